This is an optimization exercise on Yosys and OpenROAD, whose aim is small area, a short achievable clock period and few clock cycles, not a production implementation.
Where RTL was checked, it was by simulation tests only, not by an equivalence proof against the original.
Runs are listed by start time; runs that overlapped did not see each other's results, and the first one shown may already differ from the original design.
The series may have gaps, and a smaller design here may also do less where the tests do not look.
The RTL of run 2 was laid out without a check of its function.

==> flow/design.v <==
module scn_digest (
    input  wire         clk,
    input  wire         rst,
    input  wire         in_valid,
    output wire         in_ready,
    input  wire [255:0] in_data,
    input  wire         in_last,
    output reg          out_valid,
    output wire [383:0] out_digest
);
    localparam [63:0] IV0 = 64'hcbbb9d5dc1059ed8;
    localparam [63:0] IV1 = 64'h629a292a367cd507;
    localparam [63:0] IV2 = 64'h9159015a3070dd17;
    localparam [63:0] IV3 = 64'h152fecd8f70e5939;
    localparam [63:0] IV4 = 64'h67332667ffc00b31;
    localparam [63:0] IV5 = 64'h8eb44a8768581511;
    localparam [63:0] IV6 = 64'hdb0c2e0d64f98fa7;
    localparam [63:0] IV7 = 64'h47b5481dbefa4fa4;
    function [63:0] rotr(input [63:0] x, input integer n);
        rotr = (x >> n) | (x << (64 - n));
    endfunction
    function [63:0] be_word(input [255:0] dsc, input integer k);
        integer m;
        begin
            for (m = 0; m < 8; m = m + 1)
                be_word[63 - 8 * m -: 8] = dsc[64 * k + 8 * m +: 8];
        end
    endfunction
    reg  [6:0]  r;             
    reg         idle;          
    reg         fin;           
    reg         first;         
    reg         nxt;           
    reg         ended;         
    reg         padded;        
    reg  [23:0] cnt;           
    reg  [1023:0] w;           
    reg  [63:0] a, b, c, d, e, f, g, h;
    reg  [63:0] hkw;           
    reg  [63:0] H0, H1, H2, H3, H4, H5, H6, H7;
    wire r77 = (r == 7'd77);
    wire r78 = (r == 7'd78);
    wire r79 = (r == 7'd79);
    wire slot = r78 | (r == 7'd2) | (r == 7'd6) | (r == 7'd10);
    wire k3   = (r == 7'd10);
    wire tail = r77 | r78 | r79;
    wire pad_slot = ended & ~(r78 & fin);
    assign in_ready = slot & ~pad_slot;
    wire opt_take = r78 & fin & ~idle;
    wire take = in_ready & in_valid;
    wire adv  = ~(in_ready & ~in_valid & ~opt_take);
    wire [63:0] S0  = rotr(a, 28) ^ rotr(a, 34) ^ rotr(a, 39);
    wire [63:0] S1  = rotr(e, 14) ^ rotr(e, 18) ^ rotr(e, 41);
    wire [63:0] ch  = (e & f) ^ (~e & g);
    wire [63:0] maj = (a & b) ^ (a & c) ^ (b & c);
    wire [63:0] hs0 = first ? IV0 : H0;
    wire [63:0] hs4 = first ? IV4 : H4;
    wire [63:0] h0m = r79 ? hs0 : 64'd0;
    wire [63:0] h4m = r79 ? hs4 : 64'd0;
    wire [63:0] e_s1 = d ^ hkw ^ h4m;
    wire [63:0] e_c1 = ((d & hkw) | (d & h4m) | (hkw & h4m)) << 1;
    wire [63:0] e_s2 = e_s1 ^ e_c1 ^ S1;
    wire [63:0] e_c2 = ((e_s1 & e_c1) | (e_s1 & S1) | (e_c1 & S1)) << 1;
    wire [63:0] e_s3 = e_s2 ^ e_c2 ^ ch;
    wire [63:0] e_c3 = ((e_s2 & e_c2) | (e_s2 & ch) | (e_c2 & ch)) << 1;
    wire [63:0] e_new = e_s3 + e_c3;
    wire [63:0] a_s1 = S1 ^ ch ^ S0;
    wire [63:0] a_c1 = ((S1 & ch) | (S1 & S0) | (ch & S0)) << 1;
    wire [63:0] a_s2 = hkw ^ h0m ^ maj;
    wire [63:0] a_c2 = ((hkw & h0m) | (hkw & maj) | (h0m & maj)) << 1;
    wire [63:0] a_s3 = a_s1 ^ a_c1 ^ a_s2;
    wire [63:0] a_c3 = ((a_s1 & a_c1) | (a_s1 & a_s2) | (a_c1 & a_s2)) << 1;
    wire [63:0] a_s4 = a_s3 ^ a_c3 ^ a_c2;
    wire [63:0] a_c4 = ((a_s3 & a_c3) | (a_s3 & a_c2) | (a_c3 & a_c2)) << 1;
    wire [63:0] a_new = a_s4 + a_c4;
    wire [63:0] ha_raw = r77 ? H3 : r78 ? H2 : H1;
    wire [63:0] ha_iv  = r77 ? IV3 : r78 ? IV2 : IV1;
    wire [63:0] ha_sum = (first ? ha_iv : ha_raw) + a;
    wire [63:0] he_raw = r77 ? H7 : r78 ? H6 : H5;
    wire [63:0] he_iv  = r77 ? IV7 : r78 ? IV6 : IV5;
    wire [63:0] he_op  = first ? he_iv : he_raw;
    wire [63:0] ws1 = rotr(w[959:896], 19) ^ rotr(w[959:896], 61) ^ (w[959:896] >> 6);
    wire [63:0] ws0 = rotr(w[127:64], 1) ^ rotr(w[127:64], 8) ^ (w[127:64] >> 7);
    wire [63:0] q0 = tail ? e     : ws1;
    wire [63:0] q1 = tail ? he_op : w[639:576];
    wire [63:0] q2 = tail ? 64'd0 : ws0;
    wire [63:0] q3 = tail ? 64'd0 : w[63:0];
    wire [63:0] q_s1 = q0 ^ q1 ^ q2;
    wire [63:0] q_c1 = ((q0 & q1) | (q0 & q2) | (q1 & q2)) << 1;
    wire [63:0] q_s2 = q_s1 ^ q_c1 ^ q3;
    wire [63:0] q_c2 = ((q_s1 & q_c1) | (q_s1 & q3) | (q_c1 & q3)) << 1;
    wire [63:0] wn = q_s2 + q_c2;
    reg  [63:0] k_nx;
    always @(*) begin
        case (r)
            7'd0: k_nx = 64'h7137449123ef65cd;
            7'd1: k_nx = 64'hb5c0fbcfec4d3b2f;
            7'd2: k_nx = 64'he9b5dba58189dbbc;
            7'd3: k_nx = 64'h3956c25bf348b538;
            7'd4: k_nx = 64'h59f111f1b605d019;
            7'd5: k_nx = 64'h923f82a4af194f9b;
            7'd6: k_nx = 64'hab1c5ed5da6d8118;
            7'd7: k_nx = 64'hd807aa98a3030242;
            7'd8: k_nx = 64'h12835b0145706fbe;
            7'd9: k_nx = 64'h243185be4ee4b28c;
            7'd10: k_nx = 64'h550c7dc3d5ffb4e2;
            7'd11: k_nx = 64'h72be5d74f27b896f;
            7'd12: k_nx = 64'h80deb1fe3b1696b1;
            7'd13: k_nx = 64'h9bdc06a725c71235;
            7'd14: k_nx = 64'hc19bf174cf692694;
            7'd15: k_nx = 64'he49b69c19ef14ad2;
            7'd16: k_nx = 64'hefbe4786384f25e3;
            7'd17: k_nx = 64'h0fc19dc68b8cd5b5;
            7'd18: k_nx = 64'h240ca1cc77ac9c65;
            7'd19: k_nx = 64'h2de92c6f592b0275;
            7'd20: k_nx = 64'h4a7484aa6ea6e483;
            7'd21: k_nx = 64'h5cb0a9dcbd41fbd4;
            7'd22: k_nx = 64'h76f988da831153b5;
            7'd23: k_nx = 64'h983e5152ee66dfab;
            7'd24: k_nx = 64'ha831c66d2db43210;
            7'd25: k_nx = 64'hb00327c898fb213f;
            7'd26: k_nx = 64'hbf597fc7beef0ee4;
            7'd27: k_nx = 64'hc6e00bf33da88fc2;
            7'd28: k_nx = 64'hd5a79147930aa725;
            7'd29: k_nx = 64'h06ca6351e003826f;
            7'd30: k_nx = 64'h142929670a0e6e70;
            7'd31: k_nx = 64'h27b70a8546d22ffc;
            7'd32: k_nx = 64'h2e1b21385c26c926;
            7'd33: k_nx = 64'h4d2c6dfc5ac42aed;
            7'd34: k_nx = 64'h53380d139d95b3df;
            7'd35: k_nx = 64'h650a73548baf63de;
            7'd36: k_nx = 64'h766a0abb3c77b2a8;
            7'd37: k_nx = 64'h81c2c92e47edaee6;
            7'd38: k_nx = 64'h92722c851482353b;
            7'd39: k_nx = 64'ha2bfe8a14cf10364;
            7'd40: k_nx = 64'ha81a664bbc423001;
            7'd41: k_nx = 64'hc24b8b70d0f89791;
            7'd42: k_nx = 64'hc76c51a30654be30;
            7'd43: k_nx = 64'hd192e819d6ef5218;
            7'd44: k_nx = 64'hd69906245565a910;
            7'd45: k_nx = 64'hf40e35855771202a;
            7'd46: k_nx = 64'h106aa07032bbd1b8;
            7'd47: k_nx = 64'h19a4c116b8d2d0c8;
            7'd48: k_nx = 64'h1e376c085141ab53;
            7'd49: k_nx = 64'h2748774cdf8eeb99;
            7'd50: k_nx = 64'h34b0bcb5e19b48a8;
            7'd51: k_nx = 64'h391c0cb3c5c95a63;
            7'd52: k_nx = 64'h4ed8aa4ae3418acb;
            7'd53: k_nx = 64'h5b9cca4f7763e373;
            7'd54: k_nx = 64'h682e6ff3d6b2b8a3;
            7'd55: k_nx = 64'h748f82ee5defb2fc;
            7'd56: k_nx = 64'h78a5636f43172f60;
            7'd57: k_nx = 64'h84c87814a1f0ab72;
            7'd58: k_nx = 64'h8cc702081a6439ec;
            7'd59: k_nx = 64'h90befffa23631e28;
            7'd60: k_nx = 64'ha4506cebde82bde9;
            7'd61: k_nx = 64'hbef9a3f7b2c67915;
            7'd62: k_nx = 64'hc67178f2e372532b;
            7'd63: k_nx = 64'hca273eceea26619c;
            7'd64: k_nx = 64'hd186b8c721c0c207;
            7'd65: k_nx = 64'heada7dd6cde0eb1e;
            7'd66: k_nx = 64'hf57d4f7fee6ed178;
            7'd67: k_nx = 64'h06f067aa72176fba;
            7'd68: k_nx = 64'h0a637dc5a2c898a6;
            7'd69: k_nx = 64'h113f9804bef90dae;
            7'd70: k_nx = 64'h1b710b35131c471b;
            7'd71: k_nx = 64'h28db77f523047d84;
            7'd72: k_nx = 64'h32caab7b40c72493;
            7'd73: k_nx = 64'h3c9ebe0a15c9bebc;
            7'd74: k_nx = 64'h431d67c49c100d4c;
            7'd75: k_nx = 64'h4cc5d4becb3e42b6;
            7'd76: k_nx = 64'h597f299cfc657e2a;
            7'd77: k_nx = 64'h5fcb6fab3ad6faec;
            7'd78: k_nx = 64'h6c44198c4a475817;
            7'd79: k_nx = 64'h428a2f98d728ae22;
            default: k_nx = 64'h0;
        endcase
    end
    wire [63:0] hn  = r79 ? (fin ? IV7 : H7) : g;
    wire [63:0] wnx = w[831:768];
    wire [63:0] k_s = hn ^ k_nx ^ wnx;
    wire [63:0] k_c = ((hn & k_nx) | (hn & wnx) | (k_nx & wnx)) << 1;
    wire [63:0] hkw_new = k_s + k_c;
    wire [63:0] ld0 = pad_slot ? (padded ? 64'd0 : 64'h8000000000000000) : be_word(in_data, 0);
    wire [63:0] ld1 = pad_slot ? 64'd0 : be_word(in_data, 1);
    wire [63:0] ld2 = pad_slot ? 64'd0 : be_word(in_data, 2);
    wire [63:0] ld3 = pad_slot ? (k3 ? {32'd0, cnt, 8'd0} : 64'd0) : be_word(in_data, 3);
    always @(posedge clk) begin
        if (adv) begin
            if (slot) begin
                w[767:0]    <= w[831:64];
                w[831:768]  <= ld0;
                w[895:832]  <= ld1;
                w[959:896]  <= ld2;
                w[1023:960] <= ld3;
            end else begin
                w[959:0]    <= w[1023:64];
                w[1023:960] <= wn;
            end
            hkw <= hkw_new;
            if (r79) begin
                a <= fin ? IV0 : a_new;
                b <= fin ? IV1 : ha_sum;
                c <= fin ? IV2 : H2;
                d <= fin ? IV3 : H3;
                e <= fin ? IV4 : e_new;
                f <= fin ? IV5 : wn;
                g <= fin ? IV6 : H6;
                h <= fin ? IV7 : H7;
            end else begin
                a <= a_new; b <= a; c <= b; d <= c;
                e <= e_new; f <= e; g <= f; h <= g;
            end
            if (r77) begin H3 <= ha_sum; H7 <= wn; end
            if (r78) begin H2 <= ha_sum; H6 <= wn; end
            if (r79) begin H1 <= ha_sum; H5 <= wn; H0 <= a_new; H4 <= e_new; end
        end
    end
    always @(posedge clk) begin
        if (rst) begin
            r         <= 7'd78;
            idle      <= 1'b1;
            fin       <= 1'b1;
            first     <= 1'b1;
            nxt       <= 1'b0;
            ended     <= 1'b0;
            padded    <= 1'b0;
            cnt       <= 24'd0;
            out_valid <= 1'b0;
        end else begin
            out_valid <= 1'b0;
            if (adv) begin
                r <= r + 7'd1;
                if (take) begin
                    cnt   <= (r78 & fin) ? 24'd1 : cnt + 24'd1;
                    ended <= in_last;
                end
                if (slot & pad_slot)
                    padded <= 1'b1;
                if (r78) begin
                    nxt <= ~fin | take;
                    if (fin) begin
                        padded <= 1'b0;
                        if (!take) begin
                            cnt   <= 24'd0;
                            ended <= 1'b0;
                        end
                    end
                end
                if (k3)
                    fin <= ended;
                if (r79) begin
                    out_valid <= fin & ~idle;
                    if (nxt) begin
                        r     <= 7'd0;
                        idle  <= 1'b0;
                        first <= fin;
                        fin   <= 1'b0;
                    end else begin
                        r     <= 7'd78;
                        idle  <= 1'b1;
                    end
                end
            end
        end
    end
    genvar gi;
    generate
        for (gi = 0; gi < 8; gi = gi + 1) begin : g_dig
            assign out_digest[      8 * gi +: 8] = H0[63 - 8 * gi -: 8];
            assign out_digest[ 64 + 8 * gi +: 8] = H1[63 - 8 * gi -: 8];
            assign out_digest[128 + 8 * gi +: 8] = H2[63 - 8 * gi -: 8];
            assign out_digest[192 + 8 * gi +: 8] = H3[63 - 8 * gi -: 8];
            assign out_digest[256 + 8 * gi +: 8] = H4[63 - 8 * gi -: 8];
            assign out_digest[320 + 8 * gi +: 8] = H5[63 - 8 * gi -: 8];
        end
    endgenerate
endmodule
==> flow/run.sh <==
#!/bin/bash
# synth_recipe.tcl (not shown) runs the flow's synth.tcl, then flattens the netlist and writes it again
# the make line also repeats each setting of config.mk as NAME=value (left out here)
make -C /OpenROAD-flow-scripts/flow DESIGN_CONFIG=/design/flow/config.mk WORK_HOME=/design/flow/orfs CLKGATE_MAP_FILE= SYNTH_SCRIPT=/design/flow/synth_recipe.tcl finish
==> flow/config.mk <==
export PLATFORM = sky130hd
export DESIGN_NAME = scn_digest
export DESIGN_NICKNAME = scn_digest
export VERILOG_FILES = /design/flow/design.v
export SDC_FILE = /design/flow/constraint.sdc
export NUM_CORES = 4
export LEC_CHECK = 0
export CAP_MARGIN = 20
export CORE_MARGIN = 2
export CORE_UTILIZATION = 40
export SLEW_MARGIN = 20
export SYNTH_MEMORY_MAX_BITS = 16384
==> flow/constraint.sdc <==
create_clock -name core_clock -period 11.0 [get_ports {clk}]
set_input_delay 2.2000 -clock core_clock [delete_from_list [all_inputs] [get_ports {clk}]]
set_output_delay 2.2000 -clock core_clock [all_outputs]
set_load 0.01 [all_outputs]
==> impl_metrics.toml, run 1 <==
[status]
status = "timing/DRC/antenna clean"

[floorplan]
die_height_um = 561
num_rows = 204
pin_count = 646
die_w_um = 561
start_util_pct = 40.2
die_area_mm2 = 0.315
fp.coreArea_mm2 = 0.309

[placement]
gp_congestion = 0.998
io_buffer_count = 645
dp_hpwl_um = 465000

[critical_path]
slowest_stage = "nand2_1"
path_buf_inv = 4
arrival_ps = 9990
critical_path_required_ps = 11800
cp_common_cell = "buf_4"
worstSetupStartpointType = "flip-flop"
critPathMaxStageDelay_ps = 730
path_max_fanout = 61
worst-setup-path-type = "flip-flop to flip-flop"
worst_setup_path_end_kind = "flip-flop"
cpLargestDelayFamily = "simple AND/OR/NAND/NOR gates"

[detailed_routing]
drc = 0
wirelength_um = 593000
drtIter0Drc = 13600
ant_nets = 0
avgRoutedWirePerCell_um = 37.9
first_pass_iters = 7
vias = 95300
avgViaCountPerCell = 6.09

[synth]
synth.area.top_cells = "edfxtp_1, fa_1, xnor2_1, ha_1, nand2_1"
synth.distinct_cells = 101
avgSynthCellArea_um2 = 11.4
ys.flop_type = "edfxtp_1"
synthArstFlopShare_pct = 0
ys_ff_latch = 2150
ys_seq_area_share_pct = 51.1
syn-instance-count = 10900
synth_edf_count = 2048
synth_area_leader_cell = "edfxtp_1"
syn-num-nets = 12100
yosysWarningCount = 1
syn_area_mm2 = 0.124
synth_top_area_share_pct = 49.5

[cts]
htree_levels = 4
cts_buffers = 237
ctsHoldBuffers = 0
clk_pin_slew_ps = 80
insertion_delay_ps = 980
cts_tree = "built"
clockBufferDepth = 4
postCtsSetupBuffers = 0
cts-root-buf = "clkbuf_16"
cts.sinks = 2150
cts-resized-gates = 0

[layout]
fin_nets = 12600
final_util_pct = 46.5
drive_gt1_share_pct = 6.71
fill_cells = 28400
final_common_cell = "edfxtp_1"
largest_reg_flops = 1024
syn2layout_area_growth_pct = 15.6
regMostFlops = "w"
mostFrequentLayoutCells = "edfxtp_1, nand2_1, inv_1"

[timing]
fin_crit_sh_pct = 83.5
tightest_slew_ps = 1400
maxSlewViolCount = 0
setup_viol = 0
rsz0062_at_grt = "false"
fin_skew_ps = 99.2
post-route-min-period_ps = 9190
setup_tns_ps = 0
relSlewSlack_pct = 5.84
fmaxAchievable_mhz = 109
hold_violations = 0

[global_routing]
grt_max_degree = 179
grt_pass1_vias = 91400
grtUsageTotal_pct = 36.7
grt_pass1_wl_um = 790000
grt_overflow_total = 0
antenna_found_initial = 40

[run]
maxCapViolCount = 0

[hold_path]
hold_class = "flip-flop to flip-flop"
[through the flow]
step	setup WS [ps]	hold slack [ps]	cell area, um^2	cells
floorplan	229	400	124000	10900
global placement	2330	400	136000	15200
detailed placement	2170	405	136000	15200
CTS	2140	350	144000	15600
global route	1550	357	144000	15700
finish	1810	375	144000	15700
[layout make-up]
| type | instances | area, um^2 | share of cell area [%] |
|---|---|---|---|
| multi-input combinational | 7050 | 54600 | 38.0 |
| inverter | 975 | 3690 | 2.57 |
| clock inverter | 157 | 1680 | 1.17 |
| clock buffer | 284 | 6230 | 4.34 |
| timing repair buffer | 912 | 8650 | 6.03 |
| antenna | 16 | 40.0 | 0.0279 |
| tap | 4120 | 5150 | 3.59 |
| sequential | 2150 | 63500 | 44.3 |
[Yosys cell counts (17+ instances only)]
| master | instances |
|---|---|
| nand4_1 | 84 |
| a22oi_1 | 19 |
| o221ai_1 | 44 |
| a31oi_1 | 104 |
| a22o_1 | 301 |
| o22a_1 | 52 |
| o22ai_1 | 85 |
| nand2b_1 | 97 |
| nor2b_1 | 46 |
| or3_1 | 49 |
| nor3b_1 | 47 |
| fa_1 | 633 |
| edfxtp_1 | 2048 |
| ha_1 | 337 |
| nand2_1 | 989 |
| buf_1 | 22 |
| clkbuf_1 | 616 |
| xor2_1 | 322 |
| and2_1 | 116 |
| nor3_1 | 90 |
| a211oi_1 | 66 |
| o21bai_1 | 62 |
| nor2_1 | 463 |
| o21ai_0 | 701 |
| or2_2 | 23 |
| o21a_1 | 44 |
| xnor2_1 | 517 |
| a221oi_1 | 32 |
| nand3_1 | 147 |
| o211ai_1 | 53 |
| dfxtp_1 | 102 |
| a21oi_1 | 705 |
| nand3b_1 | 102 |
| and3_1 | 46 |
| buf_2 | 49 |
| mux2i_1 | 82 |
| o31ai_1 | 35 |
| a21o_1 | 272 |
| o21ai_1 | 31 |
| nor4_1 | 17 |
| inv_1 | 965 |
[worst reg2reg max path, delay by kind of cell (launching register included)]
kind                       cells  cell delay (ps)
adders and majority gates      3             1250
xor gates and xnor gates       1              420
AOI/OAI and AO/OA              8             2670
DFF                            1              440
and+or+nand+nor               10             3520
buffers and inverters          4              810
[cells by family after synthesis]
logic type               after synthesis  synth area share [%]
XOR/XNOR                             839                  5.91
adder cells (fa/ha/maj)              971                  13.6
multiplexers                          85                 0.688
AO/OA/AOI/OAI                       2794                  14.5
buffers and inverters               1675                  5.16
flip-flops                          2150                  51.1
AND/OR/NAND/NOR                     2361                  8.95
[layer usage]
layer / track usage, % / vias to the layer above / wire, um
met5: 0 / - / 94
li1: - / 39500 / -
met2: 53.7 / 5469 / 254000
met1: 51.5 / 49400 / 249000
met3: 8.16 / 931 / 57000
met4: 17.9 / 14 / 33700
[worst paths after layout]
path | cells past startpoint | start | to | slack [ps]
setup / recovery | 26 | r[6] | w[1022] | 1810
hold / removal | 0 | w[735] | w[671] | 380
setup reg to reg | 26 | r[6] | w[1022] | 1810
hold reg to reg | 0 | w[735] | w[671] | 380
Testbench counts, summed over its fixed seeds: cycles 50,184.
Power of run 1 is not shown: default switching activity piles up to over one toggle a cycle in this logic, so the estimate is an artifact.
==> run 2, diff against run 1 <==
--- a/flow/design.v
+++ b/flow/design.v
@@ -39,9 +39,5 @@
     reg  [63:0] hkw;           
     reg  [63:0] H0, H1, H2, H3, H4, H5, H6, H7;
-    wire r77 = (r == 7'd77);
-    wire r78 = (r == 7'd78);
-    wire r79 = (r == 7'd79);
-    wire slot = r78 | (r == 7'd2) | (r == 7'd6) | (r == 7'd10);
-    wire k3   = (r == 7'd10);
+    reg  r77, r78, r79, slot, k3;
     wire tail = r77 | r78 | r79;
     wire pad_slot = ended & ~(r78 & fin);
@@ -92,87 +88,88 @@
     wire [63:0] wn = q_s2 + q_c2;
     reg  [63:0] k_nx;
+    reg  [63:0] k_rom;         
     always @(*) begin
         case (r)
-            7'd0: k_nx = 64'h7137449123ef65cd;
-            7'd1: k_nx = 64'hb5c0fbcfec4d3b2f;
-            7'd2: k_nx = 64'he9b5dba58189dbbc;
-            7'd3: k_nx = 64'h3956c25bf348b538;
-            7'd4: k_nx = 64'h59f111f1b605d019;
-            7'd5: k_nx = 64'h923f82a4af194f9b;
-            7'd6: k_nx = 64'hab1c5ed5da6d8118;
-            7'd7: k_nx = 64'hd807aa98a3030242;
-            7'd8: k_nx = 64'h12835b0145706fbe;
-            7'd9: k_nx = 64'h243185be4ee4b28c;
-            7'd10: k_nx = 64'h550c7dc3d5ffb4e2;
-            7'd11: k_nx = 64'h72be5d74f27b896f;
-            7'd12: k_nx = 64'h80deb1fe3b1696b1;
-            7'd13: k_nx = 64'h9bdc06a725c71235;
-            7'd14: k_nx = 64'hc19bf174cf692694;
-            7'd15: k_nx = 64'he49b69c19ef14ad2;
-            7'd16: k_nx = 64'hefbe4786384f25e3;
-            7'd17: k_nx = 64'h0fc19dc68b8cd5b5;
-            7'd18: k_nx = 64'h240ca1cc77ac9c65;
-            7'd19: k_nx = 64'h2de92c6f592b0275;
-            7'd20: k_nx = 64'h4a7484aa6ea6e483;
-            7'd21: k_nx = 64'h5cb0a9dcbd41fbd4;
-            7'd22: k_nx = 64'h76f988da831153b5;
-            7'd23: k_nx = 64'h983e5152ee66dfab;
-            7'd24: k_nx = 64'ha831c66d2db43210;
-            7'd25: k_nx = 64'hb00327c898fb213f;
-            7'd26: k_nx = 64'hbf597fc7beef0ee4;
-            7'd27: k_nx = 64'hc6e00bf33da88fc2;
-            7'd28: k_nx = 64'hd5a79147930aa725;
-            7'd29: k_nx = 64'h06ca6351e003826f;
-            7'd30: k_nx = 64'h142929670a0e6e70;
-            7'd31: k_nx = 64'h27b70a8546d22ffc;
-            7'd32: k_nx = 64'h2e1b21385c26c926;
-            7'd33: k_nx = 64'h4d2c6dfc5ac42aed;
-            7'd34: k_nx = 64'h53380d139d95b3df;
-            7'd35: k_nx = 64'h650a73548baf63de;
-            7'd36: k_nx = 64'h766a0abb3c77b2a8;
-            7'd37: k_nx = 64'h81c2c92e47edaee6;
-            7'd38: k_nx = 64'h92722c851482353b;
-            7'd39: k_nx = 64'ha2bfe8a14cf10364;
-            7'd40: k_nx = 64'ha81a664bbc423001;
-            7'd41: k_nx = 64'hc24b8b70d0f89791;
-            7'd42: k_nx = 64'hc76c51a30654be30;
-            7'd43: k_nx = 64'hd192e819d6ef5218;
-            7'd44: k_nx = 64'hd69906245565a910;
-            7'd45: k_nx = 64'hf40e35855771202a;
-            7'd46: k_nx = 64'h106aa07032bbd1b8;
-            7'd47: k_nx = 64'h19a4c116b8d2d0c8;
-            7'd48: k_nx = 64'h1e376c085141ab53;
-            7'd49: k_nx = 64'h2748774cdf8eeb99;
-            7'd50: k_nx = 64'h34b0bcb5e19b48a8;
-            7'd51: k_nx = 64'h391c0cb3c5c95a63;
-            7'd52: k_nx = 64'h4ed8aa4ae3418acb;
-            7'd53: k_nx = 64'h5b9cca4f7763e373;
-            7'd54: k_nx = 64'h682e6ff3d6b2b8a3;
-            7'd55: k_nx = 64'h748f82ee5defb2fc;
-            7'd56: k_nx = 64'h78a5636f43172f60;
-            7'd57: k_nx = 64'h84c87814a1f0ab72;
-            7'd58: k_nx = 64'h8cc702081a6439ec;
-            7'd59: k_nx = 64'h90befffa23631e28;
-            7'd60: k_nx = 64'ha4506cebde82bde9;
-            7'd61: k_nx = 64'hbef9a3f7b2c67915;
-            7'd62: k_nx = 64'hc67178f2e372532b;
-            7'd63: k_nx = 64'hca273eceea26619c;
-            7'd64: k_nx = 64'hd186b8c721c0c207;
-            7'd65: k_nx = 64'heada7dd6cde0eb1e;
-            7'd66: k_nx = 64'hf57d4f7fee6ed178;
-            7'd67: k_nx = 64'h06f067aa72176fba;
-            7'd68: k_nx = 64'h0a637dc5a2c898a6;
-            7'd69: k_nx = 64'h113f9804bef90dae;
-            7'd70: k_nx = 64'h1b710b35131c471b;
-            7'd71: k_nx = 64'h28db77f523047d84;
-            7'd72: k_nx = 64'h32caab7b40c72493;
-            7'd73: k_nx = 64'h3c9ebe0a15c9bebc;
-            7'd74: k_nx = 64'h431d67c49c100d4c;
-            7'd75: k_nx = 64'h4cc5d4becb3e42b6;
-            7'd76: k_nx = 64'h597f299cfc657e2a;
-            7'd77: k_nx = 64'h5fcb6fab3ad6faec;
-            7'd78: k_nx = 64'h6c44198c4a475817;
-            7'd79: k_nx = 64'h428a2f98d728ae22;
-            default: k_nx = 64'h0;
+            7'd0: k_rom = 64'hb5c0fbcfec4d3b2f;
+            7'd1: k_rom = 64'he9b5dba58189dbbc;
+            7'd2: k_rom = 64'h3956c25bf348b538;
+            7'd3: k_rom = 64'h59f111f1b605d019;
+            7'd4: k_rom = 64'h923f82a4af194f9b;
+            7'd5: k_rom = 64'hab1c5ed5da6d8118;
+            7'd6: k_rom = 64'hd807aa98a3030242;
+            7'd7: k_rom = 64'h12835b0145706fbe;
+            7'd8: k_rom = 64'h243185be4ee4b28c;
+            7'd9: k_rom = 64'h550c7dc3d5ffb4e2;
+            7'd10: k_rom = 64'h72be5d74f27b896f;
+            7'd11: k_rom = 64'h80deb1fe3b1696b1;
+            7'd12: k_rom = 64'h9bdc06a725c71235;
+            7'd13: k_rom = 64'hc19bf174cf692694;
+            7'd14: k_rom = 64'he49b69c19ef14ad2;
+            7'd15: k_rom = 64'hefbe4786384f25e3;
+            7'd16: k_rom = 64'h0fc19dc68b8cd5b5;
+            7'd17: k_rom = 64'h240ca1cc77ac9c65;
+            7'd18: k_rom = 64'h2de92c6f592b0275;
+            7'd19: k_rom = 64'h4a7484aa6ea6e483;
+            7'd20: k_rom = 64'h5cb0a9dcbd41fbd4;
+            7'd21: k_rom = 64'h76f988da831153b5;
+            7'd22: k_rom = 64'h983e5152ee66dfab;
+            7'd23: k_rom = 64'ha831c66d2db43210;
+            7'd24: k_rom = 64'hb00327c898fb213f;
+            7'd25: k_rom = 64'hbf597fc7beef0ee4;
+            7'd26: k_rom = 64'hc6e00bf33da88fc2;
+            7'd27: k_rom = 64'hd5a79147930aa725;
+            7'd28: k_rom = 64'h06ca6351e003826f;
+            7'd29: k_rom = 64'h142929670a0e6e70;
+            7'd30: k_rom = 64'h27b70a8546d22ffc;
+            7'd31: k_rom = 64'h2e1b21385c26c926;
+            7'd32: k_rom = 64'h4d2c6dfc5ac42aed;
+            7'd33: k_rom = 64'h53380d139d95b3df;
+            7'd34: k_rom = 64'h650a73548baf63de;
+            7'd35: k_rom = 64'h766a0abb3c77b2a8;
+            7'd36: k_rom = 64'h81c2c92e47edaee6;
+            7'd37: k_rom = 64'h92722c851482353b;
+            7'd38: k_rom = 64'ha2bfe8a14cf10364;
+            7'd39: k_rom = 64'ha81a664bbc423001;
+            7'd40: k_rom = 64'hc24b8b70d0f89791;
+            7'd41: k_rom = 64'hc76c51a30654be30;
+            7'd42: k_rom = 64'hd192e819d6ef5218;
+            7'd43: k_rom = 64'hd69906245565a910;
+            7'd44: k_rom = 64'hf40e35855771202a;
+            7'd45: k_rom = 64'h106aa07032bbd1b8;
+            7'd46: k_rom = 64'h19a4c116b8d2d0c8;
+            7'd47: k_rom = 64'h1e376c085141ab53;
+            7'd48: k_rom = 64'h2748774cdf8eeb99;
+            7'd49: k_rom = 64'h34b0bcb5e19b48a8;
+            7'd50: k_rom = 64'h391c0cb3c5c95a63;
+            7'd51: k_rom = 64'h4ed8aa4ae3418acb;
+            7'd52: k_rom = 64'h5b9cca4f7763e373;
+            7'd53: k_rom = 64'h682e6ff3d6b2b8a3;
+            7'd54: k_rom = 64'h748f82ee5defb2fc;
+            7'd55: k_rom = 64'h78a5636f43172f60;
+            7'd56: k_rom = 64'h84c87814a1f0ab72;
+            7'd57: k_rom = 64'h8cc702081a6439ec;
+            7'd58: k_rom = 64'h90befffa23631e28;
+            7'd59: k_rom = 64'ha4506cebde82bde9;
+            7'd60: k_rom = 64'hbef9a3f7b2c67915;
+            7'd61: k_rom = 64'hc67178f2e372532b;
+            7'd62: k_rom = 64'hca273eceea26619c;
+            7'd63: k_rom = 64'hd186b8c721c0c207;
+            7'd64: k_rom = 64'heada7dd6cde0eb1e;
+            7'd65: k_rom = 64'hf57d4f7fee6ed178;
+            7'd66: k_rom = 64'h06f067aa72176fba;
+            7'd67: k_rom = 64'h0a637dc5a2c898a6;
+            7'd68: k_rom = 64'h113f9804bef90dae;
+            7'd69: k_rom = 64'h1b710b35131c471b;
+            7'd70: k_rom = 64'h28db77f523047d84;
+            7'd71: k_rom = 64'h32caab7b40c72493;
+            7'd72: k_rom = 64'h3c9ebe0a15c9bebc;
+            7'd73: k_rom = 64'h431d67c49c100d4c;
+            7'd74: k_rom = 64'h4cc5d4becb3e42b6;
+            7'd75: k_rom = 64'h597f299cfc657e2a;
+            7'd76: k_rom = 64'h5fcb6fab3ad6faec;
+            7'd77: k_rom = 64'h6c44198c4a475817;
+            7'd78: k_rom = 64'h428a2f98d728ae22;
+            7'd79: k_rom = 64'h7137449123ef65cd;
+            default: k_rom = 64'h0;
         endcase
     end
@@ -199,4 +196,5 @@
             end
             hkw <= hkw_new;
+            k_nx <= k_rom;
             if (r79) begin
                 a <= fin ? IV0 : a_new;
@@ -220,4 +218,9 @@
         if (rst) begin
             r         <= 7'd78;
+            r77       <= 1'b0;
+            r78       <= 1'b1;
+            r79       <= 1'b0;
+            slot      <= 1'b1;
+            k3        <= 1'b0;
             idle      <= 1'b1;
             fin       <= 1'b1;
@@ -232,4 +235,9 @@
             if (adv) begin
                 r <= r + 7'd1;
+                r77  <= (r == 7'd76);
+                r78  <= (r == 7'd77) | (r79 & ~nxt);
+                r79  <= r78;
+                slot <= (r == 7'd77) | (r79 & ~nxt) | (r == 7'd1) | (r == 7'd5) | (r == 7'd9);
+                k3   <= (r == 7'd9);
                 if (take) begin
                     cnt   <= (r78 & fin) ? 24'd1 : cnt + 24'd1;
--- a/flow/config.mk
+++ b/flow/config.mk
@@ -9,4 +9,5 @@
 export CORE_MARGIN = 2
 export CORE_UTILIZATION = 40
+export SETUP_SLACK_MARGIN = 5
 export SLEW_MARGIN = 20
 export SYNTH_MEMORY_MAX_BITS = 16384
==> run 2 against run 1 <==
  * First-iteration DRC count shrank 1.8%
  * Design area grew 5.0%
  * Sequential share of layout area shrank 1.6 points
  * Critical path depth shrank 8
  * Highest routed layer unchanged
==> impl_metrics.toml, run 2 <==
[synth]
muxShareOfSynthArea_pct = 1.75
ys_ff_latch = 2155
syn-instance-count = 11000
synthAdderAreaFrac_pct = 13.4
ys_seq_area_share_pct = 51.0
synthXorXnorAreaFrac_pct = 5.86
ys.flop_type = "edfxtp_1"
synth_edf_count = 2112
synth.area.top_cells = "edfxtp_1, fa_1, xnor2_1, ha_1, inv_1"
syn-num-nets = 12200
yosysWarningCount = 1
synthTopCellsByCount = "edfxtp_1, inv_1, nand2_1"
synth-simple-area-share_pct = 8.20
synth_comb_area_leader = "compound AO/OA/AOI/OAI gates"
synthArstFlopShare_pct = 0
synth.distinct_cells = 94
synth_area_leader_cell = "edfxtp_1"
avgSynthCellArea_um2 = 11.4
synth_compound_area_share_pct = 14.3
syn_area_mm2 = 0.126
synth.most_common_cell = "edfxtp_1"
synth_top_area_share_pct = 50.3

[timing]
maxSlewViolCount = 0
setup_tns_ps = 0
fmaxAchievable_mhz = 166
rsz0062_at_grt = "true"
post-route-min-period_ps = 6030
fin_skew_ps = 108
hold_violations = 0
fin_crit_sh_pct = 54.8
tightest_slew_ps = 1320
relSlewSlack_pct = 11.9
setup_viol = 0

[placement]
io_buffer_count = 645
dp_hpwl_um = 461000
gp_congestion = 1.03

[detailed_routing]
avgViaCountPerCell = 6.06
vias = 97300
avgRoutedWirePerCell_um = 37.8
wirelength_um = 607000
drtIter0Drc = 13400
first_pass_iters = 6
ant_nets = 0
drc = 0

[critical_path]
crit_start = "r79"
critPathMaxStageDelay_ps = 540
cpLargestDelayFamily = "simple AND/OR/NAND/NOR gates"
slowest_stage = "fa_1"
arrival_ps = 6630
worst_setup_path_end_kind = "flip-flop"
path_max_fanout = 65
path_cells = "inv_16 > buf_4 > buf_6 > or3_1 > o21ai_0 > fa_1 > inv_1 > ha_1 > and3_1 > nand4_1 > nor2_1 > nand3_1 > a21oi_1 > nor3_4 > o211ai_1 > nand3_1 > nand3b_1 > xor2_1"
worstSetupStartpointType = "flip-flop"
cp_common_cell = "nand3_1"
worstReg2RegStart = "r79"
critical_path_required_ps = 11600
worst-setup-path-type = "flip-flop to flip-flop"
path_buf_inv = 4

[cts]
htree_levels = 4
cts-root-buf = "clkbuf_16"
clk_pin_slew_ps = 70
cts_buffers = 238
clockBufferDepth = 4
ctsHoldBuffers = 0
insertion_delay_ps = 970
cts_tree = "built"
cts.sinks = 2155

[global_routing]
grtUsageTotal_pct = 37.0
grt_pass1_vias = 92800
antenna_found_initial = 69
grt_max_degree = 192
grt_pass1_wl_um = 802000
grt_overflow_total = 0

[floorplan]
num_rows = 206
start_util_pct = 40.1
pin_count = 646
die_area_mm2 = 0.319
die_height_um = 565
fp.coreArea_mm2 = 0.314
die_w_um = 565

[layout]
regMostFlops = "w"
largest_reg_flops = 1024
mostFrequentLayoutCells = "edfxtp_1, inv_1, nand2_1"
syn2layout_area_growth_pct = 19.7
final_common_cell = "edfxtp_1"
fin_nets = 12900
drive_gt1_share_pct = 11.5

[status]
status = "timing/DRC/antenna clean"

[run]
maxCapViolCount = 0

[hold_path]
hold_start = "w[482]"
hold_class = "flip-flop to flip-flop"
==> run 2: cell count changes after synthesis, sizes merged, moves of 93 or more <==
cell,before,now
inv,971,1114
mux2,3,96
a22o,301,109
o2bb2ai,2,263
xnor2,517,613
nand3b,102,6
nand2,993,875
==> run 2: per-layer routing <==
layer / up-vias / global-route usage (%) / routed length, um
met4: 22 / 17.4 / 33600
li1: 40300 / - / -
met3: 945 / 7.43 / 59500
met1: 50500 / 53.0 / 256000
met5: - / 0 / 307
met2: 5552 / 53.5 / 257000
==> run 2: logic make-up after synthesis <==
kind of cell | after synthesis
XOR/XNOR | 843
AO/OA/AOI/OAI | 2739
adder cells (fa/ha/maj) | 970
buffers and inverters | 1835
AND/OR/NAND/NOR | 2264
flip-flops | 2155
multiplexers | 203
==> run 2: final cells by class <==
cell class              instances  area, um^2
fillers                     28400      163000
flip-flops and latches       2155       64300
multi-input cells            7020       57200
repair buffers               1151       11800
clock buffers                 304        6330
well taps                    4160        5200
inverters                    1116        4230
clock inverters               135        1550
diodes                         25        62.6
repair inverters                2        17.5
==> run 2: repair_timing <==
action / in CTS / in global routing
endpoints found under the setup margin: 971 / 252
setup buffers: 151 / 78
pin swaps: 52 / 86
resized for setup: 280 / 239
gates cloned: 20 / 7
==> run 2: per-stage QoR <==
stage / hold slack, ps / cell area [um^2] / utilization [%] / std cells / setup WS (ps)
2_1_floorplan: 400 / 126000 / - / 11000 / 2260
3_3_place_gp: 400 / 137000 / 43.7 / 15300 / 3440
3_5_place_dp: 405 / 137000 / 43.7 / 15300 / 3410
4_1_cts: 357 / 149000 / 47.3 / 16000 / 4880
5_1_grt: 372 / 151000 / 48.0 / 16000 / 4930
6_report: 365 / 151000 / 48.0 / 16100 / 4970
==> run 2: path summary, 6_finish.rpt <==
| path | depth (start not counted) | slack, ps | to |
|---|---|---|---|
| worst max-delay path | 18 | 4970 | hkw[58] |
| worst min-delay path | 0 | 360 | w[418] |
| worst max register to register | 18 | 4970 | hkw[58] |
| worst min register to register | 0 | 360 | w[418] |
Power of run 2 is left out for the same reason.
==> run 3, diff against run 2 <==
--- a/flow/design.v
+++ b/flow/design.v
@@ -35,51 +35,52 @@
     reg         padded;        
     reg  [23:0] cnt;           
+    reg         r77, r78, r79;     
+    reg         slot;              
+    reg         k3;                
+    reg         rdy;               
+    reg         must;              
+    reg         cv_h, cv_iv;       
+    reg         nx_h, nx_iv;       
     reg  [1023:0] w;           
     reg  [63:0] a, b, c, d, e, f, g, h;
     reg  [63:0] hkw;           
+    reg  [63:0] k_nx;          
     reg  [63:0] H0, H1, H2, H3, H4, H5, H6, H7;
-    reg  r77, r78, r79, slot, k3;
+    assign in_ready = rdy;
+    wire take = rdy & in_valid;
+    wire adv  = ~must | in_valid;
+    wire pad_slot = ended & ~(r78 & fin);
     wire tail = r77 | r78 | r79;
-    wire pad_slot = ended & ~(r78 & fin);
-    assign in_ready = slot & ~pad_slot;
-    wire opt_take = r78 & fin & ~idle;
-    wire take = in_ready & in_valid;
-    wire adv  = ~(in_ready & ~in_valid & ~opt_take);
     wire [63:0] S0  = rotr(a, 28) ^ rotr(a, 34) ^ rotr(a, 39);
     wire [63:0] S1  = rotr(e, 14) ^ rotr(e, 18) ^ rotr(e, 41);
     wire [63:0] ch  = (e & f) ^ (~e & g);
     wire [63:0] maj = (a & b) ^ (a & c) ^ (b & c);
-    wire [63:0] hs0 = first ? IV0 : H0;
-    wire [63:0] hs4 = first ? IV4 : H4;
-    wire [63:0] h0m = r79 ? hs0 : 64'd0;
-    wire [63:0] h4m = r79 ? hs4 : 64'd0;
-    wire [63:0] e_s1 = d ^ hkw ^ h4m;
-    wire [63:0] e_c1 = ((d & hkw) | (d & h4m) | (hkw & h4m)) << 1;
-    wire [63:0] e_s2 = e_s1 ^ e_c1 ^ S1;
-    wire [63:0] e_c2 = ((e_s1 & e_c1) | (e_s1 & S1) | (e_c1 & S1)) << 1;
-    wire [63:0] e_s3 = e_s2 ^ e_c2 ^ ch;
-    wire [63:0] e_c3 = ((e_s2 & e_c2) | (e_s2 & ch) | (e_c2 & ch)) << 1;
-    wire [63:0] e_new = e_s3 + e_c3;
-    wire [63:0] a_s1 = S1 ^ ch ^ S0;
-    wire [63:0] a_c1 = ((S1 & ch) | (S1 & S0) | (ch & S0)) << 1;
-    wire [63:0] a_s2 = hkw ^ h0m ^ maj;
-    wire [63:0] a_c2 = ((hkw & h0m) | (hkw & maj) | (h0m & maj)) << 1;
-    wire [63:0] a_s3 = a_s1 ^ a_c1 ^ a_s2;
-    wire [63:0] a_c3 = ((a_s1 & a_c1) | (a_s1 & a_s2) | (a_c1 & a_s2)) << 1;
-    wire [63:0] a_s4 = a_s3 ^ a_c3 ^ a_c2;
-    wire [63:0] a_c4 = ((a_s3 & a_c3) | (a_s3 & a_c2) | (a_c3 & a_c2)) << 1;
-    wire [63:0] a_new = a_s4 + a_c4;
-    wire [63:0] ha_raw = r77 ? H3 : r78 ? H2 : H1;
-    wire [63:0] ha_iv  = r77 ? IV3 : r78 ? IV2 : IV1;
-    wire [63:0] ha_sum = (first ? ha_iv : ha_raw) + a;
-    wire [63:0] he_raw = r77 ? H7 : r78 ? H6 : H5;
-    wire [63:0] he_iv  = r77 ? IV7 : r78 ? IV6 : IV5;
-    wire [63:0] he_op  = first ? he_iv : he_raw;
+    wire [63:0] h0m = ({64{r79 & cv_h}} & H0) | ({64{r79 & cv_iv}} & IV0);
+    wire [63:0] h4m = ({64{r79 & cv_h}} & H4) | ({64{r79 & cv_iv}} & IV4);
+    wire [63:0] t_s = hkw ^ S1 ^ ch;
+    wire [63:0] t_c = ((hkw & S1) | (hkw & ch) | (S1 & ch)) << 1;
+    wire [63:0] e_s1 = t_s ^ t_c ^ d;
+    wire [63:0] e_c1 = ((t_s & t_c) | (t_s & d) | (t_c & d)) << 1;
+    wire [63:0] e_s2 = e_s1 ^ e_c1 ^ h4m;
+    wire [63:0] e_c2 = ((e_s1 & e_c1) | (e_s1 & h4m) | (e_c1 & h4m)) << 1;
+    wire [63:0] e_new = e_s2 + e_c2;
+    wire [63:0] u_s = S0 ^ maj ^ h0m;
+    wire [63:0] u_c = ((S0 & maj) | (S0 & h0m) | (maj & h0m)) << 1;
+    wire [63:0] a_s1 = t_s ^ t_c ^ u_s;
+    wire [63:0] a_c1 = ((t_s & t_c) | (t_s & u_s) | (t_c & u_s)) << 1;
+    wire [63:0] a_s2 = a_s1 ^ a_c1 ^ u_c;
+    wire [63:0] a_c2 = ((a_s1 & a_c1) | (a_s1 & u_c) | (a_c1 & u_c)) << 1;
+    wire [63:0] a_new = a_s2 + a_c2;
+    wire [63:0] ha_op = ({64{r77 & cv_h}} & H3) | ({64{r78 & cv_h}} & H2) | ({64{r79 & cv_h}} & H1)
+                      | ({64{r77 & cv_iv}} & IV3) | ({64{r78 & cv_iv}} & IV2) | ({64{r79 & cv_iv}} & IV1);
+    wire [63:0] ha_sum = ha_op + a;
+    wire [63:0] he_op = ({64{r77 & cv_h}} & H7) | ({64{r78 & cv_h}} & H6) | ({64{r79 & cv_h}} & H5)
+                      | ({64{r77 & cv_iv}} & IV7) | ({64{r78 & cv_iv}} & IV6) | ({64{r79 & cv_iv}} & IV5);
     wire [63:0] ws1 = rotr(w[959:896], 19) ^ rotr(w[959:896], 61) ^ (w[959:896] >> 6);
     wire [63:0] ws0 = rotr(w[127:64], 1) ^ rotr(w[127:64], 8) ^ (w[127:64] >> 7);
-    wire [63:0] q0 = tail ? e     : ws1;
-    wire [63:0] q1 = tail ? he_op : w[639:576];
-    wire [63:0] q2 = tail ? 64'd0 : ws0;
-    wire [63:0] q3 = tail ? 64'd0 : w[63:0];
+    wire [63:0] q0 = tail ? e : ws1;
+    wire [63:0] q1 = he_op | ({64{~tail}} & w[639:576]);
+    wire [63:0] q2 = {64{~tail}} & ws0;
+    wire [63:0] q3 = {64{~tail}} & w[63:0];
     wire [63:0] q_s1 = q0 ^ q1 ^ q2;
     wire [63:0] q_c1 = ((q0 & q1) | (q0 & q2) | (q1 & q2)) << 1;
@@ -87,6 +88,5 @@
     wire [63:0] q_c2 = ((q_s1 & q_c1) | (q_s1 & q3) | (q_c1 & q3)) << 1;
     wire [63:0] wn = q_s2 + q_c2;
-    reg  [63:0] k_nx;
-    reg  [63:0] k_rom;         
+    reg  [63:0] k_rom;
     always @(*) begin
         case (r)
@@ -174,5 +174,5 @@
         endcase
     end
-    wire [63:0] hn  = r79 ? (fin ? IV7 : H7) : g;
+    wire [63:0] hn  = ({64{~r79}} & g) | ({64{r79 & nx_h}} & H7) | ({64{r79 & nx_iv}} & IV7);
     wire [63:0] wnx = w[831:768];
     wire [63:0] k_s = hn ^ k_nx ^ wnx;
@@ -195,81 +195,92 @@
                 w[1023:960] <= wn;
             end
-            hkw <= hkw_new;
+            hkw  <= hkw_new;
             k_nx <= k_rom;
+            a <= (r79 & nx_iv) ? IV0 : a_new;
+            e <= (r79 & nx_iv) ? IV4 : e_new;
             if (r79) begin
-                a <= fin ? IV0 : a_new;
-                b <= fin ? IV1 : ha_sum;
-                c <= fin ? IV2 : H2;
-                d <= fin ? IV3 : H3;
-                e <= fin ? IV4 : e_new;
-                f <= fin ? IV5 : wn;
-                g <= fin ? IV6 : H6;
-                h <= fin ? IV7 : H7;
+                b <= nx_iv ? IV1 : ha_sum;
+                c <= nx_iv ? IV2 : H2;
+                d <= nx_iv ? IV3 : H3;
+                f <= nx_iv ? IV5 : wn;
+                g <= nx_iv ? IV6 : H6;
+                h <= nx_iv ? IV7 : H7;
             end else begin
-                a <= a_new; b <= a; c <= b; d <= c;
-                e <= e_new; f <= e; g <= f; h <= g;
-            end
-            if (r77) begin H3 <= ha_sum; H7 <= wn; end
+                b <= a; c <= b; d <= c;
+                f <= e; g <= f; h <= g;
+            end
             if (r78) begin H2 <= ha_sum; H6 <= wn; end
-            if (r79) begin H1 <= ha_sum; H5 <= wn; H0 <= a_new; H4 <= e_new; end
-        end
-    end
-    always @(posedge clk) begin
-        if (rst) begin
-            r         <= 7'd78;
-            r77       <= 1'b0;
-            r78       <= 1'b1;
-            r79       <= 1'b0;
-            slot      <= 1'b1;
-            k3        <= 1'b0;
-            idle      <= 1'b1;
-            fin       <= 1'b1;
-            first     <= 1'b1;
-            nxt       <= 1'b0;
-            ended     <= 1'b0;
-            padded    <= 1'b0;
-            cnt       <= 24'd0;
-            out_valid <= 1'b0;
-        end else begin
-            out_valid <= 1'b0;
-            if (adv) begin
-                r <= r + 7'd1;
-                r77  <= (r == 7'd76);
-                r78  <= (r == 7'd77) | (r79 & ~nxt);
-                r79  <= r78;
-                slot <= (r == 7'd77) | (r79 & ~nxt) | (r == 7'd1) | (r == 7'd5) | (r == 7'd9);
-                k3   <= (r == 7'd9);
-                if (take) begin
-                    cnt   <= (r78 & fin) ? 24'd1 : cnt + 24'd1;
-                    ended <= in_last;
-                end
-                if (slot & pad_slot)
-                    padded <= 1'b1;
-                if (r78) begin
-                    nxt <= ~fin | take;
-                    if (fin) begin
-                        padded <= 1'b0;
-                        if (!take) begin
-                            cnt   <= 24'd0;
-                            ended <= 1'b0;
-                        end
+        end
+        if (r77) begin H3 <= ha_sum; H7 <= wn; end
+        if (r79) begin H1 <= ha_sum; H5 <= wn; H0 <= a_new; H4 <= e_new; end
+    end
+    reg  [6:0]  r_n;
+    reg         idle_n, fin_n, first_n, nxt_n, ended_n, padded_n;
+    reg  [23:0] cnt_n;
+    reg         r77_n, r78_n, r79_n, slot_n, k3_n, ov_n;
+    always @(*) begin
+        r_n = r; idle_n = idle; fin_n = fin; first_n = first; nxt_n = nxt;
+        ended_n = ended; padded_n = padded; cnt_n = cnt;
+        r77_n = r77; r78_n = r78; r79_n = r79; slot_n = slot; k3_n = k3;
+        ov_n = 1'b0;
+        if (adv) begin
+            r_n   = r + 7'd1;
+            r77_n = (r == 7'd76);
+            r78_n = (r == 7'd77);
+            r79_n = r78;
+            slot_n = (r == 7'd77) | (r == 7'd1) | (r == 7'd5) | (r == 7'd9);
+            k3_n  = (r == 7'd9);
+            if (take) begin
+                cnt_n   = (r78 & fin) ? 24'd1 : cnt + 24'd1;
+                ended_n = in_last;
+            end
+            if (slot & pad_slot)
+                padded_n = 1'b1;
+            if (r78) begin
+                nxt_n = ~fin | take;
+                if (fin) begin
+                    padded_n = 1'b0;
+                    if (!take) begin
+                        cnt_n   = 24'd0;
+                        ended_n = 1'b0;
                     end
                 end
-                if (k3)
-                    fin <= ended;
-                if (r79) begin
-                    out_valid <= fin & ~idle;
-                    if (nxt) begin
-                        r     <= 7'd0;
-                        idle  <= 1'b0;
-                        first <= fin;
-                        fin   <= 1'b0;
-                    end else begin
-                        r     <= 7'd78;
-                        idle  <= 1'b1;
-                    end
+            end
+            if (k3)
+                fin_n = ended;
+            if (r79) begin
+                ov_n = fin & ~idle;
+                if (nxt) begin
+                    r_n     = 7'd0;
+                    idle_n  = 1'b0;
+                    first_n = fin;
+                    fin_n   = 1'b0;
+                end else begin
+                    r_n    = 7'd78;
+                    r78_n  = 1'b1;
+                    slot_n = 1'b1;
+                    idle_n = 1'b1;
                 end
             end
         end
+        if (rst) begin
+            r_n = 7'd78; idle_n = 1'b1; fin_n = 1'b1; first_n = 1'b1; nxt_n = 1'b0;
+            ended_n = 1'b0; padded_n = 1'b0; cnt_n = 24'd0;
+            r77_n = 1'b0; r78_n = 1'b1; r79_n = 1'b0; slot_n = 1'b1; k3_n = 1'b0;
+            ov_n = 1'b0;
+        end
+    end
+    wire pad_n = ended_n & ~(r78_n & fin_n);
+    always @(posedge clk) begin
+        r <= r_n; idle <= idle_n; fin <= fin_n; first <= first_n; nxt <= nxt_n;
+        ended <= ended_n; padded <= padded_n; cnt <= cnt_n;
+        r77 <= r77_n; r78 <= r78_n; r79 <= r79_n; slot <= slot_n; k3 <= k3_n;
+        out_valid <= ov_n;
+        rdy   <= slot_n & ~pad_n;
+        must  <= slot_n & ~pad_n & ~(r78_n & fin_n & ~idle_n);
+        cv_h  <= ~first_n;
+        cv_iv <= first_n;
+        nx_h  <= ~fin_n;
+        nx_iv <= fin_n;
     end
     genvar gi;
==> run 3 against run 2 <==
  * First-iteration DRC count rose by 5.8%
  * Sequential share of layout area rose by 0.44 points
  * Non-clock buffer count rose by 48
  * Synthesized cell count fell by 2.7%
  * Critical path depth rose by 3
  * Fmax fell by 3.6%
  * Largest cell class unchanged
  * Sequential cell count rose by 4
  * Still clean on timing, DRC and antenna
  * Clock skew fell by 13 ps
==> impl_metrics.toml, run 3 <==
[cts]
ctsHoldBuffers = 0
cts_buffers = 238
htree_levels = 4
cts_tree = "built"
cts-root-buf = "clkbuf_16"
insertion_delay_ps = 980
clk_pin_slew_ps = 60
cts.sinks = 2159
clockBufferDepth = 4

[critical_path]
worstSetupStartpointType = "flip-flop"
worstReg2RegStart = "r79"
path_max_fanout = 6
r2r-end = "f[56]"
worstRegToRegCells = 21
path_cells = "buf_12 > buf_4 > and2_4 > buf_4 > a222oi_1 > and3_1 > fa_1 > fa_1 > inv_1 > ha_4 > a21o_4 > a2111oi_4 > o31ai_1 > a21o_4 > a21bo_4 > a2111oi_4 > buf_6 > o31ai_4 > a31oi_2 > xor2_2 > o31ai_1"
critPathMaxStageDelay_ps = 930
arrival_ps = 6940
slowest_stage = "a222oi_1"
cpLargestDelayFamily = "compound AO/OA/AOI/OAI gates"
rrSetupSlack_ps = 4750
path_buf_inv = 5
worst-setup-path-type = "flip-flop to flip-flop"
worst_setup_path_end_kind = "flip-flop"
critical_path_required_ps = 11690

[timing]
hold_violations = 0
post-route-min-period_ps = 6250
fin_skew_ps = 95.5
fin_crit_sh_pct = 56.8
setup_viol = 0
tightest_slew_ps = 1350
maxSlewViolCount = 0
fmaxAchievable_mhz = 160
rsz0062_at_grt = "true"
relSlewSlack_pct = 9.12
setup_tns_ps = 0

[floorplan]
pin_count = 646
num_rows = 203
fp.coreArea_mm2 = 0.307
start_util_pct = 40.3
die_w_um = 560
die_area_mm2 = 0.313
die_height_um = 560

[layout]
regMostFlops = "w"
final_common_cell = "edfxtp_1"
largest_reg_flops = 1024
drive_gt1_share_pct = 13.0
mostFrequentLayoutCells = "edfxtp_1, nand2_1, inv_1"
fin_nets = 12600
syn2layout_area_growth_pct = 21.0

[run]
maxCapViolCount = 0

[detailed_routing]
avgViaCountPerCell = 6.12
avgRoutedWirePerCell_um = 38.0
first_pass_iters = 8
ant_nets = 0
wirelength_um = 601000
drc = 0
vias = 96700
drtIter0Drc = 14100

[synth]
synth_top_area_share_pct = 51.4
synthArstFlopShare_pct = 0
avgSynthCellArea_um2 = 11.5
ys_ff_latch = 2159
synth_edf_count = 2112
synth.most_common_cell = "edfxtp_1"
synth.distinct_cells = 88
syn-instance-count = 10700
ys.flop_type = "edfxtp_1"
syn-num-nets = 11900
synthTopCellsByCount = "edfxtp_1, inv_1, nand2_1"
syn_area_mm2 = 0.123
yosysWarningCount = 1
ys_seq_area_share_pct = 52.1
synth.area.top_cells = "edfxtp_1, fa_1, xnor2_1, ha_1, inv_1"
synth_area_leader_cell = "edfxtp_1"

[global_routing]
grt_pass1_wl_um = 798000
grt_max_degree = 184
grtUsageTotal_pct = 37.2
grt_overflow_total = 0
antenna_found_initial = 57
grt_pass1_vias = 92100

[placement]
gp_congestion = 1.05
io_buffer_count = 645
dp_hpwl_um = 457000

[hold_path]
hold_class = "flip-flop to flip-flop"
hold_start = "w[740]"
hold_depth = 0
hold_path_end = "w[676]"

[status]
status = "timing/DRC/antenna clean"
[run 3: cell count changes in the layout (fill, tap and decap cells not counted), moves of 77 or more]
cell / delta
fa_1: -81
inv_1: -126
o21ai_0: -210
mux2_2: -90
xnor2_1: -81
nand2_1: +114
a22oi_1: +77
[run 3: cells by family (layout without fill, tap and decap cells)]
group                    count (synthesis)  count (layout)  share of synthesized area, %
AND/OR/NAND/NOR                       2374            2380                          8.71
buffers and inverters                 1683            2644                          5.12
AO/OA/AOI/OAI                         2650            2650                          14.6
adder cells (fa/ha/maj)                936             936                          12.9
multiplexers                            78              78                         0.684
other                                    0              23                             0
XOR/XNOR                               833             833                          5.91
flip-flops                            2159            2159                          52.1
[run 3: cell type report]
| cell class | count | area (um^2) |
|---|---|---|
| antenna | 23 | 57.6 |
| clock buffer | 270 | 6170 |
| clock inverter | 176 | 1920 |
| fill | 27600 | 157000 |
| inverter | 999 | 3780 |
| multi-input combinational | 6877 | 56100 |
| sequential | 2159 | 64400 |
| tap | 4100 | 5130 |
| timing repair buffer | 1199 | 11900 |
[run 3: per-stage QoR]
stage               utilization (%)  setup slack (ps)  cell area [um^2]  std cells  hold WS, ps
global route                   48.7              4740            149000      15800          386
finish                         48.7              4750            149000      15800          387
CTS                            48.0              4920            147000      15700          379
floorplan                         -              3710            124000      10700          400
detailed placement             43.9              2870            135000      15000          405
global placement               43.9              2910            135000      15000          400
[run 3: layer usage]
layer	track usage, %	wire length [um]
met5	0	371
met1	52.3	247000
met4	16.7	32200
met3	9.49	66000
met2	53.9	256000
[run 3: worst max-delay path by stage]
| stage | start | endpoint | slack, ps | cells past startpoint |
|---|---|---|---|---|
| 5_1_grt | r79 | f[56] | 4740 | 23 |
| 4_1_cts | r79 | f[48] | 4920 | 23 |
| 3_3_place_gp | r77 | f[48] | 2910 | 20 |
| 3_5_place_dp | r77 | f[48] | 2870 | 20 |
| 2_1_floorplan | r79 | a[49] | 3710 | 21 |
| 6_report | r79 | f[56] | 4750 | 21 |
[run 3: worst register-to-register path, stage by stage (launching register included)]
cell,delay [ps]
dfxtp_4,360
buf_12,150
buf_4,140
and2_4,190
buf_4,200
a222oi_1,930
and3_1,320
fa_1,440
fa_1,500
inv_1,60
ha_4,290
a21o_4,250
a2111oi_4,220
o31ai_1,130
a21o_4,230
a21bo_4,270
a2111oi_4,370
buf_6,200
o31ai_4,120
a31oi_2,220
xor2_2,310
o31ai_1,120
[run 3: repair_timing]
item / in CTS / in global routing
gates cloned: 16 / 2
pin swaps: 90 / 142
endpoints found under the setup margin: 524 / 249
setup buffers: 221 / 91
resized for setup: 349 / 308
Testbench counts for the RTL of run 3, summed over its fixed seeds: cycles 50,184.
Power of run 3 is left out for the same reason.
==> run 4, diff against run 3 <==
--- a/flow/design.v
+++ b/flow/design.v
@@ -45,5 +45,4 @@
     reg  [63:0] a, b, c, d, e, f, g, h;
     reg  [63:0] hkw;           
-    reg  [63:0] k_nx;          
     reg  [63:0] H0, H1, H2, H3, H4, H5, H6, H7;
     assign in_ready = rdy;
@@ -72,15 +71,17 @@
     wire [63:0] a_c2 = ((a_s1 & a_c1) | (a_s1 & u_c) | (a_c1 & u_c)) << 1;
     wire [63:0] a_new = a_s2 + a_c2;
-    wire [63:0] ha_op = ({64{r77 & cv_h}} & H3) | ({64{r78 & cv_h}} & H2) | ({64{r79 & cv_h}} & H1)
+    wire [63:0] ha_op = ({64{cv_h}} & H3)
                       | ({64{r77 & cv_iv}} & IV3) | ({64{r78 & cv_iv}} & IV2) | ({64{r79 & cv_iv}} & IV1);
     wire [63:0] ha_sum = ha_op + a;
-    wire [63:0] he_op = ({64{r77 & cv_h}} & H7) | ({64{r78 & cv_h}} & H6) | ({64{r79 & cv_h}} & H5)
+    wire [63:0] he_op = ({64{cv_h}} & H7)
                       | ({64{r77 & cv_iv}} & IV7) | ({64{r78 & cv_iv}} & IV6) | ({64{r79 & cv_iv}} & IV5);
-    wire [63:0] ws1 = rotr(w[959:896], 19) ^ rotr(w[959:896], 61) ^ (w[959:896] >> 6);
-    wire [63:0] ws0 = rotr(w[127:64], 1) ^ rotr(w[127:64], 8) ^ (w[127:64] >> 7);
-    wire [63:0] q0 = tail ? e : ws1;
-    wire [63:0] q1 = he_op | ({64{~tail}} & w[639:576]);
-    wire [63:0] q2 = {64{~tail}} & ws0;
-    wire [63:0] q3 = {64{~tail}} & w[63:0];
+    wire [63:0] w14 = {64{~tail}} & w[959:896];
+    wire [63:0] w1  = {64{~tail}} & w[127:64];
+    wire [63:0] ws1 = rotr(w14, 19) ^ rotr(w14, 61) ^ (w14 >> 6);
+    wire [63:0] ws0 = rotr(w1, 1) ^ rotr(w1, 8) ^ (w1 >> 7);
+    wire [63:0] q0 = ws1;
+    wire [63:0] q1 = ws0;
+    wire [63:0] q2 = tail ? e : w[639:576];
+    wire [63:0] q3 = tail ? he_op : w[63:0];
     wire [63:0] q_s1 = q0 ^ q1 ^ q2;
     wire [63:0] q_c1 = ((q0 & q1) | (q0 & q2) | (q1 & q2)) << 1;
@@ -88,91 +89,84 @@
     wire [63:0] q_c2 = ((q_s1 & q_c1) | (q_s1 & q3) | (q_c1 & q3)) << 1;
     wire [63:0] wn = q_s2 + q_c2;
-    reg  [63:0] k_rom;
-    always @(*) begin
-        case (r)
-            7'd0: k_rom = 64'hb5c0fbcfec4d3b2f;
-            7'd1: k_rom = 64'he9b5dba58189dbbc;
-            7'd2: k_rom = 64'h3956c25bf348b538;
-            7'd3: k_rom = 64'h59f111f1b605d019;
-            7'd4: k_rom = 64'h923f82a4af194f9b;
-            7'd5: k_rom = 64'hab1c5ed5da6d8118;
-            7'd6: k_rom = 64'hd807aa98a3030242;
-            7'd7: k_rom = 64'h12835b0145706fbe;
-            7'd8: k_rom = 64'h243185be4ee4b28c;
-            7'd9: k_rom = 64'h550c7dc3d5ffb4e2;
-            7'd10: k_rom = 64'h72be5d74f27b896f;
-            7'd11: k_rom = 64'h80deb1fe3b1696b1;
-            7'd12: k_rom = 64'h9bdc06a725c71235;
-            7'd13: k_rom = 64'hc19bf174cf692694;
-            7'd14: k_rom = 64'he49b69c19ef14ad2;
-            7'd15: k_rom = 64'hefbe4786384f25e3;
-            7'd16: k_rom = 64'h0fc19dc68b8cd5b5;
-            7'd17: k_rom = 64'h240ca1cc77ac9c65;
-            7'd18: k_rom = 64'h2de92c6f592b0275;
-            7'd19: k_rom = 64'h4a7484aa6ea6e483;
-            7'd20: k_rom = 64'h5cb0a9dcbd41fbd4;
-            7'd21: k_rom = 64'h76f988da831153b5;
-            7'd22: k_rom = 64'h983e5152ee66dfab;
-            7'd23: k_rom = 64'ha831c66d2db43210;
-            7'd24: k_rom = 64'hb00327c898fb213f;
-            7'd25: k_rom = 64'hbf597fc7beef0ee4;
-            7'd26: k_rom = 64'hc6e00bf33da88fc2;
-            7'd27: k_rom = 64'hd5a79147930aa725;
-            7'd28: k_rom = 64'h06ca6351e003826f;
-            7'd29: k_rom = 64'h142929670a0e6e70;
-            7'd30: k_rom = 64'h27b70a8546d22ffc;
-            7'd31: k_rom = 64'h2e1b21385c26c926;
-            7'd32: k_rom = 64'h4d2c6dfc5ac42aed;
-            7'd33: k_rom = 64'h53380d139d95b3df;
-            7'd34: k_rom = 64'h650a73548baf63de;
-            7'd35: k_rom = 64'h766a0abb3c77b2a8;
-            7'd36: k_rom = 64'h81c2c92e47edaee6;
-            7'd37: k_rom = 64'h92722c851482353b;
-            7'd38: k_rom = 64'ha2bfe8a14cf10364;
-            7'd39: k_rom = 64'ha81a664bbc423001;
-            7'd40: k_rom = 64'hc24b8b70d0f89791;
-            7'd41: k_rom = 64'hc76c51a30654be30;
-            7'd42: k_rom = 64'hd192e819d6ef5218;
-            7'd43: k_rom = 64'hd69906245565a910;
-            7'd44: k_rom = 64'hf40e35855771202a;
-            7'd45: k_rom = 64'h106aa07032bbd1b8;
-            7'd46: k_rom = 64'h19a4c116b8d2d0c8;
-            7'd47: k_rom = 64'h1e376c085141ab53;
-            7'd48: k_rom = 64'h2748774cdf8eeb99;
-            7'd49: k_rom = 64'h34b0bcb5e19b48a8;
-            7'd50: k_rom = 64'h391c0cb3c5c95a63;
-            7'd51: k_rom = 64'h4ed8aa4ae3418acb;
-            7'd52: k_rom = 64'h5b9cca4f7763e373;
-            7'd53: k_rom = 64'h682e6ff3d6b2b8a3;
-            7'd54: k_rom = 64'h748f82ee5defb2fc;
-            7'd55: k_rom = 64'h78a5636f43172f60;
-            7'd56: k_rom = 64'h84c87814a1f0ab72;
-            7'd57: k_rom = 64'h8cc702081a6439ec;
-            7'd58: k_rom = 64'h90befffa23631e28;
-            7'd59: k_rom = 64'ha4506cebde82bde9;
-            7'd60: k_rom = 64'hbef9a3f7b2c67915;
-            7'd61: k_rom = 64'hc67178f2e372532b;
-            7'd62: k_rom = 64'hca273eceea26619c;
-            7'd63: k_rom = 64'hd186b8c721c0c207;
-            7'd64: k_rom = 64'heada7dd6cde0eb1e;
-            7'd65: k_rom = 64'hf57d4f7fee6ed178;
-            7'd66: k_rom = 64'h06f067aa72176fba;
-            7'd67: k_rom = 64'h0a637dc5a2c898a6;
-            7'd68: k_rom = 64'h113f9804bef90dae;
-            7'd69: k_rom = 64'h1b710b35131c471b;
-            7'd70: k_rom = 64'h28db77f523047d84;
-            7'd71: k_rom = 64'h32caab7b40c72493;
-            7'd72: k_rom = 64'h3c9ebe0a15c9bebc;
-            7'd73: k_rom = 64'h431d67c49c100d4c;
-            7'd74: k_rom = 64'h4cc5d4becb3e42b6;
-            7'd75: k_rom = 64'h597f299cfc657e2a;
-            7'd76: k_rom = 64'h5fcb6fab3ad6faec;
-            7'd77: k_rom = 64'h6c44198c4a475817;
-            7'd78: k_rom = 64'h428a2f98d728ae22;
-            7'd79: k_rom = 64'h7137449123ef65cd;
-            default: k_rom = 64'h0;
-        endcase
-    end
-    wire [63:0] hn  = ({64{~r79}} & g) | ({64{r79 & nx_h}} & H7) | ({64{r79 & nx_iv}} & IV7);
+    wire [79:0] r_dec = 80'd1 << r;
+    wire [63:0] k_nx;
+    genvar kb;
+    generate
+        for (kb = 0; kb < 64; kb = kb + 1) begin : g_k
+            assign k_nx[kb] = |(r_dec & k_mask(kb));
+        end
+    endgenerate
+    function [79:0] k_mask(input integer bit_n);
+        begin
+            case (bit_n)
+                0: k_mask = 80'h4141707b034632df3833;
+                1: k_mask = 80'hd97b4279206d2a918da2;
+                2: k_mask = 80'h6eb3a48000afb66e6b07;
+                3: k_mask = 80'h366edc96e85ea2800b7f;
+                4: k_mask = 80'h4b4ea2a35e4cc36af17c;
+                5: k_mask = 80'hba3c5fec64f3f6cf3d0e;
+                6: k_mask = 80'h240417b980aeec2d8c81;
+                7: k_mask = 80'h2bb894d6c23e8cf3d725;
+                8: k_mask = 80'h04eef72352cd9ae3096f;
+                9: k_mask = 80'hba4b4bbb0ebefde8f3a6;
+                10: k_mask = 80'h97e819000660dc975529;
+                11: k_mask = 80'hf6ba3f5f1423cca48926;
+                12: k_mask = 80'h72947cc8cf5401e6361e;
+                13: k_mask = 80'hb38ab7e3357ed331470b;
+                14: k_mask = 80'h78cfe02ec80940f28135;
+                15: k_mask = 80'ha21712f3d63538b61e5c;
+                16: k_mask = 80'h532809bd78bc2669ecf7;
+                17: k_mask = 80'h690cf9e6c959f6993c81;
+                18: k_mask = 80'h79cca5821c3f45973653;
+                19: k_mask = 80'h8a74008e4a285e0f4c6f;
+                20: k_mask = 80'h2c684344e69483409d20;
+                21: k_mask = 80'h9826cee07ab90f9ccf41;
+                22: k_mask = 80'h73376eb9bfb286a1ef4b;
+                23: k_mask = 80'h233332cecaee8f16a605;
+                24: k_mask = 80'h8ac34bbf302c196e75ad;
+                25: k_mask = 80'he8fcfd726c2ad4d6daf9;
+                26: k_mask = 80'h962610ea3df58db4e732;
+                27: k_mask = 80'h7c269482819f4fbbd262;
+                28: k_mask = 80'hb66834e3fb571e2d9c58;
+                29: k_mask = 80'h30bdea34c1102db538bb;
+                30: k_mask = 80'hd90ed1ff3aa3a09c4f4a;
+                31: k_mask = 80'h9c36f25e8b0c36e2ccfe;
+                32: k_mask = 80'h21d5316c2dd4fd08a55f;
+                33: k_mask = 80'h2b0ff9f885345cdb360a;
+                34: k_mask = 80'h5cf7a3a6b06ad52f7a66;
+                35: k_mask = 80'hfb0c9db30933037c128a;
+                36: k_mask = 80'h99c66a4cca1f28e05ad9;
+                37: k_mask = 80'h29cc79cc56b349187a34;
+                38: k_mask = 80'h0597f9f2430a7feedc5a;
+                39: k_mask = 80'hfc9bf8cc24d28e77b6f7;
+                40: k_mask = 80'hf5de2942a62f7ea7df16;
+                41: k_mask = 80'ha7ccadf21318af0121ee;
+                42: k_mask = 80'hae9e984f3146071b2e41;
+                43: k_mask = 80'hf377da7d0af6cc6a8dc6;
+                44: k_mask = 80'h4ab3ca06240814825d56;
+                45: k_mask = 80'hb79bfb5769cb662cd482;
+                46: k_mask = 80'h2c9e5b638daa2581cd4f;
+                47: k_mask = 80'h0b2128b4caa0117652ae;
+                48: k_mask = 80'h3cf4e5811281d74ac3b5;
+                49: k_mask = 80'hb3b38cc16bf9b281d9a9;
+                50: k_mask = 80'h5e258de9a48290953ced;
+                51: k_mask = 80'hb7a62afa779f64cdfc60;
+                52: k_mask = 80'h16ee783d19c585f1fa7d;
+                53: k_mask = 80'h107ce945c4d6d9f90a35;
+                54: k_mask = 80'h79de761246702c5a301a;
+                55: k_mask = 80'hab8b2fb498a0b86bf916;
+                56: k_mask = 80'h3465002a8c2e940b645f;
+                57: k_mask = 80'ha55ae03316d5ac532960;
+                58: k_mask = 80'h6a0c7697341bfc6f8602;
+                59: k_mask = 80'h7ad2a579810305bb20dc;
+                60: k_mask = 80'h336529adf85456e02dbb;
+                61: k_mask = 80'h438631ce2199874d8a4f;
+                62: k_mask = 80'hfc07c1f03e1e1871cc95;
+                63: k_mask = 80'h0007fe003fe01f81f0e6;
+                default: k_mask = 80'h0;
+            endcase
+        end
+    endfunction
+    wire [63:0] hn  = ({64{~r79}} & g) | ({64{r79 & nx_h}} & H6) | ({64{r79 & nx_iv}} & IV7);
     wire [63:0] wnx = w[831:768];
     wire [63:0] k_s = hn ^ k_nx ^ wnx;
@@ -196,22 +190,23 @@
             end
             hkw  <= hkw_new;
-            k_nx <= k_rom;
             a <= (r79 & nx_iv) ? IV0 : a_new;
             e <= (r79 & nx_iv) ? IV4 : e_new;
             if (r79) begin
                 b <= nx_iv ? IV1 : ha_sum;
-                c <= nx_iv ? IV2 : H2;
-                d <= nx_iv ? IV3 : H3;
+                c <= nx_iv ? IV2 : H1;
+                d <= nx_iv ? IV3 : H2;
                 f <= nx_iv ? IV5 : wn;
-                g <= nx_iv ? IV6 : H6;
-                h <= nx_iv ? IV7 : H7;
+                g <= nx_iv ? IV6 : H5;
+                h <= nx_iv ? IV7 : H6;
             end else begin
                 b <= a; c <= b; d <= c;
                 f <= e; g <= f; h <= g;
             end
-            if (r78) begin H2 <= ha_sum; H6 <= wn; end
-        end
-        if (r77) begin H3 <= ha_sum; H7 <= wn; end
-        if (r79) begin H1 <= ha_sum; H5 <= wn; H0 <= a_new; H4 <= e_new; end
+            if (tail) begin
+                H3 <= H2; H2 <= H1; H1 <= ha_sum;
+                H7 <= H6; H6 <= H5; H5 <= wn;
+            end
+        end
+        if (r79) begin H0 <= a_new; H4 <= e_new; end    
     end
     reg  [6:0]  r_n;
--- a/flow/config.mk
+++ b/flow/config.mk
@@ -6,4 +6,5 @@
 export NUM_CORES = 4
 export LEC_CHECK = 0
+export ABC_AREA = 1
 export CAP_MARGIN = 20
 export CORE_MARGIN = 2
==> run 4 against run 3 <==
  * Core utilization is 1.2 points lower
  * Largest cell class unchanged
  * Global-route usage is 6.9 points higher
  * Non-clock buffer count is 274 lower
  * Setup slack better by 54 ps
  * Register-to-register slack better by 50 ps
  * Critical path type unchanged
  * Still clean on timing, DRC and antenna
==> impl_metrics.toml, run 4 <==
[cts]
cts-root-buf = "clkbuf_16"
cts.sinks = 2095
clockBufferDepth = 4
cts_tree = "built"
cts_buffers = 231
ctsHoldBuffers = 0
insertion_delay_ps = 1000
clk_pin_slew_ps = 70
htree_levels = 4

[critical_path]
critical_path_required_ps = 11700
worstSetupStartpointType = "flip-flop"
worst_setup_path_end_kind = "flip-flop"
crit_start = "r[1]"
r2r-end = "hkw[52]"
worst-setup-path-type = "flip-flop to flip-flop"
crit_end = "hkw[52]"
worstRegToRegCells = 20
arrival_ps = 6890
worstReg2RegStart = "r[1]"
rrSetupSlack_ps = 4800
path_max_fanout = 7

[placement]
placed_area_mm2 = 0.138
io_buffer_count = 645
gp_congestion = 1.09
dp_hpwl_um = 600000

[floorplan]
num_rows = 206
fp.coreArea_mm2 = 0.315
die_w_um = 566
die_height_um = 566
die_area_mm2 = 0.321
start_util_pct = 40.2
pin_count = 646

[timing]
setup_tns_ps = 0
maxSlewViolCount = 0
setup_viol = 0
tightest_slew_ps = 1270
post-route-min-period_ps = 6200
fin_skew_ps = 79.5
rsz0062_at_grt = "true"
fin_crit_sh_pct = 56.3
relSlewSlack_pct = 14.4
hold_violations = 0
fmaxAchievable_mhz = 161

[synth]
ys_seq_area_share_pct = 49.4
avgSynthCellArea_um2 = 9.29
ys.flop_type = "edfxtp_1"
synth.distinct_cells = 58
synth.most_common_cell = "nand2_1"
ys_ff_latch = 2095
synthArstFlopShare_pct = 0
syn-num-nets = 14800
syn-instance-count = 13600
synthTopCellsByCount = "nand2_1, inv_1, edfxtp_1"
synth_edf_count = 2048
synth.area.top_cells = "edfxtp_1, nand2_1, fa_1, inv_1, nor2_1"
syn_area_mm2 = 0.126
synth_top_area_share_pct = 48.6
synth_area_leader_cell = "edfxtp_1"
yosysWarningCount = 1

[global_routing]
grt_pass1_wl_um = 940000
antenna_found_initial = 79
grt_overflow_total = 0
grt_pass1_vias = 102000
grt_max_degree = 156
grtUsageTotal_pct = 44.0

[detailed_routing]
wirelength_um = 727000
ant_nets = 0
avgRoutedWirePerCell_um = 38.7
drtIter0Drc = 18300
wl_met1_um = 291000
highest_layer = "met5"
dr_wl_met3_um = 96600
wl_met2_um = 291000
first_pass_iters = 8
vias = 111000
avgViaCountPerCell = 5.91
drc = 0

[layout]
syn2layout_area_growth_pct = 18.4
fin_nets = 15600
final_common_cell = "nand2_1"
largest_reg_flops = 1024
mostFrequentLayoutCells = "nand2_1, inv_1, edfxtp_1"
finish.instance_area_mm2 = 0.150
drive_gt1_share_pct = 7.98
regMostFlops = "w"

[status]
status = "timing/DRC/antenna clean"

[hold_path]
hold_class = "flip-flop to flip-flop"

[run]
maxCapViolCount = 0
[run 4: changes by cell type after synthesis, moves of 104 or more]
cell       before   now
nand4_1        78   182
xnor2_1       544   287
o21ai_0       426   621
and3_1        133     9
a21o_1        245    23
o2bb2ai_1     253     0
inv_1         996  2334
nand3_1       180   611
nor2_1        537  1211
nand2_1       993  3170
clkbuf_1      614   290
[run 4: timing repair]
| item | 4_1_cts | 5_1_grt |
|---|---|---|
| setup buffers | 46 | 72 |
| gates cloned | 5 | 0 |
| endpoints found under the setup margin | 447 | 236 |
| gates resized for setup | 289 | 292 |
| pin swaps | 31 | 45 |
[run 4: worst max-delay path: stages (launching register included)]
cell and delay (ps):
dfxtp_1 380, inv_1 100, ha_1 270, nand3_2 210
nor2_1 110, nand2_2 360, nand2_2 350, nor4_4 430
nand4_1 950, fa_1 860, ha_2 450, nand2_1 140
nor2_1 120, inv_1 90, nor2_1 150, inv_1 100
nor2_1 220, and3_1 190, nand2_1 170, nand4_1 130
nand2_1 110
[run 4: worst min-delay path by stage]
stage | from | endpoint | slack, ps | cells past startpoint
after CTS | w[680] | w[616] | 380 | 0
after detailed placement | w[194] | w[130] | 400 | 0
after floorplan | idle | out_valid | 400 | 1
after global routing | w[680] | w[616] | 380 | 0
after global placement | w[383] | w[319] | 400 | 0
final | w[680] | w[616] | 380 | 0
[run 4: cells by family after synthesis]
family / after synthesis / synth area share [%]
and+or+nand+nor: 5600 / 18.3
buffers and inverters: 2721 / 8.13
DFF: 2095 / 49.4
AOI/OAI and AO/OA: 1680 / 7.69
adders and majority gates: 892 / 12.2
xor gates and xnor gates: 611 / 4.23
muxes: 5 / 0.0396
[run 4: per-layer routing]
| metal | vias to the layer above | global-route usage [%] |
|---|---|---|
| met1 | 55300 | 60.6 |
| li1 | 46100 | - |
| met4 | 38 | 23.6 |
| met2 | 8086 | 60.7 |
| met5 | - | 0.134 |
| met3 | 1529 | 15.0 |
[run 4: layout make-up]
class | count | area, um^2
sequential | 2095 | 62500
timing repair inverter | 2 | 17.5
tap | 4160 | 5200
timing repair buffer | 925 | 9020
fill | 30200 | 165000
clock buffer | 264 | 5900
antenna | 38 | 95.1
inverter | 2367 | 9030
multi-input combinational | 8790 | 56100
clock inverter | 163 | 1850
[run 4: per-stage QoR]
step                      setup slack (ps)  util [%]  std cells  hold slack [ps]
after floorplan                       2530         -      13600              398
after global placement                3100      43.9      18200              400
after detailed placement              3150      43.9      18200              405
after CTS                             4940      46.9      18700              379
after global routing                  4870      47.5      18800              384
final                                 4800      47.5      18800              379
Testbench counts for the RTL of run 4, summed over its fixed seeds: cycles 50,184.
Power of run 4 is left out for the same reason.
==> run 5, diff against run 4 <==
--- a/flow/design.v
+++ b/flow/design.v
@@ -40,6 +40,9 @@
     reg         rdy;               
     reg         must;              
-    reg         cv_h, cv_iv;       
-    reg         nx_h, nx_iv;       
+    reg         cv_h;              
+    reg         tail;              
+    reg         hm_h, hm_iv;       
+    reg         iv77, iv78, iv79;  
+    reg         in_h, in_iv;       
     reg  [1023:0] w;           
     reg  [63:0] a, b, c, d, e, f, g, h;
@@ -50,11 +53,10 @@
     wire adv  = ~must | in_valid;
     wire pad_slot = ended & ~(r78 & fin);
-    wire tail = r77 | r78 | r79;
     wire [63:0] S0  = rotr(a, 28) ^ rotr(a, 34) ^ rotr(a, 39);
     wire [63:0] S1  = rotr(e, 14) ^ rotr(e, 18) ^ rotr(e, 41);
     wire [63:0] ch  = (e & f) ^ (~e & g);
     wire [63:0] maj = (a & b) ^ (a & c) ^ (b & c);
-    wire [63:0] h0m = ({64{r79 & cv_h}} & H0) | ({64{r79 & cv_iv}} & IV0);
-    wire [63:0] h4m = ({64{r79 & cv_h}} & H4) | ({64{r79 & cv_iv}} & IV4);
+    wire [63:0] h0m = ({64{hm_h}} & H0) | ({64{hm_iv}} & IV0);
+    wire [63:0] h4m = ({64{hm_h}} & H4) | ({64{hm_iv}} & IV4);
     wire [63:0] t_s = hkw ^ S1 ^ ch;
     wire [63:0] t_c = ((hkw & S1) | (hkw & ch) | (S1 & ch)) << 1;
@@ -72,8 +74,8 @@
     wire [63:0] a_new = a_s2 + a_c2;
     wire [63:0] ha_op = ({64{cv_h}} & H3)
-                      | ({64{r77 & cv_iv}} & IV3) | ({64{r78 & cv_iv}} & IV2) | ({64{r79 & cv_iv}} & IV1);
+                      | ({64{iv77}} & IV3) | ({64{iv78}} & IV2) | ({64{iv79}} & IV1);
     wire [63:0] ha_sum = ha_op + a;
     wire [63:0] he_op = ({64{cv_h}} & H7)
-                      | ({64{r77 & cv_iv}} & IV7) | ({64{r78 & cv_iv}} & IV6) | ({64{r79 & cv_iv}} & IV5);
+                      | ({64{iv77}} & IV7) | ({64{iv78}} & IV6) | ({64{iv79}} & IV5);
     wire [63:0] w14 = {64{~tail}} & w[959:896];
     wire [63:0] w1  = {64{~tail}} & w[127:64];
@@ -168,5 +170,5 @@
         end
     endfunction
-    wire [63:0] hn  = ({64{~r79}} & g) | ({64{r79 & nx_h}} & H6) | ({64{r79 & nx_iv}} & IV7);
+    wire [63:0] hn  = ({64{~r79}} & g) | ({64{in_h}} & H6) | ({64{in_iv}} & IV7);
     wire [63:0] wnx = w[831:768];
     wire [63:0] k_s = hn ^ k_nx ^ wnx;
@@ -178,29 +180,25 @@
     wire [63:0] ld3 = pad_slot ? (k3 ? {32'd0, cnt, 8'd0} : 64'd0) : be_word(in_data, 3);
     always @(posedge clk) begin
+        w[63:0] <= w[127:64];
+        if (slot) begin
+            w[895:832]  <= ld1;
+            w[959:896]  <= ld2;
+            w[1023:960] <= ld3;
+        end else begin
+            w[959:832]  <= w[1023:896];
+            w[1023:960] <= wn;
+        end
         if (adv) begin
-            if (slot) begin
-                w[767:0]    <= w[831:64];
-                w[831:768]  <= ld0;
-                w[895:832]  <= ld1;
-                w[959:896]  <= ld2;
-                w[1023:960] <= ld3;
-            end else begin
-                w[959:0]    <= w[1023:64];
-                w[1023:960] <= wn;
-            end
+            w[767:64] <= w[831:128];
+            w[831:768] <= slot ? ld0 : w[895:832];
             hkw  <= hkw_new;
-            a <= (r79 & nx_iv) ? IV0 : a_new;
-            e <= (r79 & nx_iv) ? IV4 : e_new;
-            if (r79) begin
-                b <= nx_iv ? IV1 : ha_sum;
-                c <= nx_iv ? IV2 : H1;
-                d <= nx_iv ? IV3 : H2;
-                f <= nx_iv ? IV5 : wn;
-                g <= nx_iv ? IV6 : H5;
-                h <= nx_iv ? IV7 : H6;
-            end else begin
-                b <= a; c <= b; d <= c;
-                f <= e; g <= f; h <= g;
-            end
+            a <= in_iv ? IV0 : a_new;
+            e <= in_iv ? IV4 : e_new;
+            b <= in_iv ? IV1 : in_h ? ha_sum : a;
+            c <= in_iv ? IV2 : in_h ? H1 : b;
+            d <= in_iv ? IV3 : in_h ? H2 : c;
+            f <= in_iv ? IV5 : in_h ? wn : e;
+            g <= in_iv ? IV6 : in_h ? H5 : f;
+            h <= in_iv ? IV7 : in_h ? H6 : g;
             if (tail) begin
                 H3 <= H2; H2 <= H1; H1 <= ha_sum;
@@ -275,7 +273,12 @@
         must  <= slot_n & ~pad_n & ~(r78_n & fin_n & ~idle_n);
         cv_h  <= ~first_n;
-        cv_iv <= first_n;
-        nx_h  <= ~fin_n;
-        nx_iv <= fin_n;
+        tail  <= r77_n | r78_n | r79_n;
+        hm_h  <= r79_n & ~first_n;
+        hm_iv <= r79_n & first_n;
+        iv77  <= r77_n & first_n;
+        iv78  <= r78_n & first_n;
+        iv79  <= r79_n & first_n;
+        in_h  <= r79_n & ~fin_n;
+        in_iv <= r79_n & fin_n;
     end
     genvar gi;
==> run 5 against run 4 <==
  * Still clean
  * First-iteration DRC count is 0.25% higher
  * Setup slack better by 86 ps
  * Critical path depth is 2 lower
  * Core utilization is 0.35 points lower
  * Clock-buffer cell count is 15 higher
  * Via count is 0.74% lower
  * Non-clock buffer count is 35 lower
  * Area after synthesis is 1.0% lower
  * Die area is 0.99% lower
  * Final cell count is 0.65% higher
  * Fmax is 1.4% higher
  * Highest routed layer unchanged
==> impl_metrics.toml, run 5 <==
[status]
status = "timing/DRC/antenna clean"

[timing]
rsz0062_at_grt = "true"
post-route-min-period_ps = 6110
fmaxAchievable_mhz = 164
maxSlewViolCount = 0
relSlewSlack_pct = 10.5
tightest_slew_ps = 1330
setup_tns_ps = 0
fin_skew_ps = 118
hold_violations = 0
setup_viol = 0
fin_crit_sh_pct = 55.6

[cts]
cts.sinks = 2101
insertion_delay_ps = 1020
cts_buffers = 233
clockBufferDepth = 4
ctsHoldBuffers = 0
cts-root-buf = "clkbuf_16"
cts_tree = "built"
clk_pin_slew_ps = 70
htree_levels = 4

[synth]
synth.most_common_cell = "nand2_1"
ys_ff_latch = 2101
synth.distinct_cells = 54
synthArstFlopShare_pct = 0
syn-instance-count = 13800
synth_area_leader_cell = "edfxtp_1"
syn-num-nets = 15000
synth_edf_count = 1792
ys.flop_type = "edfxtp_1"
synthTopCellsByCount = "nand2_1, inv_1, edfxtp_1"
synth_top_area_share_pct = 43.0
avgSynthCellArea_um2 = 9.06
synth.area.top_cells = "edfxtp_1, nand2_1, fa_1, inv_1, dfxtp_1"
ys_seq_area_share_pct = 47.9
syn_area_mm2 = 0.125
yosysWarningCount = 1

[detailed_routing]
avgViaCountPerCell = 5.82
first_pass_iters = 6
vias = 110000
wirelength_um = 723000
ant_nets = 0
avgRoutedWirePerCell_um = 38.2
drc = 0
drtIter0Drc = 18300

[floorplan]
die_height_um = 563
pin_count = 646
die_w_um = 563
fp.coreArea_mm2 = 0.312
start_util_pct = 40.2
num_rows = 205
die_area_mm2 = 0.317

[run]
maxCapViolCount = 0

[global_routing]
grt_overflow_total = 0
grt_max_degree = 210
grt_pass1_wl_um = 931000
antenna_found_initial = 82
grt_pass1_vias = 100000
grtUsageTotal_pct = 44.4

[critical_path]
rrSetupSlack_ps = 4890
slowest_stage = "xnor2_2"
arrival_ps = 6950
path_max_fanout = 74
cpLargestDelayFamily = "simple AND/OR/NAND/NOR gates"
cp_common_cell = "nand2_1"
worstSetupStartpointType = "flip-flop"
path_cells = "inv_16 > nand2_1 > xnor2_1 > xnor2_2 > inv_1 > fa_1 > fa_1 > ha_1 > nand2_1 > nor2_1 > nand3_1 > nand3b_1 > nand2_1 > nand2_1 > nand2_1 > nand4_1 > nand3_1 > nand2_1"
critical_path_required_ps = 11840
worstRegToRegCells = 18
critPathMaxStageDelay_ps = 660
path_buf_inv = 2
worst_setup_path_end_kind = "flip-flop"
worst-setup-path-type = "flip-flop to flip-flop"
worstReg2RegStart = "tail"
r2r-end = "w[1012]"

[layout]
fin_nets = 15700
mostFrequentLayoutCells = "nand2_1, inv_1, edfxtp_1"
syn2layout_area_growth_pct = 17.5
regMostFlops = "w"
final_common_cell = "nand2_1"
drive_gt1_share_pct = 6.41
largest_reg_flops = 1024

[placement]
gp_congestion = 1.21
dp_hpwl_um = 601000
io_buffer_count = 645

[hold_path]
hold_start = "w[708]"
hold_class = "flip-flop to flip-flop"
hold_depth = 0
hold_path_end = "w[644]"
[run 5: cell count changes after synthesis, moves of 58 or more]
cell / before / now
clkbuf_1: 290 / 348
dfxtp_1: 47 / 309
edfxtp_1: 2048 / 1792
inv_1: 2334 / 2267
mux2i_1: 5 / 68
nand2_1: 3170 / 3418
nand3_1: 611 / 689
o21ai_0: 621 / 466
xnor2_1: 287 / 367
xor2_1: 324 / 260
[run 5: final cells by class]
class	instances	area, um^2
antenna	47	118
clock buffer	279	6100
clock inverter	155	1810
fill	30400	165000
inverter	2288	8690
multi-input combinational	9026	56400
sequential	2101	60000
tap	4140	5180
timing repair buffer	890	8770
timing repair inverter	1	11.3
[run 5: kinds of logic after synthesis]
group,synth area share (%)
AND/OR/NAND/NOR,19.6
buffers and inverters,8.09
flip-flops,47.9
AO/OA/AOI/OAI,6.97
adder cells (fa/ha/maj),12.5
XOR/XNOR,4.39
multiplexers,0.544
[run 5: worst max path at each step]
stage	from	endpoint	slack, ps	depth (start not counted)
3_3_place_gp	tail	f[24]	3850	21
4_1_cts	r[0]	hkw[60]	5000	23
2_1_floorplan	in_valid	H1[0]	2530	3
3_5_place_dp	tail	f[24]	3800	21
5_1_grt	r[1]	hkw[63]	4910	28
6_report	tail	w[1012]	4890	18
[run 5: routing by layer]
layer | up-vias | wire [um] | global-route usage (%)
li1 | 46300 | - | -
met1 | 54700 | 291000 | 60.8
met2 | 7724 | 282000 | 59.5
met3 | 1403 | 104000 | 18.2
met4 | 46 | 45400 | 22.7
met5 | - | 941 | 0.964
[run 5: worst register-to-register path: stages, from the launching register on]
cell and delay, ps:
dfxtp_4 400, inv_16 240, nand2_1 370, xnor2_1 250, xnor2_2 660, inv_1 250, fa_1 570, fa_1 420
ha_1 370, nand2_1 130, nor2_1 490, nand3_1 140, nand3b_1 450, nand2_1 100, nand2_1 210, nand2_1 220
nand4_1 180, nand3_1 370, nand2_1 200
[run 5: timing repair]
action                                 CTS  global route
resized for setup                      133           164
pin swaps                                5            23
setup buffers                           22            62
setup endpoints to repair              276           212
gates cloned                             1             0
endpoints found under the hold margin    0             0
[run 5: through the flow]
stage	util, %	instances	setup WS [ps]	hold slack [ps]	area [um^2]
floorplan	-	13800	2530	348	125000
global placement	43.9	18400	3850	355	137000
detailed placement	43.9	18400	3800	363	137000
CTS	46.7	18800	5000	377	146000
global route	47.2	18900	4910	379	147000
finish	47.2	18900	4890	366	147000
Testbench counts for the RTL of run 5, summed over its fixed seeds: cycles 50,184.
Power of run 5 is left out for the same reason.

static timing again, ports no longer ideal:
In the flow no input, the clock included, has a driving cell. The finished layouts below were timed again as built, in two steps.
Step 1 (the two cells are an assumption about what drives the block):
set clk [get_ports {clk}]
set_driving_cell -lib_cell sky130_fd_sc_hd__clkbuf_16 $clk
set_driving_cell -lib_cell sky130_fd_sc_hd__buf_2 [delete_from_list [all_inputs] $clk]
Step 2 adds t to the input delays and takes it off the output delays; t is the mean of the earliest and latest rising clock arrival at the registers after step 1. Input paths then give back, and output paths get back, about the clock's delay inside the block.
Slacks: no drivers / after step 1 / after step 2; pairs: no drivers / after step 1.
run | t (ns) | slack for setup (ns) | hold slack, ns
run 1 | 1.024 | 1.812 / 1.812 / 1.812 | 0.375 / 0.375 / 0.375
run 2 | 1.042 | 4.971 / 4.971 / 4.168 | 0.365 / 0.365 / 0.365
run 3 | 1.043 | 4.748 / 4.748 / 4.257 | 0.387 / 0.387 / 0.387
run 4 | 1.067 | 4.802 / 4.802 / 4.802 | 0.379 / 0.379 / 0.379
run 5 | 1.062 | 4.888 / 4.888 / 4.888 | 0.366 / 0.366 / 0.366
After both steps setup and hold are still met in every run listed. For run 2, which loses most, drivers alone change the setup slack by 0.000 ns; drivers and shift together by -0.803 ns.
